Background: an optimization exercise with open tools, aiming at small area, a short achievable clock period and few clock cycles per item. Do not read the settings as production practice. Function was checked by simulation only, so behaviour that the tests miss may differ from the original. The runs stand in the order in which they began. Some may have run side by side, so a run need not build on the results above it, and the first need not be the original design. The series may have gaps, and a smaller design here may also do less where the tests do not look.

[flow/run.sh]
#!/bin/bash
# synth_recipe.tcl (not shown) runs the flow's synth.tcl, then flattens the netlist and writes it again
# the make line also repeats each setting of config.mk as NAME=value (left out here)
make -C /OpenROAD-flow-scripts/flow DESIGN_CONFIG=/design/flow/config.mk WORK_HOME=/design/flow/orfs CLKGATE_MAP_FILE= SYNTH_SCRIPT=/design/flow/synth_recipe.tcl finish
[flow/config.mk]
export PLATFORM = sky130hd
export DESIGN_NAME = mon_pixel_comp
export DESIGN_NICKNAME = mon_pixel_comp
export VERILOG_FILES = /design/flow/design.v
export SDC_FILE = /design/flow/constraint.sdc
export NUM_CORES = 4
export LEC_CHECK = 0
export CAP_MARGIN = 20
export CORE_MARGIN = 2
export CORE_UTILIZATION = 40
export SLEW_MARGIN = 20
[flow/constraint.sdc]
create_clock -name core_clock -period 38.0 [get_ports {clk}]
set_input_delay 7.6000 -clock core_clock [delete_from_list [all_inputs] [get_ports {clk}]]
set_output_delay 7.6000 -clock core_clock [all_outputs]
set_load 0.01 [all_outputs]
[flow/design.v]
module mon_pixel_comp (
    input  wire         clk,
    input  wire         rst,             
    input  wire         cfg_we,
    input  wire [1:0]   cfg_addr,        
    input  wire [11:0]  cfg_wdata,
    input  wire         in_valid,
    output wire         in_ready,
    input  wire         in_layer_hit,    
    input  wire [7:0]   in_layer_alpha,  
    input  wire [29:0]  in_layer_pix,    
    input  wire [3:0]   in_plane_hit,    
    input  wire [127:0] in_plane_pix,    
    output wire         out_valid,
    input  wire         out_ready,
    output wire [35:0]  out_pix          
);
    reg [11:0] bg0, bg1, bg2;
    reg        depth10;                  
    always @(posedge clk) begin
        if (rst) begin
            bg0     <= 12'd0;
            bg1     <= 12'd0;
            bg2     <= 12'd0;
            depth10 <= 1'b0;
        end else if (cfg_we) begin
            case (cfg_addr)
                2'd0: bg0     <= cfg_wdata;
                2'd1: bg1     <= cfg_wdata;
                2'd2: bg2     <= cfg_wdata;
                2'd3: depth10 <= cfg_wdata[0];
            endcase
        end
    end
    wire advance = !out_valid || out_ready;
    assign in_ready = advance;
    reg          s1_valid;
    reg          s1_layer_hit;
    reg [7:0]    s1_layer_alpha;
    reg [29:0]   s1_layer_pix;
    reg [3:0]    s1_plane_hit;
    reg [127:0]  s1_plane_pix;
    always @(posedge clk) begin
        if (rst) begin
            s1_valid <= 1'b0;
        end else if (advance) begin
            s1_valid <= in_valid;
        end
    end
    always @(posedge clk) begin
        if (advance && in_valid) begin
            s1_layer_hit   <= in_layer_hit;
            s1_layer_alpha <= in_layer_alpha;
            s1_layer_pix   <= in_layer_pix;
            s1_plane_hit   <= in_plane_hit;
            s1_plane_pix   <= in_plane_pix;
        end
    end
    function [11:0] blend;
        input [8:0]  a;
        input [11:0] fg;
        input [11:0] bg;
        reg   [20:0] sum;
        begin
            sum   = a * fg + (9'd256 - a) * bg;
            blend = sum[19:8];
        end
    endfunction
    function [11:0] expand8;
        input [7:0] c;
        begin
            expand8 = {c, 4'b0000} + {8'd0, c[7:4]};
        end
    endfunction
    reg [11:0] v0, v1, v2;
    reg [8:0]  a;
    reg [31:0] pp;
    integer    n;
    always @(*) begin
        v0 = bg0;
        v1 = bg1;
        v2 = bg2;
        if (s1_layer_hit) begin
            a  = {1'b0, s1_layer_alpha} + {8'd0, s1_layer_alpha[7]};
            v0 = blend(a, {s1_layer_pix[29:20], 2'b00}, bg0);
            v1 = blend(a, {s1_layer_pix[19:10], 2'b00}, bg1);
            v2 = blend(a, {s1_layer_pix[9:0],   2'b00}, bg2);
        end
        for (n = 0; n < 4; n = n + 1) begin
            pp = s1_plane_pix[32*n +: 32];
            if (s1_plane_hit[n]) begin
                a  = {1'b0, pp[31:24]} + {8'd0, pp[31]};
                v0 = blend(a, expand8(pp[15:8]),  v0);    
                v1 = blend(a, expand8(pp[7:0]),   v1);    
                v2 = blend(a, expand8(pp[23:16]), v2);    
            end
        end
        if (depth10) begin
            v0[1:0] = 2'b00;
            v1[1:0] = 2'b00;
            v2[1:0] = 2'b00;
        end
    end
    reg        s2_valid;
    reg [35:0] s2_pix;
    always @(posedge clk) begin
        if (rst) begin
            s2_valid <= 1'b0;
        end else if (advance) begin
            s2_valid <= s1_valid;
        end
    end
    always @(posedge clk) begin
        if (advance && s1_valid) begin
            s2_pix <= {v0, v1, v2};
        end
    end
    assign out_valid = s2_valid;
    assign out_pix   = s2_pix;
endmodule
==> results.py, run 1 <==
metrics = {
    "run_status": {
        "status": "finished clean",
    },
    "synthesis": {
        "avgSynthCellArea_um2": 9.14,
        "postSynth.asyncResetShare_pct": 0,
        "netlist_area_um2": 120000,
        "synth-seq-cells": 246,
        "synth_edf_count": 207,
        "yosysUniqueCellTypes": 94,
        "synth_seq_area_share_pct": 5.83,
        "netlist.area_leader.share_pct": 48.9,
        "yosysWarnings": 1,
        "synth_top_cell_by_area": "fa_1",
        "synth.area.top_cells": "fa_1 49%, inv_1 11%, ha_1 11%",
        "synth_cells": 13100,
        "synth_nets": 17300,
        "ys.flop_type": "edfxtp_1",
    },
    "global_routing": {
        "overflow": 0,
        "grt_use_total_pct": 23.1,
        "grt_pass1_vias": 91700,
        "grt_max_degree": 63,
        "grt_pass1_wl_um": 538000,
        "antenna_found_initial": 21,
    },
    "detailed_routing": {
        "dr.first_iter.drc_count": 5734,
        "viasPerCell": 4.95,
        "drtPass1Iterations": 6,
        "routed_wl_um": 336000,
        "wire_per_inst_um": 19.7,
        "final_antenna_net_count": 0,
        "vias": 84400,
        "drcViolationCount": 0,
    },
    "timing": {
        "tns_ns": 0,
        "finalMaxSlewViolations": 0,
        "tightestPinTransition_ns": 1.18,
        "fmax_mhz": 27.7,
        "fin_skew_ns": 0.0460,
        "post-route-min-period_ns": 36.16,
        "hold_violations": 0,
        "maxSlewHeadroom_pct": 21.3,
        "rsz0062_at_grt": "false",
        "period_share_pct": 95.2,
        "hold_slack_ns": 0.461,
        "setup_viol": 0,
    },
    "place": {
        "hpwlAfterDp_um": 281000,
        "portBuffers": 227,
        "placedCellCount": 17000,
        "place.gp.congestion": 0.924,
    },
    "worst_setup_path": {
        "cp_slowest_stage_delay_ns": 0.76,
        "path_max_fanout": 21,
        "cp.arrival_ns": 36.62,
        "crit_path_start_kind": "register",
        "path_class": "reg2reg",
        "endpoint_kind": "register",
        "slowest_stage": "a2bb2oi_2",
        "required_ns": 38.46,
        "rr_startpoint": "s1_layer_alpha[7]$_DFFE_PP_",
        "crit_path_frequent_cell": "fa_1",
        "r2r-end": "s2_pix[11]$_DFFE_PP_",
        "r2r_setup_slack_ns": 1.84,
        "reg2reg_depth": 125,
    },
    "clocking": {
        "cts_max_level": 2,
        "postCtsSetupBuffers": 0,
        "insertion_delay_ns": 0.72,
        "hold_buffers": 0,
        "clockBufferDepth": 3,
        "cts_sinks": 246,
        "clk_pin_slew_ns": 0.06,
        "cts_tree": "built",
        "cts_resized": 0,
        "cts_buffers": 41,
        "cts_root_buffer": "clkbuf_16",
    },
    "floorplanning": {
        "fp.dieH_um": 552,
        "initial_core_util_pct": 40.1,
        "io_pins": 228,
        "core.rowCount": 201,
        "core_region_area_um2": 299000,
        "dieArea_um2": 305000,
        "die_x_um": 552,
    },
    "final_layout": {
        "drive_gt1_share_pct": 3.55,
        "final_cells": 17100,
        "final_nets": 17200,
        "area.growth.synth_to_final_pct": 7.26,
    },
    "worst_hold_path": {
        "worstHoldPathCells": 2,
        "hold_start": "s1_valid$_SDFFE_PP0N_",
        "hold_class": "reg2reg",
        "hold_end": "s2_valid$_SDFFE_PP0N_",
    },
    "flow_run": {
        "drv_cap": 0,
    },
}
## stage by stage
stage	setup WS, ns	utilization [%]	area [um^2]
after floorplan	6.03	-	120000
final	1.84	43.0	129000
after detailed placement	1.90	42.6	127000
after global placement	2.11	42.6	127000
after CTS	1.75	43.0	129000
after global routing	0.0352	43.0	129000
## state kept, by name, summed over array words and instances, names as in the netlist
signal	count
s2_pix	36
bg1	12
s2_valid	1
s1_layer_hit	1
s1_valid	1
bg0	12
s1_plane_hit	4
s1_plane_pix	128
s1_layer_pix	30
bg2	12
depth10	1
s1_layer_alpha	8
## final cells by class
| type | count | area, um^2 |
|---|---|---|
| clock buffer | 45 | 1060 |
| sequential | 246 | 7000 |
| tap | 3958 | 4950 |
| fill | 29500 | 170000 |
| inverter | 3670 | 13800 |
| clock inverter | 30 | 314 |
| timing repair buffer | 418 | 3700 |
| multi-input combinational | 8689 | 98000 |
| antenna | 4 | 10.0 |
## cell families after synthesis
| group | Yosys count | share of synthesized area, % |
|---|---|---|
| compound gates | 566 | 3.14 |
| xor+xnor | 500 | 3.70 |
| fa+ha+maj | 3975 | 59.7 |
| buf+inv | 4203 | 13.2 |
| flops | 246 | 5.83 |
| mux | 85 | 0.761 |
| simple gates | 3563 | 13.7 |
## layout by cell type (no fill, tap or decap), drive strengths merged, types with 9 or more instances in the layout
master / netlist / routed
a211oi: 12 / 12
a21o: 56 / 56
a21oi: 206 / 206
a311oi: 10 / 10
a31o: 10 / 10
a31oi: 18 / 18
and2: 808 / 808
and3: 25 / 25
and4: 17 / 17
buf: 48 / 192
clkbuf: 485 / 45
clkdlybuf4s50: 0 / 226
clkinv: 7 / 23
dfxtp: 39 / 39
edfxtp: 207 / 207
fa: 2931 / 2931
ha: 1044 / 1044
inv: 3663 / 3670
mux2: 50 / 50
mux2i: 35 / 35
nand2: 1893 / 1893
nand2b: 46 / 46
nand3: 57 / 57
nand4: 9 / 9
nor2: 440 / 440
nor2b: 122 / 122
nor3: 62 / 62
o21a: 40 / 40
o21ai: 75 / 75
o21bai: 24 / 24
o31ai: 26 / 26
or2: 25 / 25
or3: 19 / 19
xnor2: 351 / 351
xor2: 145 / 145
## worst max-delay path: cells and delay by family, from the launching register on
kind / cells / cell delay, ns
flops: 1 / 0.49
xor+xnor: 11 / 2.55
compound gates: 33 / 8.18
mux: 1 / 0.20
simple gates: 20 / 3.55
fa+ha+maj: 43 / 19.54
buf+inv: 17 / 1.36
## how the worst max path moves through the flow
stage | start | end | slack (ns)
2_1_floorplan | s1_layer_alpha[7]$_DFFE_PP_ | s2_pix[23]$_DFFE_PP_ | 6.03
3_3_place_gp | s1_layer_alpha[7]$_DFFE_PP_ | s2_pix[11]$_DFFE_PP_ | 2.11
3_5_place_dp | s1_layer_alpha[7]$_DFFE_PP_ | s2_pix[11]$_DFFE_PP_ | 1.90
4_1_cts | s1_layer_alpha[7]$_DFFE_PP_ | s2_pix[11]$_DFFE_PP_ | 1.75
5_1_grt | s1_layer_alpha[7]$_DFFE_PP_ | s2_pix[11]$_DFFE_PP_ | 0.04
6_report | s1_layer_alpha[7]$_DFFE_PP_ | s2_pix[11]$_DFFE_PP_ | 1.84
## per-layer routing
metal / wire, um / up-vias / track usage [%]
li1: - / 37700 / -
met1: 148000 / 43900 / 32.7
met2: 157000 / 2505 / 37.4
met3: 23200 / 327 / 3.53
met4: 7900 / 24 / 5.00
met5: 137 / - / 0
## synth_stat cells, drive strengths merged, types with 26 or more instances
master,number
xor2,145
nor2,440
inv,3663
nand3,57
clkbuf,485
a21o,56
dfxtp,39
xnor2,351
o31ai,26
o21a,40
ha,1044
nor2b,122
nand2b,46
edfxtp,207
and2,808
o21ai,75
mux2,50
nor3,62
fa,2931
a21oi,206
buf,48
mux2i,35
nand2,1893
Testbench counts, summed over its fixed seeds: cycles 24,016, items 24,000.
Power of run 1 is left out: the tool's default activity adds up to more than one toggle a clock period on the data nets, which glitch-free logic cannot reach.
==> run 2, diff against run 1 <==
==> flow/design.v (replaced) <==
module mon_pixel_comp_blend (
    input  wire [7:0]  alpha,
    input  wire [11:0] p,
    input  wire [11:0] v,
    output wire [11:0] r
);
    wire [11:0] m0 = alpha[0] ? p : v;
    wire [11:0] m1 = alpha[1] ? p : v;
    wire [11:0] m2 = alpha[2] ? p : v;
    wire [11:0] m3 = alpha[3] ? p : v;
    wire [11:0] m4 = alpha[4] ? p : v;
    wire [11:0] m5 = alpha[5] ? p : v;
    wire [11:0] m6 = alpha[6] ? p : v;
    wire [11:0] m7 = alpha[7] ? p : v;
    wire [19:0] s  = {8'd0, m0} + {7'd0, m1, 1'b0} + {6'd0, m2, 2'b0} + {5'd0, m3, 3'b0}
                   + {4'd0, m4, 4'b0} + {3'd0, m5, 5'b0} + {2'd0, m6, 6'b0} + {1'd0, m7, 7'b0}
                   + {8'd0, m7};
    assign r = s[19:8];
endmodule
module mon_pixel_comp (
    input  wire         clk,
    input  wire         rst,             
    input  wire         cfg_we,
    input  wire [1:0]   cfg_addr,        
    input  wire [11:0]  cfg_wdata,
    input  wire         in_valid,
    output wire         in_ready,
    input  wire         in_layer_hit,    
    input  wire [7:0]   in_layer_alpha,  
    input  wire [29:0]  in_layer_pix,    
    input  wire [3:0]   in_plane_hit,    
    input  wire [127:0] in_plane_pix,    
    output wire         out_valid,
    input  wire         out_ready,
    output wire [35:0]  out_pix          
);
    reg [11:0] bg0, bg1, bg2;
    reg        depth10;                  
    always @(posedge clk) begin
        if (rst) begin
            bg0     <= 12'd0;
            bg1     <= 12'd0;
            bg2     <= 12'd0;
            depth10 <= 1'b0;
        end else if (cfg_we) begin
            case (cfg_addr)
                2'd0: bg0     <= cfg_wdata;
                2'd1: bg1     <= cfg_wdata;
                2'd2: bg2     <= cfg_wdata;
                2'd3: depth10 <= cfg_wdata[0];
            endcase
        end
    end
    reg  rdy;                            
    wire skid_full = !rdy;
    wire en = rdy;                       
    assign in_ready = rdy;
    reg         s0_valid;
    reg [7:0]   s0_la;
    reg [29:0]  s0_lp;
    reg [127:0] s0_pp;
    integer k;
    always @(posedge clk) begin
        if (rst)
            s0_valid <= 1'b0;
        else if (en)
            s0_valid <= in_valid;
    end
    always @(posedge clk) begin
        if (en) begin
            s0_la <= in_layer_hit ? in_layer_alpha : 8'd0;
            s0_lp <= in_layer_pix;
            for (k = 0; k < 4; k = k + 1) begin
                s0_pp[32*k+24 +: 8] <= in_plane_hit[k] ? in_plane_pix[32*k+24 +: 8] : 8'd0;
                s0_pp[32*k    +: 24] <= in_plane_pix[32*k +: 24];
            end
        end
    end
    wire [11:0] l0, l1, l2;
    mon_pixel_comp_blend u_l0 (.alpha(s0_la), .p({s0_lp[29:20], 2'b00}), .v(bg0), .r(l0));
    mon_pixel_comp_blend u_l1 (.alpha(s0_la), .p({s0_lp[19:10], 2'b00}), .v(bg1), .r(l1));
    mon_pixel_comp_blend u_l2 (.alpha(s0_la), .p({s0_lp[9:0],   2'b00}), .v(bg2), .r(l2));
    reg         s1_valid;
    reg [35:0]  s1_v;
    reg [127:0] s1_pp;
    always @(posedge clk) begin
        if (rst)
            s1_valid <= 1'b0;
        else if (en)
            s1_valid <= s0_valid;
    end
    always @(posedge clk) begin
        if (en) begin
            s1_v  <= {l0, l1, l2};
            s1_pp <= s0_pp;
        end
    end
    function [11:0] expand8;
        input [7:0] c;
        begin
            expand8 = {c, 4'b0000} + {8'd0, c[7:4]};
        end
    endfunction
    wire [11:0] q0_0, q0_1, q0_2;
    mon_pixel_comp_blend u_q00 (.alpha(s1_pp[31:24]), .p(expand8(s1_pp[15:8])),  .v(s1_v[35:24]), .r(q0_0));
    mon_pixel_comp_blend u_q01 (.alpha(s1_pp[31:24]), .p(expand8(s1_pp[7:0])),   .v(s1_v[23:12]), .r(q0_1));
    mon_pixel_comp_blend u_q02 (.alpha(s1_pp[31:24]), .p(expand8(s1_pp[23:16])), .v(s1_v[11:0]),  .r(q0_2));
    reg         s2_valid;
    reg [35:0]  s2_v;
    reg [95:0]  s2_pp;
    always @(posedge clk) begin
        if (rst)
            s2_valid <= 1'b0;
        else if (en)
            s2_valid <= s1_valid;
    end
    always @(posedge clk) begin
        if (en) begin
            s2_v  <= {q0_0, q0_1, q0_2};
            s2_pp <= s1_pp[127:32];
        end
    end
    wire [11:0] q1_0, q1_1, q1_2;
    mon_pixel_comp_blend u_q10 (.alpha(s2_pp[31:24]), .p(expand8(s2_pp[15:8])),  .v(s2_v[35:24]), .r(q1_0));
    mon_pixel_comp_blend u_q11 (.alpha(s2_pp[31:24]), .p(expand8(s2_pp[7:0])),   .v(s2_v[23:12]), .r(q1_1));
    mon_pixel_comp_blend u_q12 (.alpha(s2_pp[31:24]), .p(expand8(s2_pp[23:16])), .v(s2_v[11:0]),  .r(q1_2));
    reg         s3_valid;
    reg [35:0]  s3_v;
    reg [63:0]  s3_pp;
    always @(posedge clk) begin
        if (rst)
            s3_valid <= 1'b0;
        else if (en)
            s3_valid <= s2_valid;
    end
    always @(posedge clk) begin
        if (en) begin
            s3_v  <= {q1_0, q1_1, q1_2};
            s3_pp <= s2_pp[95:32];
        end
    end
    wire [11:0] q2_0, q2_1, q2_2;
    mon_pixel_comp_blend u_q20 (.alpha(s3_pp[31:24]), .p(expand8(s3_pp[15:8])),  .v(s3_v[35:24]), .r(q2_0));
    mon_pixel_comp_blend u_q21 (.alpha(s3_pp[31:24]), .p(expand8(s3_pp[7:0])),   .v(s3_v[23:12]), .r(q2_1));
    mon_pixel_comp_blend u_q22 (.alpha(s3_pp[31:24]), .p(expand8(s3_pp[23:16])), .v(s3_v[11:0]),  .r(q2_2));
    reg         s4_valid;
    reg [35:0]  s4_v;
    reg [31:0]  s4_pp;
    always @(posedge clk) begin
        if (rst)
            s4_valid <= 1'b0;
        else if (en)
            s4_valid <= s3_valid;
    end
    always @(posedge clk) begin
        if (en) begin
            s4_v  <= {q2_0, q2_1, q2_2};
            s4_pp <= s3_pp[63:32];
        end
    end
    wire [11:0] q3_0, q3_1, q3_2;
    mon_pixel_comp_blend u_q30 (.alpha(s4_pp[31:24]), .p(expand8(s4_pp[15:8])),  .v(s4_v[35:24]), .r(q3_0));
    mon_pixel_comp_blend u_q31 (.alpha(s4_pp[31:24]), .p(expand8(s4_pp[7:0])),   .v(s4_v[23:12]), .r(q3_1));
    mon_pixel_comp_blend u_q32 (.alpha(s4_pp[31:24]), .p(expand8(s4_pp[23:16])), .v(s4_v[11:0]),  .r(q3_2));
    wire [1:0]  lo_keep = depth10 ? 2'b00 : 2'b11;
    wire [35:0] res = {q3_0[11:2], q3_0[1:0] & lo_keep,
                       q3_1[11:2], q3_1[1:0] & lo_keep,
                       q3_2[11:2], q3_2[1:0] & lo_keep};
    reg         o_valid;
    reg [35:0]  o_pix;
    reg [35:0]  skid_pix;
    wire        o_load = !o_valid || out_ready;
    always @(posedge clk) begin
        if (rst) begin
            o_valid <= 1'b0;
            rdy     <= 1'b1;
        end else if (skid_full) begin
            if (out_ready)
                rdy <= 1'b1;             
        end else if (o_load) begin
            o_valid <= s4_valid;
        end else if (s4_valid) begin
            rdy     <= 1'b0;             
        end
    end
    always @(posedge clk) begin
        if (en)
            skid_pix <= res;
        if (o_load)
            o_pix <= skid_full ? skid_pix : res;
    end
    assign out_valid = o_valid;
    assign out_pix   = o_pix;
endmodule
==> run 2 against run 1 <==
Still clean. Critical path depth fell by 124. Worst setup slack improved by 27 ns. Non-clock buffer count fell by 140. Synthesized cell count fell by 43%. Global-route usage fell by 3.0 points. Area after synthesis fell by 34%. Critical path type is now reg2out. Critical endpoint is now in_ready. Highest routed layer is now met4.
==> results.py, run 2 <==
metrics = {
    "synthesis": {
        "ys.flop_type": "edfxtp_1",
        "avgSynthCellArea_um2": 10.5,
        "netlist_area_um2": 78700,
        "netlist.area_leader.share_pct": 25.4,
        "synth_nets": 9295,
        "yosysUniqueCellTypes": 71,
        "synth_most_common_cell": "inv_1",
        "synth_top_cell_by_area": "edfxtp_1",
        "synth_seq_area_share_pct": 27.4,
        "synth.top_cells.by_count": "1351 x inv_1, 945 x fa_1, 690 x ha_1",
        "postSynth.asyncResetShare_pct": 0,
        "yosysWarnings": 1,
        "synth_edf_count": 666,
        "synth_cells": 7470,
        "synth-seq-cells": 746,
        "synth.area.top_cells": "edfxtp_1 25%, fa_1 24%, ha_1 11%",
    },
    "detailed_routing": {
        "routed_wl_um": 199000,
        "drtPass1Iterations": 6,
        "viasPerCell": 5.20,
        "dr.first_iter.drc_count": 3186,
        "wire_per_inst_um": 19.5,
        "vias": 53200,
        "final_antenna_net_count": 0,
        "drcViolationCount": 0,
    },
    "clocking": {
        "insertion_delay_ns": 0.75,
        "cts_buffers": 88,
        "cts_max_level": 3,
        "cts_sinks": 746,
        "clockBufferDepth": 3,
        "postCtsSetupBuffers": 0,
        "hold_buffers": 0,
        "cts_root_buffer": "clkbuf_16",
        "cts_tree": "built",
        "cts_resized": 0,
        "clk_pin_slew_ns": 0.06,
    },
    "final_layout": {
        "mostFrequentLayoutCells": "1351 x inv_1, 945 x fa_1, 690 x ha_1",
        "reg_top3": "s0_pp: 128 flops, s1_pp: 128 flops, s2_pp: 96 flops",
        "nFillCells": 18400,
        "diodes": 0,
        "layout.cells.most_common": "inv_1",
        "area.growth.synth_to_final_pct": 9.86,
        "drive_gt1_share_pct": 7.99,
        "final_nets": 9365,
        "design_area_um2": 86500,
    },
    "worst_hold_path": {
        "hold_class": "reg2reg",
    },
    "global_routing": {
        "globalRouteMet1Util_pct": 25.7,
        "grt_use_total_pct": 20.1,
        "gr-usage-met3_pct": 2.23,
        "antenna_found_initial": 0,
        "grt_pass1_vias": 55500,
        "grt.busiest_layer": "met2",
        "grt_pass1_wl_um": 313000,
        "grt_max_degree": 184,
        "overflow": 0,
        "grt_use_met2_pct": 35.3,
    },
    "timing": {
        "fmax_mhz": 105,
        "setup_viol": 0,
        "post-route-min-period_ns": 9.54,
        "finalMaxSlewViolations": 0,
        "hold_violations": 0,
        "maxSlewHeadroom_pct": 26.0,
        "period_share_pct": 25.1,
        "tightestPinTransition_ns": 1.11,
        "fin_skew_ns": 0.0368,
        "tns_ns": 0,
        "rsz0062_at_grt": "false",
    },
    "worst_setup_path": {
        "path_max_fanout": 3,
        "crit_path_start_kind": "register",
        "endpoint_kind": "output port",
        "cp.arrival_ns": 1.94,
        "slowest_stage": "clkdlybuf4s50_1",
        "crit_family": "buffers and inverters",
        "path_class": "reg2out",
        "critPathBufInv": 1,
        "required_ns": 30.40,
        "cp_slowest_stage_delay_ns": 0.73,
        "path_cells": "clkdlybuf4s50_1",
    },
    "floorplanning": {
        "dieArea_um2": 200000,
        "core_region_area_um2": 195000,
        "initial_core_util_pct": 40.3,
        "core.rowCount": 162,
        "io_pins": 228,
        "die_x_um": 448,
        "fp.dieH_um": 448,
    },
    "flow_run": {
        "drv_cap": 0,
    },
    "place": {
        "placed_cell_area_um2": 83500,
        "hpwlAfterDp_um": 156000,
        "portBuffers": 227,
        "place.gp.congestion": 0.908,
    },
    "run_status": {
        "status": "finished clean",
    },
}
run 2: changes by cell type in the layout (fill, tap and decap cells not counted), sizes merged, moves of 152 or more:
cell / before / now
inv: 3670 / 1364
fa: 2931 / 945
nand2: 1893 / 493
and2: 808 / 50
o21ai: 75 / 609
edfxtp: 207 / 666
ha: 1044 / 690
mux2: 50 / 397
mux2i: 35 / 329
o21a: 40 / 269
nor2: 440 / 248
xnor2: 351 / 199
run 2: kinds of logic (layout without fill, tap and decap cells):
family / Yosys count / in the layout / share of synthesized area, %
simple gates: 1158 / 1158 / 6.75
compound gates: 1288 / 1288 / 10.1
mux: 726 / 726 / 9.87
flops: 746 / 746 / 27.4
buf+inv: 1649 / 1788 / 7.89
xor+xnor: 268 / 268 / 2.98
fa+ha+maj: 1635 / 1635 / 35.0
run 2: final cells by class:
class | instances | area (um^2) | area share (%)
sequential | 746 | 21600 | 25.0
timing repair buffer | 278 | 2680 | 3.09
inverter | 1351 | 5070 | 5.86
clock buffer | 106 | 2350 | 2.72
clock inverter | 53 | 578 | 0.669
tap | 2624 | 3280 | 3.80
multi-input combinational | 5075 | 50900 | 58.9
run 2: worst paths after layout:
path	cells after the start	from	slack (ns)	to
worst max-delay path	1	rdy$_SDFF_PP1_	28.46	in_ready
worst min-delay path	0	s1_pp[121]$_DFFE_PP_	0.40	s2_pp[89]$_DFFE_PP_
worst max register to register	28	s4_pp[25]$_DFFE_PP_	29.95	o_pix[10]$_DFFE_PN_
worst min register to register	0	s1_pp[121]$_DFFE_PP_	0.40	s2_pp[89]$_DFFE_PP_
run 2: metrics by stage:
| stage | std cells | setup slack, ns | hold slack (ns) | utilization (%) |
|---|---|---|---|---|
| floorplan | 7470 | 16.23 | 0.400 | - |
| global placement | 10100 | 28.61 | 0.401 | 42.8 |
| detailed placement | 10100 | 28.60 | 0.405 | 42.8 |
| CTS | 10200 | 28.32 | 0.405 | 44.3 |
| global route | 10200 | 28.38 | 0.408 | 44.3 |
| finish | 10200 | 28.46 | 0.400 | 44.3 |
run 2: layer usage:
layer | wire (um) | up-vias | part of all wire, %
li1 | - | 25100 | -
met1 | 84200 | 26500 | 42
met2 | 100000 | 1278 | 50
met3 | 8570 | 277 | 4.3
met4 | 6450 | 0 | 3.2
met5 | 0 | - | 0
Testbench counts for the RTL of run 2, summed over its fixed seeds: cycles 24,048, items 24,000.
Power of run 2 is left out for the same reason.
==> run 3, diff against run 2 <==
--- a/flow/design.v
+++ b/flow/design.v
@@ -13,8 +13,162 @@
     wire [11:0] m6 = alpha[6] ? p : v;
     wire [11:0] m7 = alpha[7] ? p : v;
-    wire [19:0] s  = {8'd0, m0} + {7'd0, m1, 1'b0} + {6'd0, m2, 2'b0} + {5'd0, m3, 3'b0}
-                   + {4'd0, m4, 4'b0} + {3'd0, m5, 5'b0} + {2'd0, m6, 6'b0} + {1'd0, m7, 7'b0}
-                   + {8'd0, m7};
-    assign r = s[19:8];
+    wire t1 = m0[5] ^ m1[4];
+    wire t2 = m0[5] & m1[4];
+    wire t3 = m0[6] ^ m1[5] ^ m2[4];
+    wire t4 = (m0[6] & m1[5]) | (m0[6] & m2[4]) | (m1[5] & m2[4]);
+    wire t5 = m3[3] ^ m4[2];
+    wire t6 = m3[3] & m4[2];
+    wire t7 = m0[7] ^ m1[6] ^ m2[5];
+    wire t8 = (m0[7] & m1[6]) | (m0[7] & m2[5]) | (m1[6] & m2[5]);
+    wire t9 = m3[4] ^ m4[3] ^ m5[2];
+    wire t10 = (m3[4] & m4[3]) | (m3[4] & m5[2]) | (m4[3] & m5[2]);
+    wire t11 = m6[1] ^ m7[0];
+    wire t12 = m6[1] & m7[0];
+    wire t13 = m0[8] ^ m1[7] ^ m2[6];
+    wire t14 = (m0[8] & m1[7]) | (m0[8] & m2[6]) | (m1[7] & m2[6]);
+    wire t15 = m3[5] ^ m4[4] ^ m5[3];
+    wire t16 = (m3[5] & m4[4]) | (m3[5] & m5[3]) | (m4[4] & m5[3]);
+    wire t17 = m6[2] ^ m7[1] ^ m7[8];
+    wire t18 = (m6[2] & m7[1]) | (m6[2] & m7[8]) | (m7[1] & m7[8]);
+    wire t19 = m0[9] ^ m1[8] ^ m2[7];
+    wire t20 = (m0[9] & m1[8]) | (m0[9] & m2[7]) | (m1[8] & m2[7]);
+    wire t21 = m3[6] ^ m4[5] ^ m5[4];
+    wire t22 = (m3[6] & m4[5]) | (m3[6] & m5[4]) | (m4[5] & m5[4]);
+    wire t23 = m6[3] ^ m7[2] ^ m7[9];
+    wire t24 = (m6[3] & m7[2]) | (m6[3] & m7[9]) | (m7[2] & m7[9]);
+    wire t25 = m0[10] ^ m1[9] ^ m2[8];
+    wire t26 = (m0[10] & m1[9]) | (m0[10] & m2[8]) | (m1[9] & m2[8]);
+    wire t27 = m3[7] ^ m4[6] ^ m5[5];
+    wire t28 = (m3[7] & m4[6]) | (m3[7] & m5[5]) | (m4[6] & m5[5]);
+    wire t29 = m6[4] ^ m7[3] ^ m7[10];
+    wire t30 = (m6[4] & m7[3]) | (m6[4] & m7[10]) | (m7[3] & m7[10]);
+    wire t31 = m0[11] ^ m1[10] ^ m2[9];
+    wire t32 = (m0[11] & m1[10]) | (m0[11] & m2[9]) | (m1[10] & m2[9]);
+    wire t33 = m3[8] ^ m4[7] ^ m5[6];
+    wire t34 = (m3[8] & m4[7]) | (m3[8] & m5[6]) | (m4[7] & m5[6]);
+    wire t35 = m6[5] ^ m7[4] ^ m7[11];
+    wire t36 = (m6[5] & m7[4]) | (m6[5] & m7[11]) | (m7[4] & m7[11]);
+    wire t37 = m1[11] ^ m2[10] ^ m3[9];
+    wire t38 = (m1[11] & m2[10]) | (m1[11] & m3[9]) | (m2[10] & m3[9]);
+    wire t39 = m4[8] ^ m5[7] ^ m6[6];
+    wire t40 = (m4[8] & m5[7]) | (m4[8] & m6[6]) | (m5[7] & m6[6]);
+    wire t41 = m2[11] ^ m3[10] ^ m4[9];
+    wire t42 = (m2[11] & m3[10]) | (m2[11] & m4[9]) | (m3[10] & m4[9]);
+    wire t43 = m0[3] ^ m1[2];
+    wire t44 = m0[3] & m1[2];
+    wire t45 = m0[4] ^ m1[3] ^ m2[2];
+    wire t46 = (m0[4] & m1[3]) | (m0[4] & m2[2]) | (m1[3] & m2[2]);
+    wire t47 = m3[1] ^ m4[0];
+    wire t48 = m3[1] & m4[0];
+    wire t49 = t1 ^ m2[3] ^ m3[2];
+    wire t50 = (t1 & m2[3]) | (t1 & m3[2]) | (m2[3] & m3[2]);
+    wire t51 = m4[1] ^ m5[0] ^ m7[5];
+    wire t52 = (m4[1] & m5[0]) | (m4[1] & m7[5]) | (m5[0] & m7[5]);
+    wire t53 = t3 ^ t5 ^ m5[1];
+    wire t54 = (t3 & t5) | (t3 & m5[1]) | (t5 & m5[1]);
+    wire t55 = m6[0] ^ m7[6] ^ t2;
+    wire t56 = (m6[0] & m7[6]) | (m6[0] & t2) | (m7[6] & t2);
+    wire t57 = t7 ^ t9 ^ t11;
+    wire t58 = (t7 & t9) | (t7 & t11) | (t9 & t11);
+    wire t59 = m7[7] ^ t4 ^ t6;
+    wire t60 = (m7[7] & t4) | (m7[7] & t6) | (t4 & t6);
+    wire t61 = t13 ^ t15 ^ t17;
+    wire t62 = (t13 & t15) | (t13 & t17) | (t15 & t17);
+    wire t63 = t8 ^ t10 ^ t12;
+    wire t64 = (t8 & t10) | (t8 & t12) | (t10 & t12);
+    wire t65 = t19 ^ t21 ^ t23;
+    wire t66 = (t19 & t21) | (t19 & t23) | (t21 & t23);
+    wire t67 = t14 ^ t16 ^ t18;
+    wire t68 = (t14 & t16) | (t14 & t18) | (t16 & t18);
+    wire t69 = t25 ^ t27 ^ t29;
+    wire t70 = (t25 & t27) | (t25 & t29) | (t27 & t29);
+    wire t71 = t20 ^ t22 ^ t24;
+    wire t72 = (t20 & t22) | (t20 & t24) | (t22 & t24);
+    wire t73 = t31 ^ t33 ^ t35;
+    wire t74 = (t31 & t33) | (t31 & t35) | (t33 & t35);
+    wire t75 = t26 ^ t28 ^ t30;
+    wire t76 = (t26 & t28) | (t26 & t30) | (t28 & t30);
+    wire t77 = t37 ^ t39 ^ m7[5];
+    wire t78 = (t37 & t39) | (t37 & m7[5]) | (t39 & m7[5]);
+    wire t79 = t32 ^ t34 ^ t36;
+    wire t80 = (t32 & t34) | (t32 & t36) | (t34 & t36);
+    wire t81 = t41 ^ m5[8] ^ m6[7];
+    wire t82 = (t41 & m5[8]) | (t41 & m6[7]) | (m5[8] & m6[7]);
+    wire t83 = m7[6] ^ t38 ^ t40;
+    wire t84 = (m7[6] & t38) | (m7[6] & t40) | (t38 & t40);
+    wire t85 = m3[11] ^ m4[10] ^ m5[9];
+    wire t86 = (m3[11] & m4[10]) | (m3[11] & m5[9]) | (m4[10] & m5[9]);
+    wire t87 = m6[8] ^ m7[7] ^ t42;
+    wire t88 = (m6[8] & m7[7]) | (m6[8] & t42) | (m7[7] & t42);
+    wire t89 = m4[11] ^ m5[10] ^ m6[9];
+    wire t90 = (m4[11] & m5[10]) | (m4[11] & m6[9]) | (m5[10] & m6[9]);
+    wire t91 = m0[2] ^ m1[1];
+    wire t92 = m0[2] & m1[1];
+    wire t93 = t43 ^ m2[1] ^ m3[0];
+    wire t94 = (t43 & m2[1]) | (t43 & m3[0]) | (m2[1] & m3[0]);
+    wire t95 = t45 ^ t47 ^ m7[4];
+    wire t96 = (t45 & t47) | (t45 & m7[4]) | (t47 & m7[4]);
+    wire t97 = t49 ^ t51 ^ t46;
+    wire t98 = (t49 & t51) | (t49 & t46) | (t51 & t46);
+    wire t99 = t53 ^ t55 ^ t50;
+    wire t100 = (t53 & t55) | (t53 & t50) | (t55 & t50);
+    wire t101 = t57 ^ t59 ^ t54;
+    wire t102 = (t57 & t59) | (t57 & t54) | (t59 & t54);
+    wire t103 = t61 ^ t63 ^ t58;
+    wire t104 = (t61 & t63) | (t61 & t58) | (t63 & t58);
+    wire t105 = t65 ^ t67 ^ t62;
+    wire t106 = (t65 & t67) | (t65 & t62) | (t67 & t62);
+    wire t107 = t69 ^ t71 ^ t66;
+    wire t108 = (t69 & t71) | (t69 & t66) | (t71 & t66);
+    wire t109 = t73 ^ t75 ^ t70;
+    wire t110 = (t73 & t75) | (t73 & t70) | (t75 & t70);
+    wire t111 = t77 ^ t79 ^ t74;
+    wire t112 = (t77 & t79) | (t77 & t74) | (t79 & t74);
+    wire t113 = t81 ^ t83 ^ t78;
+    wire t114 = (t81 & t83) | (t81 & t78) | (t83 & t78);
+    wire t115 = t85 ^ t87 ^ t82;
+    wire t116 = (t85 & t87) | (t85 & t82) | (t87 & t82);
+    wire t117 = t89 ^ m7[8] ^ t86;
+    wire t118 = (t89 & m7[8]) | (t89 & t86) | (m7[8] & t86);
+    wire t119 = m5[11] ^ m6[10] ^ m7[9];
+    wire t120 = (m5[11] & m6[10]) | (m5[11] & m7[9]) | (m6[10] & m7[9]);
+    wire t121 = m0[1] ^ m1[0];
+    wire t122 = m0[1] & m1[0];
+    wire t123 = t91 ^ m2[0] ^ m7[2];
+    wire t124 = (t91 & m2[0]) | (t91 & m7[2]) | (m2[0] & m7[2]);
+    wire t125 = t93 ^ m7[3] ^ t92;
+    wire t126 = (t93 & m7[3]) | (t93 & t92) | (m7[3] & t92);
+    wire t127 = t95 ^ t44 ^ t94;
+    wire t128 = (t95 & t44) | (t95 & t94) | (t44 & t94);
+    wire t129 = t97 ^ t48 ^ t96;
+    wire t130 = (t97 & t48) | (t97 & t96) | (t48 & t96);
+    wire t131 = t99 ^ t52 ^ t98;
+    wire t132 = (t99 & t52) | (t99 & t98) | (t52 & t98);
+    wire t133 = t101 ^ t56 ^ t100;
+    wire t134 = (t101 & t56) | (t101 & t100) | (t56 & t100);
+    wire t135 = t103 ^ t60 ^ t102;
+    wire t136 = (t103 & t60) | (t103 & t102) | (t60 & t102);
+    wire t137 = t105 ^ t64 ^ t104;
+    wire t138 = (t105 & t64) | (t105 & t104) | (t64 & t104);
+    wire t139 = t107 ^ t68 ^ t106;
+    wire t140 = (t107 & t68) | (t107 & t106) | (t68 & t106);
+    wire t141 = t109 ^ t72 ^ t108;
+    wire t142 = (t109 & t72) | (t109 & t108) | (t72 & t108);
+    wire t143 = t111 ^ t76 ^ t110;
+    wire t144 = (t111 & t76) | (t111 & t110) | (t76 & t110);
+    wire t145 = t113 ^ t80 ^ t112;
+    wire t146 = (t113 & t80) | (t113 & t112) | (t80 & t112);
+    wire t147 = t115 ^ t84 ^ t114;
+    wire t148 = (t115 & t84) | (t115 & t114) | (t84 & t114);
+    wire t149 = t117 ^ t88 ^ t116;
+    wire t150 = (t117 & t88) | (t117 & t116) | (t88 & t116);
+    wire t151 = t119 ^ t90 ^ t118;
+    wire t152 = (t119 & t90) | (t119 & t118) | (t90 & t118);
+    wire t153 = m6[11] ^ m7[10] ^ t120;
+    wire t154 = (m6[11] & m7[10]) | (m6[11] & t120) | (m7[10] & t120);
+    wire [19:0] ra = {1'b0, m7[11], t153, t151, t149, t147, t145, t143, t141, t139, t137, t135, t133, t131, t129, t127, t125, t123, t121, m0[0]};
+    wire [19:0] rb = {1'b0, t154, t152, t150, t148, t146, t144, t142, t140, t138, t136, t134, t132, t130, t128, t126, t124, t122, m7[1], m7[0]};
+    wire [8:0] lo = {1'b0, ra[7:0]} + {1'b0, rb[7:0]};
+    assign r = ra[19:8] + rb[19:8] + {11'd0, lo[8]};
 endmodule
 module mon_pixel_comp (
==> run 3 against run 2 <==
Wire length down 6.5%. Still clean. Synthesized cell count fell by 12%. Clock-buffer cell count is 5 higher.
==> results.py, run 3 <==
metrics = {
    "worst_setup_path": {
        "slowest_stage": "clkdlybuf4s50_1",
        "crit_path_start_kind": "register",
        "required_ns": 30.40,
        "cp_slowest_stage_delay_ns": 0.60,
        "path_cells": "clkdlybuf4s50_1",
        "crit_family": "buffers and inverters",
        "crit_cells": 1,
        "path_max_fanout": 4,
        "reg2reg_depth": 19,
        "endpoint_kind": "output port",
        "path_class": "reg2out",
        "cp.arrival_ns": 1.75,
        "critPathBufInv": 1,
    },
    "timing": {
        "maxSlewHeadroom_pct": 32.7,
        "rsz0062_at_grt": "false",
        "tightestPinTransition_ns": 1.01,
        "fmax_mhz": 107,
        "period_share_pct": 24.6,
        "post-route-min-period_ns": 9.35,
        "setup_viol": 0,
        "fin_skew_ns": 0.0572,
        "hold_violations": 0,
        "finalMaxSlewViolations": 0,
        "tns_ns": 0,
        "hold_slack_ns": 0.395,
    },
    "clocking": {
        "hold_buffers": 0,
        "cts_buffers": 90,
        "cts_tree": "built",
        "cts_resized": 0,
        "cts_root_buffer": "clkbuf_16",
        "clk_pin_slew_ns": 0.06,
        "cts_sinks": 746,
        "clockBufferDepth": 3,
        "postCtsSetupBuffers": 0,
        "insertion_delay_ns": 0.76,
        "cts_max_level": 3,
    },
    "synthesis": {
        "synth_nets": 8204,
        "ys.flop_type": "edfxtp_1",
        "synth.top_cells.by_count": "1363 x inv_1, 1080 x fa_1, 666 x edfxtp_1",
        "avgSynthCellArea_um2": 11.2,
        "netlist.area_leader.share_pct": 29.5,
        "synth_cells": 6574,
        "yosysUniqueCellTypes": 72,
        "netlist_area_um2": 73400,
        "yosysWarnings": 1,
        "synth_top_cell_by_area": "fa_1",
        "synth.area.top_cells": "fa_1 29%, edfxtp_1 27%, inv_1 7.0%",
        "synth_edf_count": 666,
        "synth-seq-cells": 746,
        "synth_seq_area_share_pct": 29.4,
        "synth_most_common_cell": "inv_1",
        "postSynth.asyncResetShare_pct": 0,
    },
    "final_layout": {
        "drive_gt1_share_pct": 9.27,
        "final_nets": 8278,
        "final_cells": 9110,
        "reg_top3": "s0_pp: 128 flops, s1_pp: 128 flops, s2_pp: 96 flops",
        "mostFrequentLayoutCells": "1363 x inv_1, 1080 x fa_1, 666 x edfxtp_1",
        "area.growth.synth_to_final_pct": 10.5,
        "layout.cells.most_common": "inv_1",
        "final_core_util_pct": 44.4,
    },
    "floorplanning": {
        "io_pins": 228,
        "fp.dieH_um": 432,
        "initial_core_util_pct": 40.2,
        "core.rowCount": 157,
        "dieArea_um2": 187000,
        "die_x_um": 432,
        "core_region_area_um2": 183000,
    },
    "place": {
        "portBuffers": 227,
        "place.gp.congestion": 0.923,
        "placedCellCount": 8941,
        "hpwlAfterDp_um": 142000,
    },
    "detailed_routing": {
        "drcViolationCount": 0,
        "drtPass1Iterations": 6,
        "final_antenna_net_count": 0,
        "viasPerCell": 5.21,
        "vias": 47500,
        "routed_wl_um": 186000,
        "wire_per_inst_um": 20.4,
        "dr.first_iter.drc_count": 3471,
    },
    "worst_hold_path": {
        "worstHoldPathCells": 0,
        "hold_class": "reg2reg",
    },
    "global_routing": {
        "grt_max_degree": 127,
        "grt_use_total_pct": 20.2,
        "grt_pass1_wl_um": 292000,
        "antenna_found_initial": 1,
        "grt_pass1_vias": 50600,
        "overflow": 0,
    },
    "run_status": {
        "status": "finished clean",
    },
    "flow_run": {
        "drv_cap": 0,
    },
}
==> run 3: cell types whose count changed after synthesis, sizes merged, moves of 83 or more <==
cell / previous run / this run
ha: 690 / 360
nor2: 248 / 104
fa: 945 / 1080
xnor2: 199 / 76
o21ai: 609 / 488
nand2: 493 / 410
==> run 3: stage by stage <==
step           area [um^2]  setup WS [ns]
6_report             81100          28.65
5_1_grt              81100          28.56
4_1_cts              81100          28.58
3_5_place_dp         78000          28.59
3_3_place_gp         78000          28.67
2_1_floorplan        73400          16.23
==> run 3: cells by family after synthesis <==
group / synth area share [%]
flip-flops: 29.4
adder cells (fa/ha/maj): 35.6
multiplexers: 11.4
buffers and inverters: 8.54
AO/OA/AOI/OAI: 9.11
AND/OR/NAND/NOR: 4.59
XOR/XNOR: 1.31
==> run 3: layout make-up <==
| cell class | instances | area (um^2) |
|---|---|---|
| antenna | 1 | 2.50 |
| fill | 17100 | 102000 |
| clock inverter | 57 | 768 |
| sequential | 746 | 21600 |
| inverter | 1366 | 5130 |
| tap | 2385 | 2980 |
| multi-input combinational | 4162 | 45500 |
| timing repair buffer | 282 | 2700 |
| clock buffer | 111 | 2410 |
==> run 3: layer usage <==
metal | global-route usage [%] | vias up | share of wire, %
li1 | - | 21700 | -
met1 | 26.9 | 24100 | 43
met2 | 34.0 | 1376 | 49
met3 | 2.71 | 322 | 5.2
met4 | 6.80 | 0 | 3.4
met5 | 0 | - | 0
==> run 3: final timing paths <==
path	startpoint	to	slack, ns
worst max-delay path	o_valid$_SDFFE_PP0P_	out_valid	28.65
worst min-delay path	s1_pp[47]$_DFFE_PP_	s2_pp[15]$_DFFE_PP_	0.40
worst max register to register	s4_pp[24]$_DFFE_PP_	o_pix[8]$_DFFE_PN_	31.35
worst min register to register	s1_pp[47]$_DFFE_PP_	s2_pp[15]$_DFFE_PP_	0.40
Testbench counts for the RTL of run 3, summed over its fixed seeds: cycles 24,048, items 24,000.
Power of run 3 is left out for the same reason.
==> run 4, diff against run 3 <==
==> flow/flow/run.sh (new file) <==
#!/bin/bash
# Own layout flow: the standard flow with two changes.
#  1. Port buffers are buf_2 cells instead of the flow's default choice
#     (every port still gets its own buffer).
#  2. After the standard synthesis, polarity.py removes inverters between
#     self-dual cells (full adders, 2:1 muxes) by flipping their polarity;
#     registers and the function are unchanged.
# Each tool's output goes to a log file of its own in this folder.
set -euo pipefail
export BUFFER_PORTS_ARGS="-buffer_cell sky130_fd_sc_hd__buf_2"
RES=orfs/results/$FLOW_PLATFORM/mon_pixel_comp/base
bash standard.sh synth > synth.log 2>&1
cp $RES/1_2_yosys.v yosys_standard.v
python3 flow/polarity.py yosys_standard.v $RES/1_2_yosys.v > polarity.log 2>&1
rm -f $RES/1_synth.odb
bash standard.sh > layout.log 2>&1
==> flow/flow/polarity.py (new file) <==
#!/usr/bin/env python3
"""Remove inverters from a mapped sky130 netlist by choosing the polarity of
self-dual cells.

A full adder (fa_*) gives inverted SUM and COUT when all three inputs are
inverted, and a 2:1 mux (mux2_*, mux2i_*) gives an inverted output when both
data inputs are inverted.  Each such cell may therefore be "flipped": fed the
complement of every (data) input, with its outputs then carrying the
complement of their old values.  This script picks flips that reduce the
number of nets that need an inverter, removes every inverter cell, and puts
back one inverter per signal that some load needs in the other polarity.
The function of the netlist is unchanged; registers are not touched.

usage: polarity.py IN.v OUT.v
"""
import re
import sys
import random

OUT_PINS = {'X', 'Y', 'Q', 'Q_N', 'SUM', 'COUT', 'HI', 'LO'}


def is_inv(t):
    return re.search(r'__(inv|clkinv)_\d+$', t) is not None


def flip_pins(t):
    """Input pins that are complemented when a cell is flipped, or None."""
    if re.search(r'__fa_\d+$', t):
        return ('A', 'B', 'CIN')
    if re.search(r'__mux2i?_\d+$', t):
        return ('A0', 'A1')
    return None


def main(src, dst):
    text = open(src).read()
    m = re.search(r'^module\s+\S+\s*\(.*?\);\n', text, re.S | re.M)
    head_end = m.end()
    end = text.rindex('endmodule')
    body = text[head_end:end]
    # split body into declarations and cell instances
    cell_re = re.compile(r'^\s*(sky130_fd_sc_hd__\w+)\s+(\S+)\s*\((.*?)\);\s*$', re.S | re.M)
    cells = []
    decl = []
    pos = 0
    for cm in cell_re.finditer(body):
        chunk = body[pos:cm.start()]
        decl.append(chunk)
        pins = [(p, n.strip()) for p, n in re.findall(r'\.(\w+)\(([^()]*)\)', cm.group(3))]
        cells.append([cm.group(1), cm.group(2), pins])
        pos = cm.end()
    tail = body[pos:]
    assert not re.search(r'\bassign\b', ''.join(decl) + tail), 'assign statements not handled'

    # inverter map: out net -> in net
    inv_of = {}
    for t, n, pins in cells:
        if is_inv(t):
            d = dict(pins)
            inv_of[d['Y']] = d['A']

    def root(net):
        par = 0
        seen = 0
        while net in inv_of:
            net = inv_of[net]
            par ^= 1
            seen += 1
            assert seen < 1000
        return net, par

    # drivers of roots
    driver = {}
    for i, (t, n, pins) in enumerate(cells):
        if is_inv(t):
            continue
        for p, net in pins:
            if p in OUT_PINS:
                driver[net] = i
    # loads: list of (cell index, pin, root, parity)
    loads = {}
    keep = []
    for i, (t, n, pins) in enumerate(cells):
        if is_inv(t):
            continue
        keep.append(i)
        for k, (p, net) in enumerate(pins):
            if p in OUT_PINS or net == '' or net.startswith("1'b"):
                continue
            r, par = root(net)
            loads.setdefault(r, []).append((i, k, par))
    # nets read outside cells (output ports): find output port names
    outs = set()
    for dm in re.finditer(r'^\s*output\s+(\[[^\]]+\]\s*)?(\S+);', text[:end], re.M):
        rng, name = dm.group(1), dm.group(2)
        if rng:
            hi, lo = map(int, re.findall(r'\d+', rng))
            for b in range(min(hi, lo), max(hi, lo) + 1):
                outs.add(f'{name}[{b}]')
        else:
            outs.add(name)
    # An output port net driven through inverters would need special care.
    for o in outs:
        if o in inv_of:
            sys.exit(f'output {o} is driven by an inverter; not handled')

    flippable = {i: flip_pins(cells[i][0]) for i in keep}
    flippable = {i: fp for i, fp in flippable.items() if fp}
    flip = {i: 0 for i in flippable}

    def cost_root(r):
        d = driver.get(r)
        phys = flip.get(d, 0) if d is not None else 0
        need = False
        for (i, k, par) in loads.get(r, []):
            want = par
            fp = flippable.get(i)
            if fp and cells[i][2][k][0] in fp and flip[i]:
                want ^= 1
            if want ^ phys:
                need = True
                break
        return 1 if need else 0

    # roots touched by each flippable cell
    touch = {}
    for r, ls in loads.items():
        for (i, k, par) in ls:
            if i in flippable:
                touch.setdefault(i, set()).add(r)
    for i in flippable:
        for p, net in cells[i][2]:
            if p in OUT_PINS:
                touch.setdefault(i, set()).add(net)

    def total():
        return sum(cost_root(r) for r in loads)

    before = total()
    order = list(flippable)
    rng = random.Random(1)
    improved = True
    passes = 0
    while improved and passes < 50:
        improved = False
        passes += 1
        rng.shuffle(order)
        for i in order:
            rs = touch.get(i, ())
            c0 = sum(cost_root(r) for r in rs)
            flip[i] ^= 1
            c1 = sum(cost_root(r) for r in rs)
            if c1 < c0:
                improved = True
            else:
                flip[i] ^= 1
    after = total()

    # rebuild netlist
    new_wires = []
    inv_net = {}
    new_cells = []
    ninv = 0
    for r in loads:
        d = driver.get(r)
        phys = flip.get(d, 0) if d is not None else 0
        for (i, k, par) in loads[r]:
            want = par
            fp = flippable.get(i)
            if fp and cells[i][2][k][0] in fp and flip[i]:
                want ^= 1
            if want ^ phys:
                if r not in inv_net:
                    ninv += 1
                    w = f'_pol{ninv}_'
                    inv_net[r] = w
                    new_wires.append(w)
                    new_cells.append(('sky130_fd_sc_hd__inv_1', f'_polinv{ninv}_', [('A', r), ('Y', w)]))
                cells[i][2][k] = (cells[i][2][k][0], inv_net[r])
            else:
                cells[i][2][k] = (cells[i][2][k][0], r)
    out = [text[:head_end]]
    out.append(''.join(decl))
    for w in new_wires:
        out.append(f'  wire {w};\n')
    def emit(t, n, pins):
        ps = ',\n'.join(f'    .{p}({net}{" " if net.startswith(chr(92)) else ""})' for p, net in pins)
        return f'  {t} {n} (\n{ps}\n  );\n'
    for i in keep:
        t, n, pins = cells[i]
        out.append(emit(t, n, pins))
    for t, n, pins in new_cells:
        out.append(emit(t, n, pins))
    out.append(tail)
    out.append(text[end:])
    open(dst, 'w').write(''.join(out))
    print(f'inverter cells before: {len(inv_of)}; signals needing an inverter: '
          f'{before} before flips, {after} after; inverters written: {ninv}; '
          f'flipped {sum(flip.values())} of {len(flip)} cells')


if __name__ == '__main__':
    main(sys.argv[1], sys.argv[2])
==> flow/standard.sh (new file) <==
#!/bin/bash
# synth_recipe.tcl (not shown) runs the flow's synth.tcl, then flattens the netlist and writes it again
# the make line also repeats each setting of config.mk as NAME=value (left out here)
make -C /OpenROAD-flow-scripts/flow DESIGN_CONFIG=/design/flow/config.mk WORK_HOME=/design/flow/orfs CLKGATE_MAP_FILE= SYNTH_SCRIPT=/design/flow/synth_recipe.tcl "${@:-finish}"
removed: flow/run.sh
==> run 4 against run 3 <==
Die area decreased by 3.3%. Register-to-register slack improved by 0.05 ns. Worst setup slack got worse by 0.29 ns. Non-clock buffer count decreased by 5. Global-route usage increased by 0.35 points. Hold slack got worse by 0.0039 ns. Clock-buffer cell count increased by 2. Utilization decreased by 0.54 points. Final area decreased by 4.7%. Fmax decreased by 3.0%. Largest cell class unchanged.
==> results.py, run 4 <==
metrics = {
    "run_status": {
        "status": "finished clean",
    },
    "worst_setup_path": {
        "r2r-end": "s2_v[22]$_DFFE_PP_",
        "path_max_fanout": 56,
        "path_cells": "buf_2",
        "r2r_setup_slack_ns": 31.40,
        "rr_startpoint": "s1_pp[26]$_DFFE_PP_",
        "cp-startpoint": "rdy$_SDFF_PP1_",
        "cp_slowest_stage_delay_ns": 0.87,
        "slowest_stage": "dfxtp_4",
        "reg2reg_depth": 22,
        "endpoint_kind": "output port",
        "crit_path_start_kind": "register",
        "path_class": "reg2out",
        "crit_family": "flip-flops",
        "required_ns": 30.40,
        "critPathBufInv": 1,
        "cp.arrival_ns": 2.03,
    },
    "worst_hold_path": {
        "worstHoldPathCells": 0,
        "hold_start": "s1_pp[55]$_DFFE_PP_",
        "hold_class": "reg2reg",
        "hold_end": "s2_pp[23]$_DFFE_PP_",
    },
    "detailed_routing": {
        "drcViolationCount": 0,
        "vias": 45000,
        "dr.first_iter.drc_count": 3362,
        "viasPerCell": 5.35,
        "routed_wl_um": 183000,
        "final_antenna_net_count": 0,
        "wire_per_inst_um": 21.8,
        "drtPass1Iterations": 5,
    },
    "flow_run": {
        "drv_cap": 0,
    },
    "timing": {
        "post-route-min-period_ns": 9.63,
        "tns_ns": 0,
        "fmax_mhz": 104,
        "tightestPinTransition_ns": 1.03,
        "period_share_pct": 25.3,
        "finalMaxSlewViolations": 0,
        "maxSlewHeadroom_pct": 31.2,
        "setup_viol": 0,
        "fin_skew_ns": 0.0478,
        "hold_violations": 0,
        "rsz0062_at_grt": "false",
    },
    "synthesis": {
        "avgSynthCellArea_um2": 12.0,
        "yosysWarnings": 1,
        "netlist_area_um2": 71000,
        "synth_nets": 7557,
        "synth_cells": 5927,
    },
    "final_layout": {
        "reg_top3": "s0_pp: 128 flops, s1_pp: 128 flops, s2_pp: 96 flops",
        "design_area_um2": 77400,
        "area.growth.synth_to_final_pct": 9.00,
        "final_core_util_pct": 43.9,
        "final_cells": 8410,
        "drive_gt1_share_pct": 13.8,
        "mostFrequentLayoutCells": "1080 x fa_1, 719 x inv_1, 666 x edfxtp_1",
        "layout.cells.most_common": "fa_1",
        "final_nets": 7624,
    },
    "floorplanning": {
        "core_region_area_um2": 176000,
        "fp.dieH_um": 425,
        "io_pins": 228,
        "die_x_um": 425,
        "dieArea_um2": 181000,
        "core.rowCount": 154,
        "initial_core_util_pct": 40.3,
    },
    "clocking": {
        "clockBufferDepth": 3,
        "cts_sinks": 746,
        "cts_resized": 0,
        "cts_max_level": 3,
        "cts_buffers": 88,
        "insertion_delay_ns": 0.75,
        "hold_buffers": 0,
        "cts_tree": "built",
        "cts_root_buffer": "clkbuf_16",
        "clk_pin_slew_ns": 0.06,
        "postCtsSetupBuffers": 0,
    },
    "place": {
        "placedCellCount": 8244,
        "hpwlAfterDp_um": 139000,
        "placed_cell_area_um2": 74300,
        "portBuffers": 227,
        "place.gp.congestion": 0.916,
    },
    "global_routing": {
        "antenna_found_initial": 4,
        "grt_pass1_vias": 48700,
        "grt_use_total_pct": 20.6,
        "grt_max_degree": 148,
        "grt_pass1_wl_um": 287000,
        "overflow": 0,
    },
}
run 4: worst max path at each step:
stage                     endpoint  slack (ns)  cells after the start
6_report                  in_ready       28.37                      1
5_1_grt                   in_ready       28.23                      1
4_1_cts                   in_ready       28.22                      1
3_5_place_dp   bg1[4]$_SDFFE_PP0P_       28.99                      4
3_3_place_gp   bg1[5]$_SDFFE_PP0P_       29.04                      4
2_1_floorplan             in_ready       16.23                      0
run 4: final cells by class:
class                   instances  area, um^2
fillers                     16300       98900
multi-input cells            4162       45500
flip-flops and latches        746       21600
well taps                    2340        2930
inverters                     719        2700
clock buffers                 113        2450
repair buffers                277        1530
clock inverters                52         606
diodes                          1        2.50
run 4: stage by stage:
step           setup WS [ns]  hold slack, ns
5_1_grt                28.23           0.397
3_3_place_gp           29.04           0.402
3_5_place_dp           28.99           0.405
2_1_floorplan          16.23           0.400
6_report               28.37           0.392
4_1_cts                28.22           0.384
run 4: per-layer routing:
layer  wire [um]  track usage (%)  share of wire [%]
met4        7100             7.71                3.9
met3        9260             2.97                5.1
met5          13                0             0.0071
met1       77000             26.8                 42
met2       89600             34.7                 49
Power of run 4 is left out for the same reason.
==> run 5, diff against run 4 <==
--- a/flow/config.mk
+++ b/flow/config.mk
@@ -8,4 +8,5 @@
 export CAP_MARGIN = 20
 export CORE_MARGIN = 2
-export CORE_UTILIZATION = 40
+export CORE_UTILIZATION = 60
+export CTS_BUF_LIST = sky130_fd_sc_hd__clkbuf_4 sky130_fd_sc_hd__clkbuf_8
 export SLEW_MARGIN = 20
==> run 5 against run 4 <==
First-iteration DRC count grew 2.2%. Clock-buffer cell count grew 42. Utilization grew 21 points. Critical endpoint unchanged. Highest routed layer unchanged.
==> results.py, run 5 <==
metrics = {
    "timing": {
        "maxSlewHeadroom_pct": 30.9,
        "setup_viol": 0,
        "fin_ws_ns": 28.60,
        "tightestPinTransition_ns": 1.04,
        "rsz0062_at_grt": "false",
        "period_share_pct": 24.7,
        "fmax_mhz": 106,
        "hold_violations": 0,
        "fin_skew_ns": 0.0777,
        "post-route-min-period_ns": 9.40,
        "tns_ns": 0,
        "finalMaxSlewViolations": 0,
    },
    "floorplanning": {
        "dieArea_um2": 121000,
        "initial_core_util_pct": 60.3,
        "fp.dieH_um": 348,
        "core.rowCount": 126,
        "die_x_um": 348,
        "io_pins": 228,
        "core_region_area_um2": 118000,
    },
    "detailed_routing": {
        "dr.first_iter.drc_count": 3436,
        "routed_wl_um": 172000,
        "drcViolationCount": 0,
        "drtPass1Iterations": 8,
        "viasPerCell": 5.92,
        "wire_per_inst_um": 22.4,
        "final_antenna_net_count": 0,
        "vias": 45400,
    },
    "worst_setup_path": {
        "critPathBufInv": 1,
        "slowest_stage": "dfxtp_4",
        "path_cells": "buf_2",
        "crit_family": "flip-flops",
        "path_max_fanout": 31,
        "endpoint_kind": "output port",
        "cp.arrival_ns": 1.80,
        "crit_cells": 1,
        "r2r-end": "s3_v[34]$_DFFE_PP_",
        "r2r_setup_slack_ns": 31.43,
        "rr_startpoint": "s2_pp[26]$_DFFE_PP_",
        "required_ns": 30.40,
        "crit_path_start_kind": "register",
        "cp_slowest_stage_delay_ns": 0.62,
        "reg2reg_depth": 19,
        "path_class": "reg2out",
    },
    "global_routing": {
        "grt_use_total_pct": 29.2,
        "gr-usage-met3_pct": 4.44,
        "overflow": 0,
        "grt_use_met2_pct": 48.3,
        "grt.busiest_layer": "met2",
        "grt_max_degree": 169,
        "grt_pass1_wl_um": 272000,
        "antenna_found_initial": 6,
        "globalRouteMet1Util_pct": 40.4,
        "grt_pass1_vias": 48200,
    },
    "synthesis": {
        "netlist_area_um2": 71000,
        "synth_nets": 7557,
        "avgSynthCellArea_um2": 12.0,
        "yosysWarnings": 1,
        "synth_cells": 5927,
    },
    "final_layout": {
        "drive_gt1_share_pct": 14.6,
        "ff_latch_area_um2": 21600,
        "final_nets": 7657,
        "mostFrequentLayoutCells": "1080 x fa_1, 719 x inv_1, 666 x edfxtp_1",
        "design_area_um2": 75900,
        "reg_top3": "s0_pp: 128 flops, s1_pp: 128 flops, s2_pp: 96 flops",
        "layout.cells.most_common": "fa_1",
        "multiInputGateArea_um2": 45500,
        "nFillCells": 9296,
        "final_core_util_pct": 64.5,
        "area.growth.synth_to_final_pct": 6.96,
    },
    "place": {
        "portBuffers": 227,
        "placed_cell_area_um2": 73300,
        "hpwlAfterDp_um": 130000,
        "place_ws_ns": 29.03,
        "place.gp.congestion": 0.929,
    },
    "clocking": {
        "cts_sinks": 746,
        "cts_resized": 0,
        "cts_max_level": 3,
        "clockBufferDepth": 3,
        "insertion_delay_ns": 0.90,
        "hold_buffers": 0,
        "clk_pin_slew_ns": 0.06,
        "cts_tree": "built",
        "postCtsSetupBuffers": 0,
        "cts_buffers": 121,
        "cts_root_buffer": "clkbuf_8",
    },
    "worst_hold_path": {
        "hold_start": "s1_pp[75]$_DFFE_PP_",
        "hold_end": "s2_pp[43]$_DFFE_PP_",
        "hold_class": "reg2reg",
        "worstHoldPathCells": 0,
    },
    "run_status": {
        "status": "finished clean",
    },
    "flow_run": {
        "drv_cap": 0,
    },
}
## run 5: area by class of cell
class,instances,area share (%)
inverters,719,3.56
multi-input cells,4162,60.0
diodes,4,0.0132
clock inverters,71,0.841
flip-flops and latches,746,28.5
clock buffers,155,2.60
well taps,1536,2.53
repair buffers,277,2.01
## run 5: worst max-delay path by stage
stage / startpoint / endpoint / slack [ns]
floorplan: rdy$_SDFF_PP1_ / in_ready / 16.23
global placement: cfg_addr[1] / bg1[10]$_SDFFE_PP0P_ / 29.06
detailed placement: cfg_addr[1] / bg1[2]$_SDFFE_PP0P_ / 29.03
CTS: rdy$_SDFF_PP1_ / in_ready / 28.51
global route: rdy$_SDFF_PP1_ / in_ready / 28.47
finish: rdy$_SDFF_PP1_ / in_ready / 28.60
## run 5: through the flow
stage | hold slack, ns | cells
floorplan | 0.400 | 5927
global placement | 0.400 | 7440
detailed placement | 0.405 | 7440
CTS | 0.341 | 7666
global route | 0.353 | 7669
finish | 0.360 | 7670
## run 5: per-layer routing
layer | up-vias | share of wire, %
li1 | 20500 | -
met1 | 23100 | 42
met2 | 1550 | 48
met3 | 329 | 6.1
met4 | 2 | 3.1
met5 | - | 0.0076
Power of run 5 is left out for the same reason.
==> run 6, diff against run 5 <==
--- a/flow/design.v
+++ b/flow/design.v
@@ -207,6 +207,6 @@
     end
     reg  rdy;                            
-    wire skid_full = !rdy;
-    wire en = rdy;                       
+    reg  skid_full;                      
+    wire en = !skid_full;                
     assign in_ready = rdy;
     reg         s0_valid;
@@ -322,18 +322,25 @@
                        q3_2[11:2], q3_2[1:0] & lo_keep};
     reg         o_valid;
+    reg         o_empty;
     reg [35:0]  o_pix;
     reg [35:0]  skid_pix;
-    wire        o_load = !o_valid || out_ready;
+    wire        o_load = o_empty || out_ready;
     always @(posedge clk) begin
         if (rst) begin
-            o_valid <= 1'b0;
-            rdy     <= 1'b1;
+            o_valid   <= 1'b0;
+            o_empty   <= 1'b1;
+            rdy       <= 1'b1;
+            skid_full <= 1'b0;
         end else if (skid_full) begin
-            if (out_ready)
-                rdy <= 1'b1;             
+            if (out_ready) begin
+                rdy       <= 1'b1;       
+                skid_full <= 1'b0;
+            end
         end else if (o_load) begin
-            o_valid <= s4_valid;
+            o_valid   <= s4_valid;
+            o_empty   <= !s4_valid;
         end else if (s4_valid) begin
-            rdy     <= 1'b0;             
+            rdy       <= 1'b0;           
+            skid_full <= 1'b1;
         end
     end
--- a/flow/flow/run.sh
+++ b/flow/flow/run.sh
@@ -3,5 +3,6 @@
 #  1. Port buffers are buf_2 cells instead of the flow's default choice
 #     (every port still gets its own buffer).
-#  2. After the standard synthesis, polarity.py removes inverters between
+#  2. After the standard synthesis, polarity.py rewrites 2:1 muxes as a22oi
+#     cells and removes inverters between
 #     self-dual cells (full adders, 2:1 muxes) by flipping their polarity;
 #     registers and the function are unchanged.
@@ -12,5 +13,5 @@
 bash standard.sh synth > synth.log 2>&1
 cp $RES/1_2_yosys.v yosys_standard.v
-python3 flow/polarity.py yosys_standard.v $RES/1_2_yosys.v > polarity.log 2>&1
+python3 flow/polarity.py yosys_standard.v $RES/1_2_yosys.v --aoi > polarity.log 2>&1
 rm -f $RES/1_synth.odb
 bash standard.sh > layout.log 2>&1
--- a/flow/flow/polarity.py
+++ b/flow/flow/polarity.py
@@ -12,5 +12,8 @@
 The function of the netlist is unchanged; registers are not touched.
 
-usage: polarity.py IN.v OUT.v
+usage: polarity.py IN.v OUT.v [--aoi]
+
+With --aoi, every 2:1 mux is first rewritten as an a22oi (smaller) on its
+select and the select's complement, and then takes part as a flippable cell.
 """
 import re
@@ -25,5 +28,9 @@
 
 
-def flip_pins(t):
+def is_buf(t):
+    return re.search(r'__(buf|clkbuf)_\d+$', t) is not None
+
+
+def flip_pins(t, name=''):
     """Input pins that are complemented when a cell is flipped, or None."""
     if re.search(r'__fa_\d+$', t):
@@ -31,5 +38,38 @@
     if re.search(r'__mux2i?_\d+$', t):
         return ('A0', 'A1')
+    if name.startswith('_amux') and re.search(r'__a22oi_\d+$', t):
+        return ('A2', 'B2')
     return None
+
+
+def muxes_to_aoi(cells):
+    """Rewrite each 2:1 mux as an a22oi on the select and its complement:
+    ~(S & A1 | ~S & A0).  A mux2 gets an inverter after it (which the
+    polarity pass may then remove); one inverter per select net makes ~S."""
+    out = []
+    sel_n = {}
+    extra = []
+    k = 0
+    for t, n, pins in cells:
+        m = re.search(r'__(mux2i?)_\d+$', t)
+        if not m:
+            out.append([t, n, pins])
+            continue
+        d = dict(pins)
+        k += 1
+        s = d['S']
+        if s not in sel_n:
+            sel_n[s] = f'_amuxs{len(sel_n) + 1}_'
+            extra.append(sel_n[s])
+            out.append(['sky130_fd_sc_hd__inv_1', f'_amuxsinv{len(sel_n)}_', [('A', s), ('Y', sel_n[s])]])
+        if m.group(1) == 'mux2i':
+            y = d['Y']
+        else:
+            y = f'_amuxy{k}_'
+            extra.append(y)
+            out.append(['sky130_fd_sc_hd__inv_1', f'_amuxyinv{k}_', [('A', y), ('Y', d['X'])]])
+        out.append(['sky130_fd_sc_hd__a22oi_1', f'_amux{k}_',
+                    [('A1', s), ('A2', d['A1']), ('B1', sel_n[s]), ('B2', d['A0']), ('Y', y)]])
+    return out, extra
 
 
@@ -52,44 +92,10 @@
         pos = cm.end()
     tail = body[pos:]
+    extra_wires = []
+    if AOI:
+        cells, extra_wires = muxes_to_aoi(cells)
     assert not re.search(r'\bassign\b', ''.join(decl) + tail), 'assign statements not handled'
 
-    # inverter map: out net -> in net
-    inv_of = {}
-    for t, n, pins in cells:
-        if is_inv(t):
-            d = dict(pins)
-            inv_of[d['Y']] = d['A']
-
-    def root(net):
-        par = 0
-        seen = 0
-        while net in inv_of:
-            net = inv_of[net]
-            par ^= 1
-            seen += 1
-            assert seen < 1000
-        return net, par
-
-    # drivers of roots
-    driver = {}
-    for i, (t, n, pins) in enumerate(cells):
-        if is_inv(t):
-            continue
-        for p, net in pins:
-            if p in OUT_PINS:
-                driver[net] = i
-    # loads: list of (cell index, pin, root, parity)
-    loads = {}
-    keep = []
-    for i, (t, n, pins) in enumerate(cells):
-        if is_inv(t):
-            continue
-        keep.append(i)
-        for k, (p, net) in enumerate(pins):
-            if p in OUT_PINS or net == '' or net.startswith("1'b"):
-                continue
-            r, par = root(net)
-            loads.setdefault(r, []).append((i, k, par))
-    # nets read outside cells (output ports): find output port names
+    # output port bits
     outs = set()
     for dm in re.finditer(r'^\s*output\s+(\[[^\]]+\]\s*)?(\S+);', text[:end], re.M):
@@ -101,10 +107,59 @@
         else:
             outs.add(name)
+
+    # inverter map: out net -> in net; buffers (not driving a port) are
+    # removed too, as the flow's own buffer removal would do.
+    inv_of = {}
+    buf_of = {}
+    for t, n, pins in cells:
+        d = dict(pins)
+        if is_inv(t):
+            inv_of[d['Y']] = d['A']
+        elif is_buf(t) and d['X'] not in outs:
+            buf_of[d['X']] = d['A']
+
+    def root(net):
+        par = 0
+        seen = 0
+        while net in inv_of or net in buf_of:
+            if net in inv_of:
+                net = inv_of[net]
+                par ^= 1
+            else:
+                net = buf_of[net]
+            seen += 1
+            assert seen < 1000
+        return net, par
+
+    def dropped(t, pins):
+        d = dict(pins)
+        return is_inv(t) or (is_buf(t) and d['X'] not in outs)
+
+    # drivers of roots
+    driver = {}
+    for i, (t, n, pins) in enumerate(cells):
+        if dropped(t, pins):
+            continue
+        for p, net in pins:
+            if p in OUT_PINS:
+                driver[net] = i
+    # loads: list of (cell index, pin, root, parity)
+    loads = {}
+    keep = []
+    for i, (t, n, pins) in enumerate(cells):
+        if dropped(t, pins):
+            continue
+        keep.append(i)
+        for k, (p, net) in enumerate(pins):
+            if p in OUT_PINS or net == '' or net.startswith("1'b"):
+                continue
+            r, par = root(net)
+            loads.setdefault(r, []).append((i, k, par))
     # An output port net driven through inverters would need special care.
     for o in outs:
-        if o in inv_of:
+        if o in inv_of or o in buf_of:
             sys.exit(f'output {o} is driven by an inverter; not handled')
 
-    flippable = {i: flip_pins(cells[i][0]) for i in keep}
+    flippable = {i: flip_pins(cells[i][0], cells[i][1]) for i in keep}
     flippable = {i: fp for i, fp in flippable.items() if fp}
     flip = {i: 0 for i in flippable}
@@ -141,19 +196,31 @@
     order = list(flippable)
     rng = random.Random(1)
-    improved = True
-    passes = 0
-    while improved and passes < 50:
-        improved = False
-        passes += 1
-        rng.shuffle(order)
-        for i in order:
-            rs = touch.get(i, ())
-            c0 = sum(cost_root(r) for r in rs)
-            flip[i] ^= 1
-            c1 = sum(cost_root(r) for r in rs)
-            if c1 < c0:
-                improved = True
-            else:
+
+    def descend():
+        improved = True
+        passes = 0
+        while improved and passes < 60:
+            improved = False
+            passes += 1
+            rng.shuffle(order)
+            for i in order:
+                rs = touch.get(i, ())
+                c0 = sum(cost_root(r) for r in rs)
                 flip[i] ^= 1
+                c1 = sum(cost_root(r) for r in rs)
+                if c1 < c0 or (c1 == c0 and rng.random() < 0.3):
+                    improved = improved or c1 < c0
+                else:
+                    flip[i] ^= 1
+
+    best = None
+    for start in range(STARTS):
+        for i in flip:
+            flip[i] = 0 if start == 0 else rng.randint(0, 1)
+        descend()
+        c = total()
+        if best is None or c < best[0]:
+            best = (c, dict(flip))
+    flip.update(best[1])
     after = total()
 
@@ -183,5 +250,5 @@
     out = [text[:head_end]]
     out.append(''.join(decl))
-    for w in new_wires:
+    for w in extra_wires + new_wires:
         out.append(f'  wire {w};\n')
     def emit(t, n, pins):
@@ -201,4 +268,8 @@
 
 
+AOI = False
+STARTS = 30
+
 if __name__ == '__main__':
+    AOI = '--aoi' in sys.argv[3:]
     main(sys.argv[1], sys.argv[2])
--- a/flow/config.mk
+++ b/flow/config.mk
@@ -9,4 +9,3 @@
 export CORE_MARGIN = 2
 export CORE_UTILIZATION = 60
-export CTS_BUF_LIST = sky130_fd_sc_hd__clkbuf_4 sky130_fd_sc_hd__clkbuf_8
 export SLEW_MARGIN = 20
==> run 6 against run 5 <==
Global-route usage increased by 3.4 points. Still clean. Critical path type unchanged. Hold slack improved by 0.048 ns. Non-clock buffer count increased by 18. Sequential share of layout area increased by 0.42 points. Worst setup slack improved by 0.59 ns. Utilization increased by 1.3 points. Wire length increased by 9.2%. Critical path depth unchanged.
==> results.py, run 6 <==
metrics = {
    "run_status": {
        "status": "finished clean",
    },
    "worst_setup_path": {
        "path_class": "reg2out",
        "cp_slowest_stage_delay_ns": 0.38,
        "critPathBufInv": 1,
        "required_ns": 30.40,
        "crit_path_start_kind": "register",
        "path_max_fanout": 1,
        "endpoint_kind": "output port",
        "cp.arrival_ns": 1.22,
        "crit_cells": 1,
        "slowest_stage": "edfxtp_1",
        "reg2reg_depth": 20,
        "path_cells": "buf_2",
        "crit_family": "flip-flops",
    },
    "detailed_routing": {
        "dr.first_iter.drc_count": 5547,
        "drtPass1Iterations": 10,
        "wire_per_inst_um": 23.8,
        "viasPerCell": 6.39,
        "final_antenna_net_count": 0,
        "vias": 50300,
        "drcViolationCount": 0,
        "routed_wl_um": 187000,
    },
    "floorplanning": {
        "core_region_area_um2": 114000,
        "core.rowCount": 124,
        "fp.dieH_um": 343,
        "initial_core_util_pct": 60.3,
        "dieArea_um2": 117000,
        "io_pins": 228,
        "die_x_um": 343,
    },
    "timing": {
        "tightestPinTransition_ns": 1.06,
        "fmax_mhz": 113,
        "maxSlewHeadroom_pct": 29.4,
        "tns_ns": 0,
        "fin_skew_ns": 0.0332,
        "hold_violations": 0,
        "setup_viol": 0,
        "finalMaxSlewViolations": 0,
        "post-route-min-period_ns": 8.82,
        "rsz0062_at_grt": "false",
        "period_share_pct": 23.2,
    },
    "final_layout": {
        "final_nets": 7931,
        "layout.cells.most_common": "fa_1",
        "reg_top3": "s0_pp: 128 flops, s1_pp: 128 flops, s2_pp: 96 flops",
        "drive_gt1_share_pct": 6.79,
        "diodes": 0,
        "area.growth.synth_to_final_pct": 8.92,
        "final_cells": 7877,
        "multiInputGateArea_um2": 44200,
        "final_core_util_pct": 65.7,
        "ff_latch_area_um2": 21600,
        "mostFrequentLayoutCells": "1080 x fa_1, 797 x inv_1, 777 x a22oi_1",
        "nFillCells": 8948,
    },
    "clocking": {
        "insertion_delay_ns": 0.69,
        "cts_tree": "built",
        "cts_resized": 0,
        "clk_pin_slew_ns": 0.06,
        "clockBufferDepth": 3,
        "postCtsSetupBuffers": 0,
        "cts_root_buffer": "clkbuf_16",
        "cts_buffers": 81,
        "cts_sinks": 748,
        "hold_buffers": 0,
        "cts_max_level": 3,
    },
    "global_routing": {
        "antenna_found_initial": 2,
        "grt_pass1_wl_um": 294000,
        "grt_max_degree": 174,
        "grt_pass1_vias": 51600,
        "grt_use_total_pct": 32.6,
        "overflow": 0,
    },
    "place": {
        "portBuffers": 227,
        "place.gp.congestion": 0.969,
        "hpwlAfterDp_um": 143000,
        "placedCellCount": 7730,
    },
    "flow_run": {
        "drv_cap": 0,
    },
    "synthesis": {
        "yosysWarnings": 1,
        "netlist_area_um2": 68800,
        "synth_nets": 7553,
        "synth_cells": 5923,
        "avgSynthCellArea_um2": 11.6,
    },
    "worst_hold_path": {
        "worstHoldPathCells": 0,
        "hold_class": "reg2reg",
    },
}
[run 6: through the flow]
step           setup slack [ns]  cell area, um^2  hold slack, ns
6_report                  29.18            74900           0.409
2_1_floorplan             22.74            68800           0.400
3_5_place_dp              29.08            72400           0.405
5_1_grt                   29.13            74900           0.418
3_3_place_gp              29.13            72400           0.401
4_1_cts                   29.12            74900           0.406
[run 6: path summary, 6_finish.rpt]
check	from	slack, ns	endpoint
max	o_pix[6]$_DFFE_PN_	29.18	out_pix[6]
min	s0_pp[66]$_DFFE_PN_	0.41	s1_pp[66]$_DFFE_PN_
max reg2reg	s3_pp[26]$_DFFE_PN_	30.82	s4_v[16]$_DFFE_PN_
min reg2reg	s0_pp[66]$_DFFE_PN_	0.41	s1_pp[66]$_DFFE_PN_
[run 6: routing by layer]
| metal | global-route usage [%] | share of wire, % | vias to the layer above |
|---|---|---|---|
| met1 | 45.1 | 40 | 25000 |
| met5 | 0 | 0 | - |
| met2 | 51.0 | 47 | 2693 |
| met4 | 15.1 | 5.0 | 0 |
| li1 | - | - | 22200 |
| met3 | 5.24 | 8.8 | 490 |
[run 6: area by class of cell]
| type | count | share of cell area, % |
|---|---|---|
| Tap cell | 1512 | 2.52 |
| Multi-Input combinational cell | 4377 | 58.9 |
| Clock buffer | 97 | 2.80 |
| Inverter | 798 | 4.01 |
| Timing Repair Buffer | 295 | 2.21 |
| Sequential cell | 748 | 28.9 |
| Clock inverter | 50 | 0.641 |
Testbench counts for the RTL of run 6, summed over its fixed seeds: cycles 24,048, items 24,000.
Power of run 6 is left out for the same reason.
==> run 7, diff against run 6 <==
--- a/flow/config.mk
+++ b/flow/config.mk
@@ -9,3 +9,5 @@
 export CORE_MARGIN = 2
 export CORE_UTILIZATION = 60
+export CTS_CLUSTER_DIAMETER = 100
+export CTS_CLUSTER_SIZE = 30
 export SLEW_MARGIN = 20
==> run 7 against run 6 <==
Still clean. Utilization decreased by 1.1 points. Cell count is 1.0% lower. Wire length fell by 1.0%. Register-to-register slack improved by 0.09 ns. Global-route usage decreased by 0.40 points. Die area unchanged. Sequential share of layout area increased by 0.51 points. First-iteration DRC count grew 2.7%. Via count decreased by 1.0%. Final area is 1.7% lower. Largest cell class unchanged.
==> results.py, run 7 <==
metrics = {
    "floorplanning": {
        "initial_core_util_pct": 60.3,
        "dieArea_um2": 117000,
        "core_region_area_um2": 114000,
        "die_x_um": 343,
        "fp.dieH_um": 343,
        "core.rowCount": 124,
        "io_pins": 228,
    },
    "timing": {
        "post-route-min-period_ns": 8.82,
        "fin_skew_ns": 0.0528,
        "rsz0062_at_grt": "false",
        "finalMaxSlewViolations": 0,
        "setup_viol": 0,
        "hold_slack_ns": 0.403,
        "maxSlewHeadroom_pct": 33.0,
        "hold_violations": 0,
        "tns_ns": 0,
        "period_share_pct": 23.2,
        "fmax_mhz": 113,
        "tightestPinTransition_ns": 1.00,
    },
    "worst_setup_path": {
        "rr_startpoint": "s2_pp[25]$_DFFE_PN_",
        "path_cells": "buf_2",
        "endpoint_kind": "output port",
        "reg2reg_depth": 21,
        "required_ns": 30.40,
        "crit_path_start_kind": "register",
        "r2r-end": "s3_v[10]$_DFFE_PN_",
        "slowest_stage": "edfxtp_1",
        "r2r_setup_slack_ns": 30.91,
        "cp_slowest_stage_delay_ns": 0.40,
        "critPathBufInv": 1,
        "crit_family": "flip-flops",
        "path_class": "reg2out",
        "path_max_fanout": 1,
        "cp.arrival_ns": 1.22,
    },
    "final_layout": {
        "mostFrequentLayoutCells": "1080 x fa_1, 797 x inv_1, 777 x a22oi_1",
        "layout.cells.most_common": "fa_1",
        "reg_top3": "s0_pp: 128 flops, s1_pp: 128 flops, s2_pp: 96 flops",
        "nFillCells": 9075,
        "diodes": 0,
        "area.growth.synth_to_final_pct": 7.04,
        "final_nets": 7887,
        "drive_gt1_share_pct": 5.86,
    },
    "global_routing": {
        "grt_pass1_vias": 51000,
        "antenna_found_initial": 4,
        "overflow": 0,
        "grt_max_degree": 174,
        "grt_use_total_pct": 32.2,
        "grt_pass1_wl_um": 292000,
    },
    "worst_hold_path": {
        "hold_class": "reg2reg",
        "hold_end": "s3_pp[29]$_DFFE_PN_",
        "hold_start": "s2_pp[61]$_DFFE_PN_",
        "worstHoldPathCells": 0,
    },
    "place": {
        "hpwlAfterDp_um": 143000,
        "place.gp.congestion": 0.969,
        "portBuffers": 227,
    },
    "clocking": {
        "cts_resized": 0,
        "clk_pin_slew_ns": 0.11,
        "insertion_delay_ns": 0.67,
        "cts_tree": "built",
        "clockBufferDepth": 3,
        "cts_buffers": 37,
        "hold_buffers": 0,
        "postCtsSetupBuffers": 0,
        "cts_max_level": 2,
        "cts_sinks": 748,
        "cts_root_buffer": "clkbuf_16",
    },
    "detailed_routing": {
        "viasPerCell": 6.39,
        "drtPass1Iterations": 8,
        "drcViolationCount": 0,
        "wire_per_inst_um": 23.8,
        "dr.first_iter.drc_count": 5697,
        "vias": 49800,
        "final_antenna_net_count": 0,
        "routed_wl_um": 185000,
    },
    "synthesis": {
        "yosysWarnings": 1,
        "netlist_area_um2": 68800,
        "avgSynthCellArea_um2": 11.6,
        "synth_cells": 5923,
        "synth_nets": 7553,
    },
    "run_status": {
        "status": "finished clean",
    },
    "flow_run": {
        "drv_cap": 0,
    },
}
-- run 7: cell types whose count changed in the layout (fill, tap and decap cells not counted), moves of 2 or more --
cell / change
inv_16: +3
clkinvlp_4: -2
bufinv_16: -5
clkinv_1: -13
clkinv_16: +2
clkinv_2: -13
clkinv_4: -6
clkinv_8: -2
inv_12: +3
clkbuf_16: -42
clkbuf_1: -5
-- run 7: final cells by class --
type	instances	area, um^2	area share, %
clock buffer	49	1010	1.38
clock inverter	16	272	0.369
inverter	798	3000	4.08
multi-input combinational	4377	44200	60.0
sequential	748	21600	29.4
tap	1512	1890	2.57
timing repair buffer	295	1660	2.25
-- run 7: through the flow --
step	instances	worst slack [ns]	cell area, um^2	util (%)
final	7795	29.18	73700	64.6
after global routing	7795	29.11	73700	64.6
after CTS	7795	29.11	73700	64.6
after detailed placement	7730	29.08	72400	63.5
after global placement	7730	29.13	72400	63.5
after floorplan	5923	22.74	68800	-
-- run 7: how the worst max path moves through the flow --
stage | from | endpoint | slack, ns | cells past startpoint
6_report | o_pix[6]$_DFFE_PN_ | out_pix[6] | 29.18 | 1
5_1_grt | o_pix[6]$_DFFE_PN_ | out_pix[6] | 29.11 | 1
3_3_place_gp | cfg_addr[1] | bg1[0]$_SDFFE_PP0P_ | 29.13 | 5
3_5_place_dp | cfg_addr[1] | bg1[9]$_SDFFE_PP0P_ | 29.08 | 5
4_1_cts | o_pix[6]$_DFFE_PN_ | out_pix[6] | 29.11 | 1
2_1_floorplan | skid_full$_SDFF_PP0_ | o_pix[22]$_DFFE_PN_ | 22.74 | 3
-- run 7: routing by layer --
layer / track usage [%] / vias to the layer above / wire length [um]
met5: 0 / - / 0
met4: 13.4 / 0 / 8690
met3: 4.84 / 457 / 16200
met2: 50.8 / 2581 / 86600
met1: 45.0 / 24700 / 74000
li1: - / 22000 / -
Power of run 7 is left out for the same reason.
==> run 8, diff against run 7 <==
--- a/flow/flow/polarity.py
+++ b/flow/flow/polarity.py
@@ -43,4 +43,77 @@
 
 
+def oai_muxes(cells, keep_nets):
+    """Find 2:1 muxes that synthesis built as o21ai/o21a fed by a nand2 on
+    the select: o21ai(a, S, nand(S, d)) = S ? d : ~a and
+    o21a(a, S, nand(S, d)) = S ? ~d : a.  Each becomes a mux2 cell (with an
+    inverter on the complemented data input), which muxes_to_aoi then
+    rewrites.  keep_nets are nets that must keep their driver (ports)."""
+    drv = {}
+    fan = {}
+    for i, (t, n, pins) in enumerate(cells):
+        for p, net in pins:
+            if p in OUT_PINS:
+                drv[net] = i
+            else:
+                fan[net] = fan.get(net, 0) + 1
+    alias = {}
+    for t, n, pins in cells:
+        d = dict(pins)
+        if is_inv(t):
+            alias[d['Y']] = (d['A'], 1)
+        elif is_buf(t) and d['X'] not in keep_nets:
+            alias[d['X']] = (d['A'], 0)
+
+    def rt(net):
+        par = 0
+        while net in alias:
+            net, p = alias[net]
+            par ^= p
+        return net, par
+    gone = set()
+    new = []
+    k = 0
+    for i, (t, n, pins) in enumerate(cells):
+        m = re.search(r'__(o21ai|o21a)_\d+$', t)
+        if not m or i in gone:
+            continue
+        d = dict(pins)
+        j = drv.get(d['B1'])
+        if j is None or j in gone or fan.get(d['B1'], 0) != 1:
+            continue
+        if not re.search(r'__nand2_\d+$', cells[j][0]):
+            continue
+        nd = dict(cells[j][2])
+        found = None
+        for x, y in (('A1', 'A2'), ('A2', 'A1')):
+            for c, e in (('A', 'B'), ('B', 'A')):
+                if rt(d[x]) == rt(nd[c]):
+                    found = (d[x], d[y], nd[e])
+                    break
+            if found:
+                break
+        if not found:
+            continue
+        sel, other, dat = found
+        k += 1
+        out = d['Y'] if m.group(1) == 'o21ai' else d['X']
+        inv_in = f'_omuxn{k}_'
+        if m.group(1) == 'o21ai':
+            # S ? dat : ~other
+            new.append(['sky130_fd_sc_hd__inv_1', f'_omuxinv{k}_', [('A', other), ('Y', inv_in)]])
+            new.append(['sky130_fd_sc_hd__mux2_1', f'_omux{k}_',
+                        [('A0', inv_in), ('A1', dat), ('S', sel), ('X', out)]])
+        else:
+            # S ? ~dat : other
+            new.append(['sky130_fd_sc_hd__inv_1', f'_omuxinv{k}_', [('A', dat), ('Y', inv_in)]])
+            new.append(['sky130_fd_sc_hd__mux2_1', f'_omux{k}_',
+                        [('A0', other), ('A1', inv_in), ('S', sel), ('X', out)]])
+        gone.add(i)
+        gone.add(j)
+    cells = [c for i, c in enumerate(cells) if i not in gone] + new
+    wires = [f'_omuxn{q}_' for q in range(1, k + 1)]
+    return cells, wires, k
+
+
 def muxes_to_aoi(cells):
     """Rewrite each 2:1 mux as an a22oi on the select and its complement:
@@ -94,5 +167,17 @@
     extra_wires = []
     if AOI:
-        cells, extra_wires = muxes_to_aoi(cells)
+        outs0 = set()
+        for dm in re.finditer(r'^\s*output\s+(\[[^\]]+\]\s*)?(\S+);', text[:end], re.M):
+            rng, name = dm.group(1), dm.group(2)
+            if rng:
+                hi, lo = map(int, re.findall(r'\d+', rng))
+                for b in range(min(hi, lo), max(hi, lo) + 1):
+                    outs0.add(f'{name}[{b}]')
+            else:
+                outs0.add(name)
+        cells, extra_wires, nom = oai_muxes(cells, outs0)
+        cells, w2 = muxes_to_aoi(cells)
+        extra_wires += w2
+        print(f'o21ai/o21a muxes found: {nom}')
     assert not re.search(r'\bassign\b', ''.join(decl) + tail), 'assign statements not handled'
 
@@ -223,4 +308,25 @@
             best = (c, dict(flip))
     flip.update(best[1])
+    # simulated annealing from the best local optimum
+    import math
+    cur = best[0]
+    temp = 1.0
+    steps = ANNEAL
+    for step in range(steps):
+        i = order[rng.randrange(len(order))]
+        rs = touch.get(i, ())
+        c0 = sum(cost_root(r) for r in rs)
+        flip[i] ^= 1
+        c1 = sum(cost_root(r) for r in rs)
+        dlt = c1 - c0
+        if dlt <= 0 or rng.random() < math.exp(-dlt / temp):
+            cur += dlt
+            if cur < best[0]:
+                best = (cur, dict(flip))
+        else:
+            flip[i] ^= 1
+        temp = max(0.05, 1.0 * (1 - step / steps))
+    flip.update(best[1])
+    descend()
     after = total()
 
@@ -269,5 +375,6 @@
 
 AOI = False
-STARTS = 30
+STARTS = 4
+ANNEAL = 3000000
 
 if __name__ == '__main__':
--- a/flow/config.mk
+++ b/flow/config.mk
@@ -8,5 +8,5 @@
 export CAP_MARGIN = 20
 export CORE_MARGIN = 2
-export CORE_UTILIZATION = 60
+export CORE_UTILIZATION = 70
 export CTS_CLUSTER_DIAMETER = 100
 export CTS_CLUSTER_SIZE = 30
==> run 8 against run 7 <==
Critical path depth stayed put. Via count is 2.1% higher. Sequential cell count stayed put. Utilization is 11 points higher. Fmax hardly changed. Non-clock buffer count is 1 higher. Wire length is 1.5% lower. Highest routed layer is now met5. Area after synthesis is 0.94% lower. Hold slack better by 0.015 ns.
==> results.py, run 8 <==
metrics = {
    "run_status": {
        "status": "finished clean",
    },
    "floorplanning": {
        "initial_core_util_pct": 70.6,
        "io_pins": 228,
        "fp.dieH_um": 316,
        "core.rowCount": 114,
        "dieArea_um2": 99900,
        "core_region_area_um2": 96600,
        "die_x_um": 316,
    },
    "synthesis": {
        "synth_nets": 7368,
        "netlist_area_um2": 68200,
        "avgSynthCellArea_um2": 11.9,
        "synth_cells": 5738,
        "yosysWarnings": 1,
    },
    "final_layout": {
        "reg_top3": "s0_pp: 128 flops, s1_pp: 128 flops, s2_pp: 96 flops",
        "area.growth.synth_to_final_pct": 6.77,
        "layout.cells.most_common": "fa_1",
        "nFillCells": 6513,
        "final_core_util_pct": 75.4,
        "mostFrequentLayoutCells": "1080 x fa_1, 795 x a22oi_1, 666 x edfxtp_1",
        "drive_gt1_share_pct": 6.10,
        "final_nets": 7704,
    },
    "clocking": {
        "hold_buffers": 0,
        "cts_resized": 0,
        "postCtsSetupBuffers": 0,
        "cts_sinks": 748,
        "cts_max_level": 2,
        "clockBufferDepth": 3,
        "cts_tree": "built",
        "clk_pin_slew_ns": 0.10,
        "cts_buffers": 38,
        "insertion_delay_ns": 0.67,
        "cts_root_buffer": "clkbuf_16",
    },
    "worst_setup_path": {
        "crit_family": "flip-flops",
        "crit_path_start_kind": "register",
        "path_class": "reg2out",
        "endpoint_kind": "output port",
        "path_max_fanout": 1,
        "critPathBufInv": 1,
        "cp_slowest_stage_delay_ns": 0.41,
        "slowest_stage": "edfxtp_1",
        "path_cells": "buf_2",
        "required_ns": 30.40,
        "cp.arrival_ns": 1.23,
    },
    "timing": {
        "maxSlewHeadroom_pct": 30.7,
        "fin_skew_ns": 0.0335,
        "fmax_mhz": 113,
        "setup_viol": 0,
        "tightestPinTransition_ns": 1.04,
        "tns_ns": 0,
        "fin_ws_ns": 29.17,
        "hold_violations": 0,
        "rsz0062_at_grt": "false",
        "post-route-min-period_ns": 8.83,
        "period_share_pct": 23.2,
        "finalMaxSlewViolations": 0,
    },
    "detailed_routing": {
        "dr.first_iter.drc_count": 7268,
        "final_antenna_net_count": 0,
        "drtPass1Iterations": 13,
        "drcViolationCount": 0,
        "vias": 50900,
        "routed_wl_um": 183000,
        "viasPerCell": 6.90,
        "wire_per_inst_um": 24.8,
    },
    "place": {
        "portBuffers": 227,
        "place.gp.congestion": 0.980,
        "place_ws_ns": 29.05,
        "hpwlAfterDp_um": 136000,
    },
    "global_routing": {
        "antenna_found_initial": 3,
        "grt_pass1_wl_um": 288000,
        "grt_pass1_vias": 51600,
        "overflow": 0,
        "grt_max_degree": 174,
        "grt_use_total_pct": 37.3,
    },
    "worst_hold_path": {
        "hold_class": "reg2reg",
    },
    "flow_run": {
        "drv_cap": 0,
    },
}
run 8: layer usage:
metal	up-vias	part of all wire [%]	GRT usage [%]
li1	21700	-	-
met1	24900	37	51.3
met2	3580	46	58.1
met3	697	12	8.84
met4	2	4.9	15.2
met5	-	0.0060	0
run 8: worst paths after layout:
kind / from / to / slack [ns] / cells after the start
max: o_pix[4]$_DFFE_PN_ / out_pix[4] / 29.17 / 1
min: s0_pp[75]$_DFFE_PN_ / s1_pp[75]$_DFFE_PN_ / 0.42 / 0
max reg2reg: s3_pp[26]$_DFFE_PN_ / s4_v[22]$_DFFE_PN_ / 30.88 / 21
min reg2reg: s0_pp[75]$_DFFE_PN_ / s1_pp[75]$_DFFE_PN_ / 0.42 / 0
run 8: stage by stage:
stage	instances	hold WS, ns	instance area (um^2)
2_1_floorplan	5738	0.400	68200
3_3_place_gp	7310	0.400	71400
3_5_place_dp	7310	0.405	71400
4_1_cts	7374	0.418	72800
5_1_grt	7374	0.425	72800
6_report	7375	0.418	72800
run 8: cell type report:
| class | count | area (um^2) | share of cell area (%) |
|---|---|---|---|
| flip-flops and latches | 748 | 21600 | 29.7 |
| clock inverters | 18 | 295 | 0.406 |
| inverters | 631 | 2380 | 3.27 |
| multi-input cells | 4359 | 44100 | 60.7 |
| diodes | 1 | 2.50 | 0.00344 |
| well taps | 1276 | 1600 | 2.19 |
| clock buffers | 46 | 1040 | 1.44 |
| repair buffers | 296 | 1670 | 2.29 |
Power of run 8 is left out for the same reason.
==> run 9, diff against run 8 <==
--- a/flow/design.v
+++ b/flow/design.v
@@ -189,7 +189,15 @@
     output wire [35:0]  out_pix          
 );
+    reg        wr_we;
+    reg [1:0]  wr_addr;
+    reg [11:0] wr_data;
     reg [11:0] bg0, bg1, bg2;
     reg        depth10;                  
     always @(posedge clk) begin
+        wr_we   <= cfg_we && !rst;
+        wr_addr <= cfg_addr;
+        wr_data <= cfg_wdata;
+    end
+    always @(posedge clk) begin
         if (rst) begin
             bg0     <= 12'd0;
@@ -197,10 +205,10 @@
             bg2     <= 12'd0;
             depth10 <= 1'b0;
-        end else if (cfg_we) begin
-            case (cfg_addr)
-                2'd0: bg0     <= cfg_wdata;
-                2'd1: bg1     <= cfg_wdata;
-                2'd2: bg2     <= cfg_wdata;
-                2'd3: depth10 <= cfg_wdata[0];
+        end else if (wr_we) begin
+            case (wr_addr)
+                2'd0: bg0     <= wr_data;
+                2'd1: bg1     <= wr_data;
+                2'd2: bg2     <= wr_data;
+                2'd3: depth10 <= wr_data[0];
             endcase
         end
==> flow/flow/run.sh (replaced) <==
#!/bin/bash
# Own layout flow: the standard flow with these changes.
#  1. Port buffers are buf_2 cells instead of the flow's default choice
#     (every port still gets its own buffer).
#  2. After the standard synthesis, polarity.py rewrites 2:1 muxes as a22oi
#     cells and removes inverters between self-dual cells (full adders,
#     2:1 muxes) by flipping their polarity; registers and the function are
#     unchanged.
#  3. The clock tree is built without dummy loads.
# Each tool's output goes to a log file of its own in this folder.
set -euo pipefail
export BUFFER_PORTS_ARGS="-buffer_cell sky130_fd_sc_hd__buf_2"
# clock tree: clusters of up to 30 flip-flops, no dummy loads
export CTS_ARGS="-sink_clustering_enable -repair_clock_nets -sink_clustering_size 30 -sink_clustering_max_diameter 100 -dont_use_dummy_load"
RES=orfs/results/$FLOW_PLATFORM/mon_pixel_comp/base
bash standard.sh synth > synth.log 2>&1
cp $RES/1_2_yosys.v yosys_standard.v
python3 flow/polarity.py yosys_standard.v $RES/1_2_yosys.v --aoi > polarity.log 2>&1
rm -f $RES/1_synth.odb
bash standard.sh > layout.log 2>&1
--- a/flow/config.mk
+++ b/flow/config.mk
@@ -9,5 +9,3 @@
 export CORE_MARGIN = 2
 export CORE_UTILIZATION = 70
-export CTS_CLUSTER_DIAMETER = 100
-export CTS_CLUSTER_SIZE = 30
 export SLEW_MARGIN = 20
==> run 9 against run 8 <==
Non-clock buffer count down 2. Area after synthesis up 0.45%. Synthesized cell count up 0.28%. Final area down 0.10%. First-iteration DRC count down 6.9%. Hold slack worse by 0.062 ns. Sequential cell count up 15. Critical path depth unchanged. Clock-buffer cell count down 7. Wire length about the same. Highest routed layer unchanged.
==> results.py, run 9 <==
metrics = {
    "floorplanning": {
        "core.rowCount": 114,
        "dieArea_um2": 100000,
        "fp.dieH_um": 317,
        "initial_core_util_pct": 70.7,
        "core_region_area_um2": 96900,
        "io_pins": 228,
        "die_x_um": 317,
    },
    "worst_setup_path": {
        "rr_startpoint": "s4_pp[26]$_DFFE_PN_",
        "path_cells": "buf_2",
        "cp_slowest_stage_delay_ns": 0.39,
        "crit_family": "flip-flops",
        "cp-startpoint": "o_pix[11]$_DFFE_PN_",
        "path_class": "reg2out",
        "critPathBufInv": 1,
        "path_max_fanout": 1,
        "endpoint_kind": "output port",
        "cp.arrival_ns": 1.19,
        "required_ns": 30.40,
        "slowest_stage": "edfxtp_1",
        "reg2reg_depth": 19,
        "crit_cells": 1,
        "crit_path_start_kind": "register",
    },
    "final_layout": {
        "area.growth.synth_to_final_pct": 6.18,
        "mostFrequentLayoutCells": "1080 x fa_1, 795 x a22oi_1, 666 x edfxtp_1",
        "reg_top3": "s0_pp: 128 flops, s1_pp: 128 flops, s2_pp: 96 flops",
        "final_nets": 7719,
        "drive_gt1_share_pct": 5.77,
        "nFillCells": 6587,
        "diodes": 0,
        "layout.cells.most_common": "fa_1",
    },
    "clocking": {
        "clk_pin_slew_ns": 0.11,
        "insertion_delay_ns": 0.66,
        "cts_tree": "built",
        "cts_buffers": 39,
        "clockBufferDepth": 3,
        "cts_root_buffer": "clkbuf_16",
        "postCtsSetupBuffers": 0,
        "cts_resized": 0,
        "cts_sinks": 763,
        "cts_max_level": 2,
        "hold_buffers": 0,
    },
    "timing": {
        "post-route-min-period_ns": 8.79,
        "finalMaxSlewViolations": 0,
        "hold_violations": 0,
        "period_share_pct": 23.1,
        "tightestPinTransition_ns": 1.03,
        "fmax_mhz": 114,
        "maxSlewHeadroom_pct": 31.1,
        "tns_ns": 0,
        "fin_skew_ns": 0.0660,
        "setup_viol": 0,
        "rsz0062_at_grt": "false",
    },
    "place": {
        "hpwlAfterDp_um": 136000,
        "place.gp.congestion": 0.986,
        "portBuffers": 227,
    },
    "synthesis": {
        "netlist_area_um2": 68500,
        "avgSynthCellArea_um2": 11.9,
        "synth_cells": 5754,
        "yosysWarnings": 1,
        "synth_nets": 7384,
    },
    "worst_hold_path": {
        "hold_class": "reg2reg",
        "hold_start": "s2_pp[87]$_DFFE_PN_",
        "worstHoldPathCells": 0,
    },
    "detailed_routing": {
        "wire_per_inst_um": 24.8,
        "dr.first_iter.drc_count": 6764,
        "vias": 50900,
        "final_antenna_net_count": 0,
        "routed_wl_um": 182000,
        "drcViolationCount": 0,
        "drtPass1Iterations": 14,
        "viasPerCell": 6.91,
    },
    "global_routing": {
        "overflow": 0,
        "gr-usage-met3_pct": 8.16,
        "antenna_found_initial": 3,
        "grt.busiest_layer": "met2",
        "grt_pass1_vias": 52200,
        "grt_pass1_wl_um": 287000,
        "grt_max_degree": 156,
        "grt_use_met2_pct": 58.2,
        "globalRouteMet1Util_pct": 50.4,
        "grt_use_total_pct": 37.1,
    },
    "flow_run": {
        "drv_cap": 0,
    },
    "run_status": {
        "status": "finished clean",
    },
}
run 9: cell type report:
class | count | area (um^2) | share of cell area [%]
inverter | 631 | 2380 | 3.27
multi-input combinational | 4360 | 44200 | 60.7
sequential | 763 | 21900 | 30.2
clock buffer | 39 | 976 | 1.34
tap | 1276 | 1600 | 2.20
timing repair buffer | 294 | 1650 | 2.27
run 9: path summary, 6_finish.rpt:
kind                         end  slack (ns)
max                  out_pix[11]       29.21
min          s3_pp[55]$_DFFE_PN_        0.36
max reg2reg  o_pix[32]$_DFFE_PN_       30.94
min reg2reg  s3_pp[55]$_DFFE_PN_        0.36
run 9: per-layer routing:
metal	vias up	wire, um	part of all wire (%)
li1	21700	-	-
met4	6	9510	5.2
met3	716	21100	12
met5	-	68	0.037
met1	24900	67400	37
met2	3565	84300	46
run 9: through the flow:
| step | instances | worst slack (ns) | cell area, um^2 | util [%] | hold WS (ns) |
|---|---|---|---|---|---|
| floorplan | 5754 | 22.71 | 68500 | - | 0.400 |
| global placement | 7324 | 29.39 | 71700 | 74.1 | 0.400 |
| detailed placement | 7324 | 29.35 | 71700 | 74.1 | 0.405 |
| CTS | 7363 | 29.19 | 72700 | 75.1 | 0.356 |
| global route | 7363 | 29.17 | 72700 | 75.1 | 0.361 |
| finish | 7363 | 29.21 | 72700 | 75.1 | 0.356 |
Testbench counts for the RTL of run 9, summed over its fixed seeds: cycles 24,048, items 24,000.
Power of run 9 is left out for the same reason.
==> run 10, diff against run 9 <==
--- a/flow/config.mk
+++ b/flow/config.mk
@@ -8,4 +8,4 @@
 export CAP_MARGIN = 20
 export CORE_MARGIN = 2
-export CORE_UTILIZATION = 70
+export CORE_UTILIZATION = 75
 export SLEW_MARGIN = 20
==> run 10 against run 9 <==
Critical path depth unchanged. Die area down 6.6%. Wire length grew 2.1%. Largest cell class unchanged. Synthesized cell count stayed put. Worst setup slack worse by 0.078 ns.
==> results.py, run 10 <==
metrics = {
    "run_status": {
        "status": "finished clean",
    },
    "global_routing": {
        "grt_pass1_wl_um": 295000,
        "grt_max_degree": 187,
        "grt_pass1_vias": 53800,
        "overflow": 0,
        "grt_use_total_pct": 40.7,
        "antenna_found_initial": 0,
    },
    "synthesis": {
        "avgSynthCellArea_um2": 11.9,
        "synth_cells": 5754,
        "synth_nets": 7384,
        "netlist_area_um2": 68500,
        "yosysWarnings": 1,
    },
    "floorplanning": {
        "fp.dieH_um": 306,
        "dieArea_um2": 93700,
        "die_x_um": 306,
        "io_pins": 228,
        "initial_core_util_pct": 75.8,
        "core.rowCount": 110,
        "core_region_area_um2": 90300,
    },
    "detailed_routing": {
        "drcViolationCount": 0,
        "drtPass1Iterations": 11,
        "final_antenna_net_count": 0,
        "routed_wl_um": 186000,
        "vias": 52000,
        "dr.first_iter.drc_count": 7900,
        "wire_per_inst_um": 25.7,
        "viasPerCell": 7.16,
    },
    "final_layout": {
        "reg_top3": "s0_pp: 128 flops, s1_pp: 128 flops, s2_pp: 96 flops",
        "nFillCells": 5494,
        "area.growth.synth_to_final_pct": 5.92,
        "layout.cells.most_common": "fa_1",
        "mostFrequentLayoutCells": "1080 x fa_1, 795 x a22oi_1, 666 x edfxtp_1",
        "final_nets": 7716,
        "diodes": 0,
        "drive_gt1_share_pct": 5.72,
    },
    "worst_setup_path": {
        "rr_startpoint": "s3_pp[26]$_DFFE_PN_",
        "slowest_stage": "edfxtp_1",
        "endpoint_kind": "output port",
        "crit_family": "flip-flops",
        "cp.arrival_ns": 1.26,
        "required_ns": 30.40,
        "path_max_fanout": 1,
        "cp_slowest_stage_delay_ns": 0.43,
        "crit_path_start_kind": "register",
        "cp-startpoint": "o_pix[1]$_DFFE_PN_",
        "critPathBufInv": 1,
        "path_class": "reg2out",
        "path_cells": "buf_2",
    },
    "clocking": {
        "cts_sinks": 763,
        "insertion_delay_ns": 0.66,
        "cts_resized": 0,
        "cts_tree": "built",
        "clk_pin_slew_ns": 0.11,
        "hold_buffers": 0,
        "cts_root_buffer": "clkbuf_16",
        "cts_max_level": 2,
        "clockBufferDepth": 3,
        "cts_buffers": 37,
        "postCtsSetupBuffers": 0,
    },
    "timing": {
        "fmax_mhz": 113,
        "maxSlewHeadroom_pct": 32.4,
        "period_share_pct": 23.3,
        "hold_violations": 0,
        "tns_ns": 0,
        "setup_viol": 0,
        "rsz0062_at_grt": "false",
        "fin_skew_ns": 0.0748,
        "post-route-min-period_ns": 8.86,
        "finalMaxSlewViolations": 0,
        "tightestPinTransition_ns": 1.01,
    },
    "place": {
        "hpwlAfterDp_um": 139000,
        "portBuffers": 227,
        "place.gp.congestion": 1.01,
    },
    "flow_run": {
        "drv_cap": 0,
    },
    "worst_hold_path": {
        "hold_class": "reg2reg",
        "hold_start": "s1_pp[52]$_DFFE_PN_",
    },
}
==> run 10: worst paths after layout <==
check | cells after the start | end | slack, ns
max reg2reg | 21 | s4_v[34]$_DFFE_PN_ | 30.79
max | 1 | out_pix[1] | 29.14
min reg2reg | 0 | s2_pp[20]$_DFFE_PN_ | 0.38
min | 0 | s2_pp[20]$_DFFE_PN_ | 0.38
==> run 10: worst register-to-register path, delay by kind of cell (launching register included) <==
family	cells	cell delay, ns
buffers and inverters	4	1.26
DFF	1	0.34
adders and majority gates	7	3.20
and+or+nand+nor	4	0.49
AOI/OAI and AO/OA	6	1.69
==> run 10: cell type report <==
type | instances | area, um^2 | area share (%)
clock buffers | 37 | 926 | 1.28
flip-flops and latches | 763 | 21900 | 30.3
repair buffers | 293 | 1640 | 2.27
inverters | 631 | 2380 | 3.28
multi-input cells | 4360 | 44200 | 60.9
well taps | 1176 | 1470 | 2.03
==> run 10: metal layers <==
metal | part of all wire [%] | global-route usage, % | vias to the layer above
met5 | 0 | 0 | -
met1 | 35 | 53.9 | 25100
met4 | 6.1 | 20.2 | 0
li1 | - | - | 21700
met3 | 13 | 10.4 | 940
met2 | 46 | 63.5 | 4212
==> run 10: per-stage QoR <==
stage	area (um^2)	worst slack (ns)	hold slack, ns	util [%]	cells
after CTS	72500	29.13	0.381	80.3	7260
after floorplan	68500	22.71	0.400	-	5754
after detailed placement	71600	29.33	0.405	79.3	7223
after global placement	71600	29.37	0.400	79.3	7223
after global routing	72500	29.11	0.394	80.3	7260
final	72500	29.14	0.381	80.3	7260
Power of run 10 is left out for the same reason.
==> run 11, diff against run 10 <==
--- a/flow/flow/run.sh
+++ b/flow/flow/run.sh
@@ -11,6 +11,6 @@
 set -euo pipefail
 export BUFFER_PORTS_ARGS="-buffer_cell sky130_fd_sc_hd__buf_2"
-# clock tree: clusters of up to 30 flip-flops, no dummy loads
-export CTS_ARGS="-sink_clustering_enable -repair_clock_nets -sink_clustering_size 30 -sink_clustering_max_diameter 100 -dont_use_dummy_load"
+# clock tree: clusters of up to 25 flip-flops, no dummy loads
+export CTS_ARGS="-sink_clustering_enable -repair_clock_nets -sink_clustering_size 25 -sink_clustering_max_diameter 80 -dont_use_dummy_load"
 RES=orfs/results/$FLOW_PLATFORM/mon_pixel_comp/base
 bash standard.sh synth > synth.log 2>&1
--- a/flow/config.mk
+++ b/flow/config.mk
@@ -8,4 +8,4 @@
 export CAP_MARGIN = 20
 export CORE_MARGIN = 2
-export CORE_UTILIZATION = 75
+export CORE_UTILIZATION = 70
 export SLEW_MARGIN = 20
==> run 11 against run 10 <==
Utilization down 5.1 points. Via count down 1.8%. Clock-buffer cell count up 7. Area after synthesis unchanged. First-iteration DRC count down 9.1%. Worst setup slack better by 0.067 ns. Sequential cell count unchanged. Fmax up 0.76%.
==> results.py, run 11 <==
metrics = {
    "final_layout": {
        "mostFrequentLayoutCells": "1080 x fa_1, 795 x a22oi_1, 666 x edfxtp_1",
        "final_nets": 7724,
        "area.growth.synth_to_final_pct": 6.37,
        "final_core_util_pct": 75.2,
        "layout.cells.most_common": "fa_1",
        "final_cells": 7369,
        "reg_top3": "s0_pp: 128 flops, s1_pp: 128 flops, s2_pp: 96 flops",
        "drive_gt1_share_pct": 5.84,
    },
    "detailed_routing": {
        "wire_per_inst_um": 24.8,
        "drcViolationCount": 0,
        "vias": 51100,
        "routed_wl_um": 183000,
        "drtPass1Iterations": 10,
        "final_antenna_net_count": 0,
        "dr.first_iter.drc_count": 7183,
        "viasPerCell": 6.93,
    },
    "floorplanning": {
        "fp.dieH_um": 317,
        "core.rowCount": 114,
        "dieArea_um2": 100000,
        "die_x_um": 317,
        "initial_core_util_pct": 70.7,
        "io_pins": 228,
        "core_region_area_um2": 96900,
    },
    "worst_setup_path": {
        "endpoint_kind": "output port",
        "cp.arrival_ns": 1.20,
        "crit_path_start_kind": "register",
        "required_ns": 30.40,
        "path_class": "reg2out",
        "crit_family": "flip-flops",
        "slowest_stage": "edfxtp_1",
        "critPathBufInv": 1,
        "path_cells": "buf_2",
        "cp_slowest_stage_delay_ns": 0.39,
        "path_max_fanout": 1,
    },
    "clocking": {
        "insertion_delay_ns": 0.66,
        "clockBufferDepth": 3,
        "postCtsSetupBuffers": 0,
        "clk_pin_slew_ns": 0.09,
        "cts_resized": 0,
        "cts_tree": "built",
        "cts_buffers": 44,
        "cts_sinks": 763,
        "hold_buffers": 0,
        "cts_max_level": 2,
        "cts_root_buffer": "clkbuf_16",
    },
    "timing": {
        "fin_skew_ns": 0.0572,
        "post-route-min-period_ns": 8.80,
        "setup_viol": 0,
        "maxSlewHeadroom_pct": 29.8,
        "tns_ns": 0,
        "tightestPinTransition_ns": 1.05,
        "finalMaxSlewViolations": 0,
        "hold_violations": 0,
        "rsz0062_at_grt": "false",
        "fmax_mhz": 114,
        "period_share_pct": 23.2,
    },
    "flow_run": {
        "drv_cap": 0,
    },
    "synthesis": {
        "synth_cells": 5754,
        "netlist_area_um2": 68500,
        "avgSynthCellArea_um2": 11.9,
        "yosysWarnings": 1,
        "synth_nets": 7384,
    },
    "run_status": {
        "status": "finished clean",
    },
    "worst_hold_path": {
        "hold_class": "reg2reg",
    },
    "global_routing": {
        "antenna_found_initial": 3,
        "globalRouteMet1Util_pct": 50.3,
        "grt_use_total_pct": 37.1,
        "overflow": 0,
        "grt.busiest_layer": "met2",
        "grt_pass1_vias": 52200,
        "grt_max_degree": 156,
        "grt_use_met2_pct": 58.1,
        "gr-usage-met3_pct": 8.03,
        "grt_pass1_wl_um": 287000,
    },
    "place": {
        "portBuffers": 227,
        "place.gp.congestion": 0.986,
        "hpwlAfterDp_um": 136000,
        "placedCellCount": 7324,
    },
}
-- run 11: changes by cell type in the layout (fill, tap and decap cells not counted), sizes merged --
cell,previous run,this run
clkbuf,37,44
buf,293,294
diode,0,1
-- run 11: layout make-up --
cell class,instances,area [um^2]
clock buffer,44,1100
timing repair buffer,294,1650
tap,1276,1600
inverter,631,2380
multi-input combinational,4360,44200
sequential,763,21900
antenna,1,2.50
fill,6591,24000
-- run 11: per-stage QoR --
stage	area, um^2	setup WS (ns)	hold WS (ns)
3_3_place_gp	71700	29.39	0.400
4_1_cts	72800	29.17	0.366
5_1_grt	72800	29.16	0.389
2_1_floorplan	68500	22.71	0.400
3_5_place_dp	71700	29.35	0.405
6_report	72800	29.20	0.383
-- run 11: per-layer routing --
layer | part of all wire, % | wire length [um]
met3 | 11 | 20900
met5 | 0.040 | 73
met4 | 5.3 | 9740
met1 | 37 | 67400
met2 | 46 | 84900
-- run 11: worst paths after layout --
path                                            end  slack [ns]                start  depth (start not counted)
worst min register to register  s3_pp[55]$_DFFE_PN_        0.38  s2_pp[87]$_DFFE_PN_                          0
worst min-delay path            s3_pp[55]$_DFFE_PN_        0.38  s2_pp[87]$_DFFE_PN_                          0
worst max-delay path                     out_pix[0]       29.20   o_pix[0]$_DFFE_PN_                          1
worst max register to register  o_pix[32]$_DFFE_PN_       30.89  s4_pp[26]$_DFFE_PN_                         19
Power of run 11 is left out for the same reason.
==> run 12, diff against run 11 <==
==> flow/flow/run.sh (replaced) <==
#!/bin/bash
# Own layout flow: the standard flow with these changes.
#  1. Port buffers are buf_2 cells instead of the flow's default choice
#     (every port still gets its own buffer).
#  2. After the standard synthesis, polarity.py rewrites 2:1 muxes as a22oi
#     cells and non-inverting gates (o21a, and2, ...) as their smaller
#     inverting forms, then removes inverters by flipping the polarity of
#     self-dual cells (full adders, 2:1 muxes); registers and the function
#     are unchanged.
#  3. The clock tree is built without dummy loads.
# Each tool's output goes to a log file of its own in this folder.
set -euo pipefail
export BUFFER_PORTS_ARGS="-buffer_cell sky130_fd_sc_hd__buf_2"
# clock tree: clusters of up to 30 flip-flops, no dummy loads
export CTS_ARGS="-sink_clustering_enable -repair_clock_nets -sink_clustering_size 30 -sink_clustering_max_diameter 100 -dont_use_dummy_load"
RES=orfs/results/$FLOW_PLATFORM/mon_pixel_comp/base
bash standard.sh synth > synth.log 2>&1
cp $RES/1_2_yosys.v yosys_standard.v
python3 flow/polarity.py yosys_standard.v $RES/1_2_yosys.v --aoi > polarity.log 2>&1
rm -f $RES/1_synth.odb
bash standard.sh > layout.log 2>&1
--- a/flow/flow/polarity.py
+++ b/flow/flow/polarity.py
@@ -15,5 +15,9 @@
 
 With --aoi, every 2:1 mux is first rewritten as an a22oi (smaller) on its
-select and the select's complement, and then takes part as a flippable cell.
+select and the select's complement, and then takes part as a flippable cell;
+and each non-inverting gate (o21a, a21o, and2, or2, ...) becomes its smaller
+inverting form plus an output inverter, which the polarity choice may then
+remove (where it cannot, the gate gets its old form back).  Buffers that
+synthesis inserted are removed too, as the layout flow would remove them.
 """
 import re
@@ -116,4 +120,38 @@
 
 
+# non-inverting cell -> inverting cell of the same inputs
+INVERTING = {
+    'o21a': 'o21ai_1', 'a21o': 'a21oi_1', 'and2': 'nand2_1', 'and3': 'nand3_1',
+    'and4': 'nand4_1', 'or2': 'nor2_1', 'or3': 'nor3_1', 'or4': 'nor4_1',
+    'o31a': 'o31ai_1', 'a31o': 'a31oi_1', 'o211a': 'o211ai_1', 'a211o': 'a211oi_1',
+    'o22a': 'o22ai_1', 'a22o': 'a22oi_1', 'a32o': 'a32oi_1', 'o32a': 'o32ai_1',
+}
+
+
+def to_inverting(cells, keep_nets):
+    """Swap each non-inverting gate for its (smaller) inverting form plus an
+    inverter on its output.  Returns the cells, the new wires and a map from
+    each swapped cell's name to (its old type, its old output net)."""
+    out = []
+    wires = []
+    swapped = {}
+    k = 0
+    for t, n, pins in cells:
+        m = re.search(r'__([a-z0-9]+)_(\d+)$', t)
+        if not m or m.group(1) not in INVERTING or dict(pins).get('X') in keep_nets:
+            out.append([t, n, pins])
+            continue
+        k += 1
+        d = dict(pins)
+        w = f'_sinv{k}_'
+        wires.append(w)
+        newpins = [(p, w if p == 'X' else net) for p, net in pins]
+        newpins = [('Y' if p == 'X' else p, net) for p, net in newpins]
+        out.append(['sky130_fd_sc_hd__' + INVERTING[m.group(1)], n, newpins])
+        out.append(['sky130_fd_sc_hd__inv_1', f'_sinvc{k}_', [('A', w), ('Y', d['X'])]])
+        swapped[n] = (t, d['X'])
+    return out, wires, swapped
+
+
 def muxes_to_aoi(cells):
     """Rewrite each 2:1 mux as an a22oi on the select and its complement:
@@ -179,4 +217,6 @@
         cells, w2 = muxes_to_aoi(cells)
         extra_wires += w2
+        cells, w3, swapped = to_inverting(cells, outs0)
+        extra_wires += w3
         print(f'o21ai/o21a muxes found: {nom}')
     assert not re.search(r'\bassign\b', ''.join(decl) + tail), 'assign statements not handled'
@@ -354,4 +394,29 @@
             else:
                 cells[i][2][k] = (cells[i][2][k][0], r)
+    # A swapped gate whose every load now reads the inverter gets its old,
+    # non-inverting type back, driving the inverter's output net.
+    reverted = 0
+    if AOI and swapped:
+        inv_by_in = {c[2][0][1]: c for c in new_cells}
+        users = {}
+        for i in keep:
+            for p, net in cells[i][2]:
+                if p not in OUT_PINS:
+                    users[net] = users.get(net, 0) + 1
+        drop = set()
+        for i in keep:
+            t, n, pins = cells[i]
+            if n not in swapped:
+                continue
+            outnet = dict(pins)['Y']
+            ic = inv_by_in.get(outnet)
+            if ic is None or users.get(outnet, 0) != 0 or outnet in outs:
+                continue
+            old_t, _ = swapped[n]
+            cells[i] = [old_t, n, [('X' if p == 'Y' else p, ic[2][1][1] if p == 'Y' else net) for p, net in pins]]
+            drop.add(ic[1])
+            reverted += 1
+        new_cells = [c for c in new_cells if c[1] not in drop]
+        ninv -= len(drop)
     out = [text[:head_end]]
     out.append(''.join(decl))
@@ -369,4 +434,6 @@
     out.append(text[end:])
     open(dst, 'w').write(''.join(out))
+    if AOI:
+        print(f'gates swapped to inverting form: {len(swapped)}, reverted: {reverted}')
     print(f'inverter cells before: {len(inv_of)}; signals needing an inverter: '
           f'{before} before flips, {after} after; inverters written: {ninv}; '
==> run 12 against run 11 <==
Worst setup slack got worse by 0.057 ns. Die area fell by 2.0%. Clock skew rose by 0.037 ns. Wire length fell by 0.74%. Final area fell by 2.0%. Synthesized cell count fell by 3.5%. Sequential cell count did not move. Hold slack got worse by 0.0022 ns. Critical path depth did not move. Sequential share of layout area rose by 0.62 points. Clock-buffer cell count fell by 5. Largest cell class unchanged. Area after synthesis fell by 2.0%.
==> results.py, run 12 <==
metrics = {
    "place": {
        "hpwlAfterDp_um": 136000,
        "place_ws_ns": 29.27,
        "portBuffers": 227,
        "place.gp.congestion": 1.01,
    },
    "timing": {
        "maxSlewHeadroom_pct": 29.9,
        "hold_violations": 0,
        "fmax_mhz": 113,
        "post-route-min-period_ns": 8.86,
        "tns_ns": 0,
        "fin_skew_ns": 0.0942,
        "setup_viol": 0,
        "finalMaxSlewViolations": 0,
        "rsz0062_at_grt": "false",
        "tightestPinTransition_ns": 1.05,
        "period_share_pct": 23.3,
        "fin_ws_ns": 29.15,
    },
    "synthesis": {
        "synth_cells": 5553,
        "avgSynthCellArea_um2": 12.1,
        "yosysWarnings": 1,
        "synth_nets": 7183,
        "netlist_area_um2": 67100,
    },
    "clocking": {
        "cts_resized": 0,
        "clk_pin_slew_ns": 0.10,
        "postCtsSetupBuffers": 0,
        "insertion_delay_ns": 0.67,
        "cts_tree": "built",
        "clockBufferDepth": 3,
        "cts_sinks": 763,
        "cts_max_level": 2,
        "cts_root_buffer": "clkbuf_16",
        "cts_buffers": 39,
        "hold_buffers": 0,
    },
    "detailed_routing": {
        "maxUsedRoutingLayer": "met5",
        "drtPass1Iterations": 8,
        "met2WireLength_um": 85400,
        "viasPerCell": 7.04,
        "drcViolationCount": 0,
        "vias": 50400,
        "wire_per_inst_um": 25.4,
        "wl_met3_um": 21800,
        "dr.first_iter.drc_count": 6923,
        "met1_length_um": 64500,
        "final_antenna_net_count": 0,
        "routed_wl_um": 182000,
    },
    "floorplanning": {
        "die_x_um": 314,
        "fp.dieH_um": 314,
        "io_pins": 228,
        "dieArea_um2": 98400,
        "core.rowCount": 113,
        "core_region_area_um2": 95000,
        "initial_core_util_pct": 70.6,
    },
    "global_routing": {
        "grt_pass1_vias": 52100,
        "grt_use_total_pct": 37.7,
        "grt_pass1_wl_um": 287000,
        "overflow": 0,
        "grt_max_degree": 116,
        "antenna_found_initial": 3,
    },
    "worst_setup_path": {
        "crit_cells": 1,
        "rr_startpoint": "s2_pp[24]$_DFFE_PN_",
        "crit_path_start_kind": "register",
        "cp_slowest_stage_delay_ns": 0.44,
        "reg2reg_depth": 19,
        "cp.arrival_ns": 1.26,
        "crit_family": "flip-flops",
        "path_max_fanout": 1,
        "r2r_setup_slack_ns": 30.67,
        "required_ns": 30.40,
        "critPathBufInv": 1,
        "endpoint_kind": "output port",
        "slowest_stage": "edfxtp_1",
        "path_class": "reg2out",
        "r2r-end": "s3_v[16]$_DFFE_PN_",
        "path_cells": "buf_2",
    },
    "final_layout": {
        "drive_gt1_share_pct": 6.00,
        "final_nets": 7520,
        "reg_top3": "s0_pp: 128 flops, s1_pp: 128 flops, s2_pp: 96 flops",
        "layout.cells.most_common": "fa_1",
        "area.growth.synth_to_final_pct": 6.33,
        "nFillCells": 6440,
        "mostFrequentLayoutCells": "1080 x fa_1, 795 x a22oi_1, 666 x edfxtp_1",
    },
    "flow_run": {
        "drv_cap": 0,
    },
    "worst_hold_path": {
        "hold_class": "reg2reg",
        "hold_start": "s1_pp[53]$_DFFE_PN_",
        "worstHoldPathCells": 0,
        "hold_end": "s2_pp[21]$_DFFE_PN_",
    },
    "run_status": {
        "status": "finished clean",
    },
}
## run 12: area by class of cell
| class | instances | area (um^2) | share of cell area (%) |
|---|---|---|---|
| multi-input combinational | 4360 | 43500 | 61.0 |
| sequential | 763 | 21900 | 30.8 |
| timing repair buffer | 296 | 1680 | 2.35 |
| inverter | 430 | 1620 | 2.27 |
| tap | 1265 | 1580 | 2.22 |
| clock buffer | 39 | 976 | 1.37 |
| antenna | 1 | 2.50 | 0.00351 |
## run 12: metal layers
metal,vias up,GRT usage (%)
met4,4,17.6
met1,24600,50.2
li1,21300,-
met3,781,8.47
met2,3721,59.8
met5,-,0
## run 12: how the worst max path moves through the flow
stage	slack, ns	startpoint	to
floorplan	22.71	skid_full$_SDFF_PP0_	o_pix[22]$_DFFE_PN_
global placement	29.34	out_ready	o_pix[30]$_DFFE_PN_
detailed placement	29.27	out_ready	o_pix[30]$_DFFE_PN_
CTS	29.11	o_pix[26]$_DFFE_PN_	out_pix[26]
global route	29.12	o_pix[26]$_DFFE_PN_	out_pix[26]
finish	29.15	o_pix[26]$_DFFE_PN_	out_pix[26]
## run 12: worst register-to-register path, stage by stage (launching register included)
cell and delay, ns:
edfxtp_1 0.34, buf_4 0.48, inv_1 0.54, a22oi_1 0.33
fa_1 0.51, fa_1 0.45, fa_1 0.61, fa_1 0.46
ha_1 0.33, and4_1 0.17, a21oi_1 0.14, nand2_1 0.06
a31oi_1 0.39, inv_1 0.14, fa_1 0.50, fa_1 0.44
inv_1 0.10, nor2b_1 0.07, o31ai_1 0.45, a21boi_0 0.61
## run 12: through the flow
step / util, % / cells / cell area [um^2] / hold WS (ns)
finish: 75.1 / 7154 / 71300 / 0.381
floorplan: - / 5553 / 67100 / 0.400
global placement: 74.0 / 7113 / 70300 / 0.400
detailed placement: 74.0 / 7113 / 70300 / 0.405
CTS: 75.1 / 7152 / 71300 / 0.374
global route: 75.1 / 7153 / 71300 / 0.370
Power of run 12 is left out for the same reason.

what the ideal ports hide:
In the flow no input, the clock included, has a driving cell. The finished layouts below were timed again as built, in two steps. Step 1: set_driving_cell puts a clkbuf_16 on clk and a buf_2 on each other input, an assumption about the parent block. Step 2, shift: input delay + t, output delay - t, t = (earliest + latest rising clock arrival at the registers) / 2. This alone moves slack from input paths to output paths. Slacks: no drivers / after step 1 / after step 2; pairs: no drivers / after step 1.
run | t (ns) | slack for setup (ns) | hold slack, ns | worst setup path after step 2 | slew at the worst register clock pin (ns)
run 1 | 0.798 | 1.842 / 1.842 / 1.842 | 0.461 / 0.461 / 0.461 | register to register | 0.07 / 0.07
run 2 | 0.824 | 28.463 / 28.371 / 28.588 | 0.400 / 0.400 / 0.400 | input to register | 0.07 / 0.07
run 3 | 0.811 | 28.655 / 28.573 / 28.672 | 0.395 / 0.395 / 0.395 | input to register | 0.07 / 0.07
run 4 | 0.802 | 28.369 / 28.290 / 29.003 | 0.392 / 0.392 / 0.392 | input to register | 0.07 / 0.07
run 5 | 0.934 | 28.598 / 28.525 / 28.996 | 0.360 / 0.360 / 0.360 | input to register | 0.08 / 0.08
run 6 | 0.751 | 29.184 / 29.111 / 29.037 | 0.409 / 0.409 / 0.409 | input to register | 0.06 / 0.06
run 7 | 0.718 | 29.178 / 29.105 / 29.085 | 0.403 / 0.403 / 0.403 | input to register | 0.11 / 0.11
run 8 | 0.728 | 29.172 / 29.099 / 29.007 | 0.418 / 0.418 / 0.418 | input to register | 0.11 / 0.11
run 9 | 0.703 | 29.214 / 29.141 / 29.336 | 0.356 / 0.356 / 0.356 | input to register | 0.11 / 0.11
run 10 | 0.700 | 29.136 / 29.061 / 29.285 | 0.381 / 0.381 / 0.381 | input to register | 0.11 / 0.11
run 11 | 0.709 | 29.202 / 29.128 / 29.319 | 0.383 / 0.383 / 0.383 | input to register | 0.10 / 0.10
run 12 | 0.705 | 29.145 / 29.067 / 29.260 | 0.381 / 0.381 / 0.381 | input to register | 0.11 / 0.11
After both steps every run listed still meets setup and hold. For run 8, which loses most, drivers alone change the setup slack by -0.073 ns; drivers and shift together by -0.165 ns.
